This design comes from an exercise in tuning for small area, a short achievable clock period and few clock cycles per item on the open sky130 flow, not from production work. RTL that was checked went through simulation tests only; none was proved equivalent to the original. The runs stand in the order in which they began. Some may have run side by side, so a run need not build on the results above it, and the first need not be the original design. Not every run is shown, and edits may drop behaviour that the tests do not exercise. No functional check of the RTL was part of runs 1, 2, 4 and 6. Power figures rest on the tool's default switching activity, not on a simulated workload.

<file path="run.sh">
#!/bin/bash
# synth_recipe.tcl (not shown) runs the flow's synth.tcl, then flattens the netlist and writes it again
# the make line also repeats each setting of config.mk as NAME=value (left out here)
make -C /OpenROAD-flow-scripts/flow DESIGN_CONFIG=/design/flow/config.mk WORK_HOME=/design/flow/orfs CLKGATE_MAP_FILE= SYNTH_SCRIPT=/design/flow/synth_recipe.tcl finish
</file>
<file path="config.mk">
export PLATFORM = sky130hd
export DESIGN_NAME = bsc_launch
export DESIGN_NICKNAME = bsc_launch
export VERILOG_FILES = /design/flow/design.v
export SDC_FILE = /design/flow/constraint.sdc
export NUM_CORES = 4
export LEC_CHECK = 0
export CAP_MARGIN = 20
export CORE_MARGIN = 2
export CORE_UTILIZATION = 40
export SLEW_MARGIN = 20
</file>
<file path="constraint.sdc">
create_clock -name core_clock -period 16.0 [get_ports {clk}]
set_input_delay 3.2000 -clock core_clock [delete_from_list [all_inputs] [get_ports {clk}]]
set_output_delay 3.2000 -clock core_clock [all_outputs]
set_load 0.01 [all_outputs]
</file>
<file path="design.v">
module bsc_launch (
    input  wire        clk,
    input  wire        rst,
    input  wire        start,
    output wire        ready,
    input  wire [63:0] inst_sec,
    input  wire [29:0] inst_ns,
    input  wire [63:0] anchor_sec,
    input  wire [29:0] anchor_ns,
    input  wire [31:0] anchor_frac,
    input  wire [95:0] anchor_bc,
    input  wire [63:0] rate,
    output reg         done,
    output reg  [95:0] launch
);
    localparam [29:0] NS_PER_S = 30'd1000000000;
    localparam [1:0] S_IDLE = 2'd0;
    localparam [1:0] S_DIV  = 2'd1;
    localparam [1:0] S_FIN  = 2'd2;
    reg  [1:0]   state;
    reg  [7:0]   count;
    reg          neg;         
    reg  [157:0] quot;        
    reg  [64:0]  rem;
    reg  [63:0]  divisor;
    reg  [95:0]  base;
    wire [125:0] inst_v   = {inst_sec * NS_PER_S + {64'd0, inst_ns}, 32'd0};
    wire [125:0] anch_v   = {anchor_sec * NS_PER_S + {64'd0, anchor_ns}, anchor_frac};
    wire [126:0] diff     = {1'b0, inst_v} - {1'b0, anch_v};
    wire [125:0] mag      = diff[126] ? (126'd0 - diff[125:0]) : diff[125:0];
    wire [64:0]  rem_sh   = {rem[63:0], quot[157]};
    wire         rem_ge   = rem_sh >= {1'b0, divisor};
    wire [64:0]  rem_nx   = rem_ge ? rem_sh - {1'b0, divisor} : rem_sh;
    wire [95:0]  q_up     = quot[95:0] + {95'd0, rem != 65'd0};
    wire [95:0]  offset   = neg ? (96'd0 - quot[95:0]) : q_up;
    assign ready = (state == S_IDLE);
    always @(posedge clk) begin
        if (rst) begin
            state <= S_IDLE;
            count <= 8'd0;
            done  <= 1'b0;
        end else begin
            done <= 1'b0;
            case (state)
                S_IDLE: begin
                    if (start) begin
                        neg     <= diff[126];
                        quot    <= {mag, 32'd0};
                        rem     <= 65'd0;
                        divisor <= rate;
                        base    <= anchor_bc;
                        count   <= 8'd0;
                        state   <= S_DIV;
                    end
                end
                S_DIV: begin
                    rem   <= rem_nx;
                    quot  <= {quot[156:0], rem_ge};
                    count <= count + 8'd1;
                    if (count == 8'd157)
                        state <= S_FIN;
                end
                S_FIN: begin
                    launch <= (divisor == 64'd0) ? base : base + offset;
                    done   <= 1'b1;
                    state  <= S_IDLE;
                end
                default: state <= S_IDLE;
            endcase
        end
    end
endmodule
</file>
==> metrics.md, run 1 <==
| Metric | Value |
|---|---|
| Fin crit period | `15530 ps` |
| Final instance area | `112000 µm²` |
| Nets | `14676` |
| Max cap viols | `0` |
| Seq/Total Area, Yosys | `14.6%` |
| Syn Inst Count | `~11000` |
| Clock sinks | `491` |
| Row count | `about 180` |
| Worst slew pin tran | `roughly 1200 ps` |
| Hold Violations, Final | `0` |
| Clock buffer count from CTS | `59` |
| R2R Setup Slk | `roughly 7700 ps` |
| First-pass GRT wire length | `a little over 500000 µm` |
| Status | `timing/DRC/antenna clean` |
| Vias | `around 82000` |
| Setup bufs post-CTS | `0` |
| Clk slew on worst S/H paths | `60 ps` |
| Number of enable flip-flop cells after synthesis | `480` |
| Initial antenna violation count | `44` |
| Pins Over Slew Limit | `0` |
| Total wire length | `324000 µm` |
| Crit-path most repeated cell | `fa_1` |
| Final hold slack | `509 ps` |
| WP data required | `approximately 16000 ps` |
| Worst path depth | `37` |
| Post-synth cell types | `slightly below 100` |
| Worst R2R Path Depth | `28` |
| Crit-path max FO | `8` |
| Synth Net Count | `approximately 14000` |
| Drc violations | `0` |
| Clock Latency Late Sink | `about 700 ps` |
| CP arrival | `between 15000 and 20000 ps` |
| Pin count of the biggest net entering global routing | `215` |
| Cell Count, Final, Fillers Out | `15210` |
| Synth warn | `1` |
| Clock tree from TritonCTS | `done` |
| Die height | `504 µm` |
| Cell family with most CP delay | `adder cells` |
| Buffers from clock root to sink, at most | `3` |
| Dpl cells | `15079` |
| CP bufs+invs | `6` |
| Worst Hold Path Cells | `2` |
| Reg2Reg Launch Point | `quot[9]` |
| Via density | `between 5 and 6` |
| Vias in the first global route | `84778` |
| Die W | `504 µm` |
| Critical path type | `in -> reg` |
| Die ar. | `254000 µm²` |
| Final period util | `97.1%` |
| Number of port buffers | `480` |
| Share of layout cells above drive strength 1 | `4.42%` |
| Syn_area_per_cell | `8.86 µm²` |
| Worst hold path type | `reg -> reg` |
| Area after DPL | `110000 µm²` |
| H-Tree Level Count | `2` |
| Min-delay src | `quot[126]` |
| Pre-Repair DR Iteration Count | `8` |
| Crit path capture type | `register` |
| Final ANT Viol Nets | `0` |
| RSZ-0062 raised after global routing | `false` |
| Routed WL per cell | `21.3 µm` |
| DRT iter0 DRCs | `6116` |
| Critical Path Start | `anchor_sec[2]` |
| Hold_buf cts | `0` |
| Ys flop type | `edfxtp_1` |
| Final setup viols | `0` |
| Register bit count reported by yosys | `around 500` |
| Total GRT Usage | `25.3%` |
| Ports | `about 480` |
| Gpl congestion | `roughly 1.0` |
| Slowest cell delay on critical path | `between 1000 and 1500 ps` |
| Area of the core | `248000 µm²` |
| CP max stage cell | `o31ai_1` |
| Area Growth Syn to Fin | `12.3%` |
| Max Freq | `0.0644 GHz` |
| Startpoint types | `primary input` |
| HPWL after DPL | `284000 µm` |
| Fin Clk Skew | `61.6 ps` |
| GRT overflow | `0` |
| CTS root buffer | `clkbuf_16` |
| Async S/R FF share, synth | `0%` |
| Synthesized area | `roughly 100000 µm²` |
| Max-slew headroom | `19.4%` |
| Initial core utilization | `40.2%` |
kinds of logic (layout without fill, tap and decap cells):
| group | Yosys count | in the layout | synth area share (%) |
|---|---|---|---|
| xor gates and xnor gates | 765 | 765 | 6.72 |
| muxes | 69 | 69 | 0.702 |
| DFF | 491 | 491 | 14.6 |
| buffers and inverters | 2585 | 3159 | 9.73 |
| other | 0 | 21 | 0 |
| and+or+nand+nor | 2619 | 2619 | 13.0 |
| adders and majority gates | 2483 | 2483 | 41.1 |
| AOI/OAI and AO/OA | 2273 | 2273 | 14.1 |
cell type report:
class | count | area (µm²)
clock inverters | 43 | 415
well taps | 3330 | 4170
inverters | 2259 | 8480
flip-flops and latches | 491 | 14600
diodes | 21 | 52.6
repair buffers | 790 | 7190
fillers | 24207 | 136000
multi-input cells | 8209 | 75700
clock buffers | 67 | 1550
path summary, 6_finish.rpt:
path	end
setup / recovery	quot[157]
hold / removal	quot[127]
setup reg to reg	launch[95]
hold reg to reg	quot[127]
layout by cell type, fill, tap and decap left out, types with 87 or more instances in the layout:
cell type        netlist  final
a21o_1               251    251
a21oi_1              725    724
buf_4                  0    306
clkdlybuf4s50_1        0    478
edfxtp_1             480    480
fa_1                1332   1332
ha_1                1151   1151
inv_1               2258   2258
nand2_1              766    766
nand3_1              191    191
nand4_1              176    176
nor2_1               590    588
nor3_1               200    200
nor4_1               112    107
o21a_1                87     87
o21ai_0              565    561
xnor2_1              451    451
xor2_1               313    313
synthesized netlist by cell type, types with 59 or more instances:
cell type | number | area, µm²
inv_1 | 2258 | 8480
fa_1 | 1332 | 26700
ha_1 | 1151 | 14400
nand2_1 | 766 | 2880
a21oi_1 | 725 | 3630
nor2_1 | 590 | 2210
o21ai_0 | 565 | 2830
edfxtp_1 | 480 | 14400
xnor2_1 | 451 | 3950
xor2_1 | 313 | 2740
clkbuf_1 | 309 | 1160
a21o_1 | 251 | 1880
nor3_1 | 200 | 1000
nand3_1 | 191 | 956
nand4_1 | 176 | 1100
nor4_1 | 112 | 701
o21a_1 | 87 | 653
o21bai_1 | 86 | 646
or3_1 | 86 | 538
and2_1 | 82 | 513
a31oi_1 | 77 | 482
and3_1 | 76 | 475
a211oi_1 | 68 | 510
mux2i_1 | 60 | 601
nor2b_1 | 60 | 375
nand2b_1 | 59 | 369
worst reg2reg max path: cells and delay by family (launching register included):
kind | cells | cell delay, ps
AOI/OAI and AO/OA | 10 | 2940
xor gates and xnor gates | 2 | 390
adders and majority gates | 1 | 420
buffers and inverters | 3 | 450
DFF | 1 | 480
muxes | 1 | 160
and+or+nand+nor | 11 | 3230
state kept, by name, indices dropped and copies added (netlist names):
name / flops
base: 96
count: 8
divisor: 64
done: 1
launch: 96
neg: 1
quot: 158
rem: 65
state: 2
repair_timing:
item                                    CTS  global route
gates resized for setup                   0            13
hold endpoints to repair                  0             0
endpoints found under the setup margin    0           125
through the flow:
| stage | setup slack [ps] | util [%] | setup TNS, ps |
|---|---|---|---|
| final | 468 | 45.2 | 0 |
| after detailed placement | -293 | 44.3 | -7180 |
| after CTS | 433 | 45.1 | 0 |
| after global routing | 26.5 | 45.1 | 0 |
| after floorplan | 1390 | - | 0 |
| after global placement | -484 | 44.3 | -26250 |
routing by layer:
layer,routed length [µm],up-vias,global-route usage [%]
li1,-,38857,-
met1,145000,40808,35.1
met2,151000,2424,41.7
met3,17100,372,2.51
met4,10600,20,7.30
met5,126,-,0
Power of run 1 is left out: the tool's default activity adds up to more than one toggle a clock period on the data nets, which glitch-free logic cannot reach.
==> run 2: changes to the inputs <==
==> design.v (replaced) <==
module bsc_launch (
    input  wire        clk,
    input  wire        rst,
    input  wire        start,
    output wire        ready,
    input  wire [63:0] inst_sec,
    input  wire [29:0] inst_ns,
    input  wire [63:0] anchor_sec,
    input  wire [29:0] anchor_ns,
    input  wire [31:0] anchor_frac,
    input  wire [95:0] anchor_bc,
    input  wire [63:0] rate,
    output reg         done,
    output reg  [95:0] launch
);
    localparam [2:0] S_IDLE = 3'd0;
    localparam [2:0] S_SUB  = 3'd1;
    localparam [2:0] S_M1   = 3'd2;
    localparam [2:0] S_M2   = 3'd3;
    localparam [2:0] S_M3   = 3'd4;
    localparam [2:0] S_ALN  = 3'd5;
    localparam [2:0] S_DIV  = 3'd6;
    localparam [2:0] S_FIN  = 3'd7;
    reg  [2:0]  state;
    reg         rdy;
    reg  [6:0]  cnt;
    reg         neg;
    reg         rz;
    reg  [63:0] dv;      
    reg  [65:0] r3;      
    reg  [63:0] rem;     
    reg  [95:0] t;       
    reg  [95:0] dq;      
    assign ready = rdy;
    wire [1:0]  tap  = (state == S_DIV) ? t[95:94] : 2'b00;
    wire [65:0] x    = {rem, tap};
    wire [66:0] d1   = {1'b0, x} - {3'b000, dv};
    wire [66:0] d2   = {1'b0, x} - {2'b00, dv, 1'b0};
    wire [66:0] d3   = {1'b0, x} - {1'b0, r3};
    wire        ge1  = ~d1[66];
    wire        ge2  = ~d2[66];
    wire        ge3  = ~d3[66];
    wire [1:0]  qd   = ge3 ? 2'd3 : ge2 ? 2'd2 : ge1 ? 2'd1 : 2'd0;
    wire [63:0] rem_nx = ge3 ? d3[63:0] : ge2 ? d2[63:0] : ge1 ? d1[63:0] : x[63:0];
    wire        m3   = (state == S_M3);
    wire        sub  = (state == S_SUB);
    wire [31:0] cns  = dq[63:32];
    wire [95:0] op_a = sub ? {32'd0, t[63:0]}  : m3 ? {t[79:0], 16'd0}  : {t[88:0], 7'd0};
    wire [95:0] op_b = sub ? ~{32'd0, r3[63:0]} : m3 ? ~{t[85:0], 10'd0} : ~{t[94:0], 1'b0};
    wire [95:0] op_c = sub ? 96'd0              : m3 ? ~{t[86:0], 9'd0}  : ~t;
    wire [95:0] op_d = m3 ? {{64{cns[31]}}, cns} : 96'd0;
    wire [95:0] s1   = op_a ^ op_b ^ op_c;
    wire [95:0] c1   = {(op_a[94:0] & op_b[94:0]) | (op_a[94:0] & op_c[94:0]) | (op_b[94:0] & op_c[94:0]), 1'b1};
    wire [95:0] s2   = s1 ^ c1 ^ op_d;
    wire [95:0] c2   = {(s1[94:0] & c1[94:0]) | (s1[94:0] & op_d[94:0]) | (c1[94:0] & op_d[94:0]), ~sub};
    wire [95:0] msum = s2 + c2;
    wire [31:0] cdiff = {2'b00, dq[63:34]} + {2'b11, ~dq[33:4]};
    wire        sgn  = t[95];
    wire [95:0] pp   = t ^ {96{sgn}};
    wire [31:0] ff   = dq[95:64] ^ {32{~sgn}};
    wire        cb   = ~sgn;
    wire [64:0] orr;
    assign orr[64] = 1'b0;
    genvar gi;
    generate
        for (gi = 63; gi >= 0; gi = gi - 1) begin : g_orr
            assign orr[gi] = orr[gi + 1] | dv[gi];
        end
    endgenerate
    wire [63:0] okv0, okv8;
    generate
        for (gi = 0; gi < 64; gi = gi + 1) begin : g_ok
            assign okv0[gi] = ~pp[gi] | orr[gi + 1];
            if (gi + 9 <= 64) begin : g_lo
                assign okv8[gi] = ~pp[gi] | orr[gi + 9];
            end else begin : g_hi
                assign okv8[gi] = ~pp[gi];
            end
        end
    endgenerate
    wire        fit0 = (pp[95:64] == 32'd0) & (&okv0);
    wire        fit8 = (pp[95:64] == 32'd0) & (&okv8);
    wire [95:0] qv    = rz ? 96'd0 : (dq ^ {96{neg}});
    wire [95:0] lsum  = launch + qv + {95'd0, ~rz};
    always @(posedge clk) begin
        if (rst) begin
            state <= S_IDLE;
            rdy   <= 1'b1;
            done  <= 1'b0;
        end else begin
            done <= 1'b0;
            case (state)
                S_IDLE: begin
                    if (start) begin
                        rdy   <= 1'b0;
                        state <= S_SUB;
                    end
                end
                S_SUB:  state <= S_M1;
                S_M1:   state <= S_M2;
                S_M2:   state <= S_M3;
                S_M3:   state <= S_ALN;
                S_ALN:  state <= rz ? S_FIN : S_DIV;
                S_DIV:  if (cnt == 7'd0) state <= S_FIN;
                S_FIN: begin
                    done  <= 1'b1;
                    rdy   <= 1'b1;
                    state <= S_IDLE;
                end
                default: state <= S_IDLE;
            endcase
        end
    end
    always @(posedge clk) begin
        case (state)
            S_IDLE: begin
                if (start && rdy) begin
                    dv     <= rate;
                    rem    <= rate;
                    r3     <= {2'b00, anchor_sec};
                    t      <= {32'd0, inst_sec};
                    dq     <= {anchor_frac, inst_ns, anchor_ns, 4'd0};
                    launch <= anchor_bc;
                end
            end
            S_SUB: begin
                t          <= msum;
                r3         <= d1[65:0];
                dq[63:32]  <= cdiff;
                rz         <= (dv == 64'd0);
            end
            S_M1, S_M2, S_M3: begin
                t <= msum;
            end
            S_ALN: begin
                neg <= sgn;
                if (fit8) begin
                    rem <= {pp[55:0], ff[31:24]};
                    t   <= {ff[23:0], {72{cb}}};
                    dq  <= 96'd0;
                    cnt <= 7'd27;
                end else if (fit0) begin
                    rem <= pp[63:0];
                    t   <= {ff, {64{cb}}};
                    dq  <= 96'd0;
                    cnt <= 7'd31;
                end else begin
                    rem <= 64'd0;
                    t   <= pp;
                    dq  <= {ff, {64{cb}}};
                    cnt <= 7'd79;
                end
            end
            S_DIV: begin
                rem <= rem_nx;
                t   <= {t[93:0], dq[95:94]};
                dq  <= {dq[93:0], qd};
                cnt <= cnt - 7'd1;
            end
            S_FIN: begin
                launch <= lsum;
            end
            default: ;
        endcase
    end
endmodule
==> run 2 against run 1 <==
  * Largest cell class unchanged
  * First-iteration DRC count increased by 19%
  * Final cell count decreased by 36%
  * Sequential share of layout area increased by 8.3 points
  * Still clean
  * Worst hold slack improved by 64 ps
  * Global-route usage increased by 7.1 points
  * Critical path type is now reg -> reg
  * Via count decreased by 26%
==> metrics.md, run 2 <==
| Metric | Value |
|---|---|
| Die height | `395 µm` |
| Final ANT Viol Nets | `0` |
| Area Growth Syn to Fin | `13.5%` |
| Total GRT Usage | `32.4%` |
| Fin Clk Skew | `31.7 ps` |
| Syn Inst Count | `7516` |
| Leading cell type in the layout, fill and taps excluded | `nand2_1` |
| Clock Latency Late Sink | `690 ps` |
| CP max stage cell | `buf_4` |
| Fin crit period | `8300 ps` |
| Async S/R FF share, synth | `0%` |
| Gpl congestion | `0.962` |
| Top cells by count, synth | `nand2_1 (784), o21ai_0 (613), nor2_1 (607)` |
| Seq/Total Area, Yosys | `24.3%` |
| Pre-Repair DR Iteration Count | `9` |
| Max cap viols | `0` |
| Number of port buffers | `480` |
| Pin count of the biggest net entering global routing | `100` |
| Final hold slack | `between 500 and 600 ps` |
| Routed WL per cell | `27.1 µm` |
| Final setup viols | `0` |
| Initial core utilization | `40.3%` |
| Post-synthesis mux area share | `between 1 and 1.5%` |
| Crit path cell chain | `inv_1, or3_4, buf_4, buf_4, and3_1, a21o_1, fa_1, fa_1, ha_1, nand2_1, nor3_1, a21oi_1, o41ai_1, or3b_2, o21ai_1, a41o_1, o31a_1, a31oi_1, or2_2, a31oi_1, o21ai_0` |
| Synthesized area | `61200 µm²` |
| Worst slew pin tran | `about 1100 ps` |
| Largest registers | `dq: 96 flops, launch: 96 flops, t: 96 flops` |
| Final Core Density | `45.7%` |
| Register bit count reported by yosys | `496` |
| Dominant combinational cell family by area after synthesis | `compound AO/OA/AOI/OAI gates` |
| Hold_buf cts | `0` |
| Simple-Gate Fraction of Synth Area | `16.0%` |
| Clk slew on worst S/H paths | `roughly 60 ps` |
| Max-slew headroom | `between 20 and 25%` |
| H-Tree Level Count | `3` |
| WP data required | `roughly 16000 ps` |
| Final period util | `51.9%` |
| Setup_tns | `0 ps` |
| CTS root buffer | `clkbuf_16` |
| Max Freq | `0.121 GHz` |
| Post-synth cell types | `96` |
| Nets | `about 8600` |
| Most common cell in the synthesized netlist | `nand2_1` |
| Post-CTS Resized | `0` |
| RSZ-0062 raised after global routing | `false` |
| Crit path capture type | `register` |
| Pins Over Slew Limit | `0` |
| Die ar. | `156000 µm²` |
| Slowest cell delay on critical path | `830 ps` |
| Synth Net Count | `8511` |
| Share of layout cells above drive strength 1 | `3.61%` |
| Complex-gate fraction of the synthesized area | `29.0%` |
| Setup bufs post-CTS | `0` |
| Reg2Reg Launch Point | `state[0]` |
| Hold Violations, Final | `0` |
| Critical Path Start | `state[0]` |
| Clock buffer count from CTS | `72` |
| Buffers from clock root to sink, at most | `3` |
| Syn_area_per_cell | `8.14 µm²` |
| Final instance area | `69400 µm²` |
| Via density | `about 6.3` |
| Yosys top cell area share | `24.1%` |
| Xor/xnor share of the synthesized area | `8.91%` |
| Vias | `61199` |
| HPWL after DPL | `207000 µm` |
| Status | `timing/DRC/antenna clean` |
| Area after DPL | `~67000 µm²` |
| Worst hold path type | `reg -> reg` |
| Clock sinks | `496` |
| Min-delay src | `rdy` |
| Ys flop type | `edfxtp_1` |
| Adder-cell share of the synthesized area | `14.9%` |
| Critical path type | `reg -> reg` |
| Area contributors post-synth | `edfxtp_1 (24%), ha_1 (8.5%), fa_1 (6.4%), xnor2_1 (5.6%), o21ai_0 (5.0%)` |
| Total wire length | `approximately 260000 µm` |
| DRT iter0 DRCs | `7254` |
| Startpoint types | `register` |
| Vias in the first global route | `58406` |
| Area of the core | `roughly 150000 µm²` |
| Crit-path max FO | `91` |
| Clock tree from TritonCTS | `done` |
| Cell family with most CP delay | `simple AND/OR/NAND/NOR gates` |
| First-pass GRT wire length | `385000 µm` |
| CP arrival | `8710 ps` |
| Die W | `between 300 and 400 µm` |
| Drc violations | `0` |
| CP bufs+invs | `3` |
| Most frequent cells in the layout | `nand2_1 (776), o21ai_0 (613), nor2_1 (604), a21oi_1 (564), edfxtp_1 (491)` |
| Synth warn | `1` |
| Leading area contributor after synthesis | `edfxtp_1` |
| Initial antenna violation count | `51` |
| GRT overflow | `0` |
| R2R Setup Slk | `7700 ps` |
| Row count | `143` |
| Ports | `481` |
| Number of enable flip-flop cells after synthesis | `approximately 490` |
run 2: cell types whose count changed in the layout (fill, tap and decap cells not counted), moves of 65 or more:
cell,previous run,this run
ha_1,1151,416
o211ai_1,54,151
xor2_1,313,230
a21o_1,251,316
or3_1,86,19
nor3_1,200,94
nor4_1,107,30
a21oi_1,724,564
fa_1,1332,196
inv_1,2258,351
nand3_1,191,125
a221o_1,17,85
buf_4,306,76
run 2: routing by layer:
metal | vias to the layer above | GRT usage [%] | wire, µm
met5 | - | 0 | 251
met4 | 40 | 15.0 | 13100
met3 | 527 | 5.69 | 23400
met2 | 2967 | 49.9 | 115000
met1 | 29715 | 44.0 | 111000
li1 | 27950 | - | -
run 2: path summary, 6_finish.rpt:
path | to | cells past startpoint
setup / recovery | t[93] | 21
hold / removal | rdy | 2
setup reg to reg | t[93] | 21
hold reg to reg | rdy | 2
run 2: metrics by stage:
stage                     std cells  worst slack (ps)
after floorplan                7516              7500
after global placement         9541              7840
after detailed placement       9541              7780
after CTS                      9670              7780
after global routing           9692              7260
final                          9695              7700
run 2: area by class of cell:
| cell class | count | area [µm²] |
|---|---|---|
| Antenna cell | 25 | 62.6 |
| Clock buffer | 101 | 2060 |
| Clock inverter | 28 | 277 |
| Fill cell | 15006 | 82500 |
| Inverter | 355 | 1340 |
| Multi-Input combinational cell | 6104 | 42900 |
| Sequential cell | 496 | 14800 |
| Tap cell | 2030 | 2540 |
| Timing Repair Buffer | 556 | 5380 |
run 2: worst reg2reg max path: stages, from the launching register on:
cell and delay (ps):
dfxtp_1 300, inv_1 570, or3_4 540, buf_4 660, buf_4 840, and3_1 430
a21o_1 140, fa_1 460, fa_1 490, ha_1 400, nand2_1 170, nor3_1 220
a21oi_1 120, o41ai_1 580, or3b_2 500, o21ai_1 260, a41o_1 260, o31a_1 250
a31oi_1 250, or2_2 340, a31oi_1 170, o21ai_0 80
run 2: cell families (layout without fill, tap and decap cells):
group,count (synthesis),after routing
compound gates,2667,2667
xor+xnor,622,622
fa+ha+maj,612,612
buf+inv,916,1040
flops,496,496
mux,59,59
other cells,0,25
simple gates,2144,2144
Power of run 2 is not shown: the default activity estimate is doubtful for this run.
==> run 3: changes to the inputs <==
==> design.v (replaced) <==
module bsc_launch (
    input  wire        clk,
    input  wire        rst,
    input  wire        start,
    output wire        ready,
    input  wire [63:0] inst_sec,
    input  wire [29:0] inst_ns,
    input  wire [63:0] anchor_sec,
    input  wire [29:0] anchor_ns,
    input  wire [31:0] anchor_frac,
    input  wire [95:0] anchor_bc,
    input  wire [63:0] rate,
    output reg         done,
    output reg  [95:0] launch
);
    reg         s_idle, s_sub, s_m12, s_m2, s_m3, s_aln, s_div, s_fin;
    reg         ph1;         
    reg  [5:0]  cnt;
    reg         neg;         
    reg         sg;          
    reg         rz;          
    reg  [63:0] dv;          
    reg  [65:0] r3;          
    reg  [63:0] rem;         
    reg  [1:0]  nt;          
    reg  [95:0] t;           
    reg  [95:0] dq;          
    assign ready = s_idle;
    wire [65:0] x    = {rem, nt};
    wire [66:0] d1   = {1'b0, x} - {3'b000, dv};
    wire [66:0] d2   = {1'b0, x} - {2'b00, dv, 1'b0};
    wire [66:0] d3   = {1'b0, x} - {1'b0, r3};
    wire        ge1  = ~d1[66];
    wire        ge2  = ~d2[66];
    wire        ge3  = ~d3[66];
    wire [1:0]  qd   = {ge2, ge3 | (ge1 & ~ge2)};
    wire [63:0] rem_nx = ge3 ? d3[63:0] : ge2 ? d2[63:0] : ge1 ? d1[63:0] : x[63:0];
    wire [95:0] qv   = rz ? 96'd0 : (dq ^ {96{neg}});
    wire [95:0] op_a = ({96{s_sub}} & t)
                     | ({96{s_m12}} & {t[88:0], 7'd0})
                     | ({96{s_m3}}  & {t[79:0], 16'd0})
                     | ({96{s_fin}} & launch);
    wire [95:0] op_b = ({96{s_sub}} & ~{2'b00, dq[61:32], r3[63:0]})
                     | ({96{s_m12}} & ~{t[94:0], 1'b0})
                     | ({96{s_m3}}  & ~{t[85:0], 10'd0})
                     | ({96{s_fin}} & qv);
    wire [95:0] op_c = ({96{s_m12}} & ~t)
                     | ({96{s_m3}}  & ~{t[86:0], 9'd0});
    wire [95:0] op_d = {96{s_m3}} & {{64{dq[63]}}, dq[63:32]};
    wire        k1   = s_sub | s_m12 | s_m3 | (s_fin & ~rz);
    wire        k2   = s_m12 | (s_m3 & sg);
    wire [95:0] s1   = op_a ^ op_b ^ op_c;
    wire [95:0] c1   = {(op_a[94:0] & op_b[94:0]) | (op_a[94:0] & op_c[94:0]) | (op_b[94:0] & op_c[94:0]), k1};
    wire [95:0] s2   = s1 ^ c1 ^ op_d;
    wire [95:0] c2   = {(s1[94:0] & c1[94:0]) | (s1[94:0] & op_d[94:0]) | (c1[94:0] & op_d[94:0]), k2};
    wire [95:0] msum = s2 + c2;
    wire        c64  = msum[64] ^ t[64] ^ ~dq[32];
    wire        sgn  = t[95];
    wire [95:0] pp   = t ^ {96{sgn}};
    wire [31:0] ff   = dq[95:64] ^ {32{~sgn}};
    wire        cb   = ~sgn;
    wire [31:0] ffn  = dq[95:64] ^ {32{~neg}};
    wire [64:0] orr;
    assign orr[64] = 1'b0;
    genvar gi;
    generate
        for (gi = 63; gi >= 0; gi = gi - 1) begin : g_orr
            assign orr[gi] = orr[gi + 1] | dv[gi];
        end
    endgenerate
    wire [55:0] okv;
    generate
        for (gi = 0; gi < 56; gi = gi + 1) begin : g_ok
            assign okv[gi] = ~pp[gi] | orr[gi + 9];
        end
    endgenerate
    wire        fit  = (pp[95:56] == 40'd0) & (&okv);
    always @(posedge clk) begin
        if (rst) begin
            s_idle <= 1'b1;
            s_sub  <= 1'b0;
            s_m12  <= 1'b0;
            s_m2   <= 1'b0;
            s_m3   <= 1'b0;
            s_aln  <= 1'b0;
            s_div  <= 1'b0;
            s_fin  <= 1'b0;
            done   <= 1'b0;
        end else begin
            done   <= s_fin;
            s_idle <= (s_idle & ~start) | s_fin;
            s_sub  <= s_idle & start;
            s_m12  <= s_sub | (s_m12 & ~s_m2);
            s_m2   <= s_m12 & ~s_m2;
            s_m3   <= s_m2;
            s_aln  <= s_m3;
            s_div  <= (s_aln & ~rz) | (s_div & ~(~ph1 & cnt == 6'd0));
            s_fin  <= (s_aln & rz) | (s_div & ~ph1 & cnt == 6'd0);
        end
    end
    always @(posedge clk) begin
        if (s_idle) begin
            dv     <= rate;
            rem    <= rate;
            r3     <= {2'b00, anchor_sec};
            t      <= {2'b00, inst_ns, inst_sec};
            dq     <= {anchor_frac, 2'b00, anchor_ns, 32'd0};
            nt     <= 2'b00;
            launch <= anchor_bc;
        end
        if (s_sub) begin
            t         <= {{32{~c64}}, msum[63:0]};
            sg        <= ~c64;
            dq[63:32] <= msum[95:64];
            r3        <= d1[65:0];
            rz        <= (dv == 64'd0);
        end
        if (s_m12 | s_m3)
            t <= msum;
        if (s_aln) begin
            neg <= sgn;
            if (fit) begin
                rem <= {pp[55:0], ff[31:24]};
                nt  <= ff[23:22];
                dq  <= {ff[21:0], {32{cb}}, 42'd0};
                cnt <= 6'd27;
                ph1 <= 1'b0;
            end else begin
                rem <= 64'd0;
                nt  <= pp[95:94];
                cnt <= 6'd47;
                ph1 <= 1'b1;
            end
        end
        if (s_div) begin
            rem <= rem_nx;
            cnt <= cnt - 6'd1;
            t   <= {t[93:0], qd};
            if (ph1) begin
                if (cnt == 6'd0) begin
                    nt  <= ffn[31:30];
                    dq  <= {ffn[29:0], {32{~neg}}, 2'b00, t[29:0], qd};
                    cnt <= 6'd31;
                    ph1 <= 1'b0;
                end else begin
                    nt  <= t[93:92] ^ {2{neg}};
                end
            end else begin
                nt  <= dq[95:94];
                dq  <= {dq[93:0], qd};
            end
        end
        if (s_fin)
            launch <= msum;
    end
endmodule
--- a/config.mk
+++ b/config.mk
@@ -9,3 +9,4 @@
 export CORE_MARGIN = 2
 export CORE_UTILIZATION = 40
+export GPL_TIMING_DRIVEN = 0
 export SLEW_MARGIN = 20
==> run 3 against run 2 <==
  * Non-clock buffer count rose by 388
  * Worst hold slack got worse by 78 ps
  * Synthesized area fell by 13%
  * Synthesized cell count fell by 16%
  * Cell area fell by 8.5%
  * Register-to-register slack got worse by 1300 ps
  * Highest routed layer unchanged
  * Global-route usage rose by 14 points
  * Core utilization rose by 2.0 points
  * Count of clock-buffer cells in the layout fell by 15
  * First-iteration DRC count rose by 7.6%
  * Fmax fell by 14%
  * Critical path depth rose by 1
==> metrics.md, run 3 <==
| Metric | Value |
|---|---|
| Area contributors post-synth | `edfxtp_1 (22%), fa_1 (7.3%), ha_1 (6.8%), a21oi_1 (5.3%), xnor2_1 (5.0%)` |
| Vias in the first global route | `roughly 55000` |
| Die ar. | `137000 µm²` |
| Critical path type | `reg -> reg` |
| CP arrival | `between 10000 and 15000 ps` |
| Fin crit period | `between 9000 and 10000 ps` |
| Clock tree from TritonCTS | `done` |
| Area of the multi-input gates | `35600 µm²` |
| Buffers from clock root to sink, at most | `3` |
| Place WS | `6870 ps` |
| Clock Latency Late Sink | `between 700 and 800 ps` |
| Worst hold path type | `reg -> reg` |
| Register Area | `14000 µm²` |
| HPWL after DPL | `269000 µm` |
| Hold Violations, Final | `0` |
| Max-slew headroom | `12.4%` |
| Clock sinks | `503` |
| Yosys top cell area share | `22.3%` |
| Setup_tns | `0 ps` |
| Total GRT Usage | `about 46%` |
| Gpl congestion | `1.09` |
| RSZ-0062 raised after global routing | `false` |
| Die height | `370 µm` |
| R2R Setup Slk | `6350 ps` |
| Pre-Repair DR Iteration Count | `9` |
| Post-CTS Resized | `0` |
| Hold_buf cts | `0` |
| Status | `timing/DRC/antenna clean` |
| Nets | `7725` |
| Area of the core | `133000 µm²` |
| FILL cells | `13293` |
| Syn Inst Count | `6282` |
| Area Growth Syn to Fin | `18.8%` |
| Via density | `6.63` |
| Row count | `roughly 130` |
| CTS root buffer | `clkbuf_16` |
| LEAKAGE | `25.6 nW` |
| Share of layout cells above drive strength 1 | `under 10%` |
| Clk slew on worst S/H paths | `70 ps` |
| Async S/R FF share, synth | `0%` |
| Post-synth cell types | `102` |
| Final period util | `60.3%` |
| Synth Net Count | `approximately 7200` |
| Total wire length | `326000 µm` |
| H-Tree Level Count | `3` |
| Final ANT Viol Nets | `0` |
| Most common cell in the synthesized netlist | `a21oi_1` |
| Worst slew pin tran | `1300 ps` |
| Startpoint types | `register` |
| Crit path capture type | `register` |
| Final setup viols | `0` |
| WP data required | `16380 ps` |
| Synth warn | `1` |
| Worst Hold Path Cells | `1` |
| Pins Over Slew Limit | `0` |
| Worst R2R Path Depth | `22` |
| Drc violations | `0` |
| Initial antenna violation count | `16` |
| DRT iter0 DRCs | `about 7800` |
| Pin count of the biggest net entering global routing | `46` |
| Seq/Total Area, Yosys | `26.3%` |
| Register bit count reported by yosys | `503` |
| Die W | `370 µm` |
| Leading area contributor after synthesis | `edfxtp_1` |
| Synthesized area | `53500 µm²` |
| Setup WS post-layout | `6350 ps` |
| Number of port buffers | `between 400 and 500` |
| Top cells by count, synth | `a21oi_1 (567), inv_1 (559), nand2_1 (514)` |
| Crit-path max FO | `10` |
| First-pass GRT wire length | `437000 µm` |
| Routed WL per cell | `37.5 µm` |
| Setup bufs post-CTS | `0` |
| GRT overflow | `0` |
| Max cap viols | `0` |
| Fin Clk Skew | `about 35 ps` |
| Clock buffer count from CTS | `70` |
| Initial core utilization | `40.2%` |
| Ports | `approximately 480` |
| Largest registers | `dq: 96 flops, launch: 96 flops, t: 96 flops` |
| P per Cell Area | `115 nW/µm²` |
| Number of enable flip-flop cells after synthesis | `just under 400` |
| Ys flop type | `edfxtp_1` |
| Syn_area_per_cell | `8.51 µm²` |
| Max Freq | `around 0.10 GHz` |
| Vias | `roughly 58000` |
| VDD IR-drop max | `0.102 mV` |
| Leading cell type in the layout, fill and taps excluded | `a21oi_1` |
| Most frequent cells in the layout | `a21oi_1 (565), inv_1 (557), nand2_1 (514), clkdlybuf4s50_1 (479), edfxtp_1 (397)` |
run 3: cell count changes after synthesis, moves of 150 or more:
cell / before / now
a21o_1: 316 / 141
inv_1: 353 / 559
nand2_1: 784 / 514
nor2_1: 607 / 383
mux2_2: 2 / 152
o21ai_0: 613 / 343
run 3: where the power goes:
part	internal, mW	total, mW	switching, mW
Combinational	1.17	3.58	2.41
Clock	0.983	1.72	0.738
Sequential	1.62	2.02	0.401
Total	3.77	7.32	3.55
run 3: layout make-up:
class / count / area share [%]
well taps: 1768 / 3.48
multi-input cells: 4776 / 56.1
clock buffers: 86 / 3.00
flip-flops and latches: 503 / 22.1
plain buffers: 441 / 2.87
diodes: 15 / 0.0591
inverters: 562 / 3.33
repair buffers: 503 / 8.32
clock inverters: 43 / 0.731
run 3: final timing paths:
| path | end | startpoint |
|---|---|---|
| max | t[88] | neg |
| min | s_m3 | s_m2 |
| max reg2reg | t[88] | neg |
| min reg2reg | s_m3 | s_m2 |
run 3: through the flow:
stage               cell area [µm²]  total power [mW]  cells  util (%)  hold WS, ps
floorplan                     53500              3.87   6282         -          429
global placement              60500              5.40   8529      45.4          440
detailed placement            61100              5.39   8550      45.9          460
CTS                           63400              7.11   8679      47.6          488
global route                  63500              7.50   8687      47.7          497
finish                        63500              7.32   8697      47.7          496
run 3: routing by layer:
metal  vias to the layer above  global-route usage [%]  wire length (µm)
li1                      24390                       -                 -
met1                     28169                    57.5            122000
met2                      4125                    67.6            135000
met3                       987                    12.7             38600
met4                        10                    34.4             29600
met5                         -                   0.855               209
run 3: critical path, stage by stage (launching register included):
cell and delay (ps):
edfxtp_1 340, clkbuf_1 180, clkbuf_1 940, buf_1 880, buf_1 590, xor2_1 150
a21oi_1 230, fa_1 460, fa_1 500, inv_1 40, ha_1 330, nor2b_1 160
o31a_1 280, o22ai_1 470, o2111ai_1 500, a32oi_1 840, nand4_1 250, a31oi_2 400
xnor3_1 720, a31oi_4 330, buf_6 200, buf_4 280, a22oi_1 160
run 3: logic make-up after synthesis:
logic type	synth area share, %
compound gates	26.6
xor+xnor	7.45
fa+ha+maj	14.1
buf+inv	7.28
flops	26.3
mux	5.71
simple gates	12.7
Testbench counts for the RTL of run 3, summed over its fixed seeds: cycles 44,808, items 1,280.
==> run 4: changes to the inputs <==
==> design.v (replaced) <==
module bsc_launch (
    input  wire        clk,
    input  wire        rst,
    input  wire        start,
    output wire        ready,
    input  wire [63:0] inst_sec,
    input  wire [29:0] inst_ns,
    input  wire [63:0] anchor_sec,
    input  wire [29:0] anchor_ns,
    input  wire [31:0] anchor_frac,
    input  wire [95:0] anchor_bc,
    input  wire [63:0] rate,
    output reg         done,
    output reg  [95:0] launch
);
    reg         s_idle, s_sub, s_m12, s_m2, s_m3, s_aln, s_div, s_res, s_fin;
    reg  [6:0]  cnt;
    reg         neg;         
    reg         sg;          
    reg         rz;          
    reg         wneg;        
    reg  [4:0]  lz2;         
    reg  [63:0] dv;          
    reg  [66:0] ws;          
    reg  [66:0] wc;          
    reg  [2:0]  qr;          
    reg  [1:0]  nt;          
    reg  [95:0] t;           
    reg  [95:0] dq;          
    assign ready = s_idle;
    wire [66:0] xs   = {ws[64:0], nt};
    wire [66:0] xc   = {wc[64:0], 2'b00};
    wire signed [7:0] xe = xs[66:59] + xc[66:59];
    reg  signed [7:0] m2, m1, m0, mn;
    always @(*) begin
        case (dv[63:59])
            5'd8: begin m2 = 8'sd12; m1 = 8'sd4; m0 = -8'sd4; mn = -8'sd13; end
            5'd9: begin m2 = 8'sd14; m1 = 8'sd5; m0 = -8'sd5; mn = -8'sd15; end
            5'd10: begin m2 = 8'sd15; m1 = 8'sd5; m0 = -8'sd5; mn = -8'sd16; end
            5'd11: begin m2 = 8'sd17; m1 = 8'sd6; m0 = -8'sd5; mn = -8'sd17; end
            5'd12: begin m2 = 8'sd19; m1 = 8'sd7; m0 = -8'sd6; mn = -8'sd19; end
            5'd13: begin m2 = 8'sd20; m1 = 8'sd7; m0 = -8'sd6; mn = -8'sd20; end
            5'd14: begin m2 = 8'sd22; m1 = 8'sd8; m0 = -8'sd6; mn = -8'sd21; end
            5'd15: begin m2 = 8'sd24; m1 = 8'sd9; m0 = -8'sd7; mn = -8'sd23; end
            5'd16: begin m2 = 8'sd25; m1 = 8'sd9; m0 = -8'sd7; mn = -8'sd24; end
            5'd17: begin m2 = 8'sd27; m1 = 8'sd10; m0 = -8'sd7; mn = -8'sd25; end
            5'd18: begin m2 = 8'sd29; m1 = 8'sd11; m0 = -8'sd8; mn = -8'sd27; end
            5'd19: begin m2 = 8'sd30; m1 = 8'sd11; m0 = -8'sd8; mn = -8'sd28; end
            5'd20: begin m2 = 8'sd32; m1 = 8'sd12; m0 = -8'sd8; mn = -8'sd29; end
            5'd21: begin m2 = 8'sd34; m1 = 8'sd13; m0 = -8'sd9; mn = -8'sd31; end
            5'd22: begin m2 = 8'sd35; m1 = 8'sd13; m0 = -8'sd9; mn = -8'sd32; end
            5'd23: begin m2 = 8'sd37; m1 = 8'sd14; m0 = -8'sd9; mn = -8'sd33; end
            5'd24: begin m2 = 8'sd39; m1 = 8'sd15; m0 = -8'sd10; mn = -8'sd35; end
            5'd25: begin m2 = 8'sd40; m1 = 8'sd15; m0 = -8'sd10; mn = -8'sd36; end
            5'd26: begin m2 = 8'sd42; m1 = 8'sd16; m0 = -8'sd10; mn = -8'sd37; end
            5'd27: begin m2 = 8'sd44; m1 = 8'sd17; m0 = -8'sd11; mn = -8'sd39; end
            5'd28: begin m2 = 8'sd45; m1 = 8'sd17; m0 = -8'sd11; mn = -8'sd40; end
            5'd29: begin m2 = 8'sd47; m1 = 8'sd18; m0 = -8'sd11; mn = -8'sd41; end
            5'd30: begin m2 = 8'sd49; m1 = 8'sd19; m0 = -8'sd12; mn = -8'sd43; end
            5'd31: begin m2 = 8'sd50; m1 = 8'sd19; m0 = -8'sd12; mn = -8'sd44; end
            default: begin m2 = 8'sd0; m1 = 8'sd0; m0 = 8'sd0; mn = 8'sd0; end
        endcase
    end
    wire        qp2  = (xe >= m2);
    wire        qp1  = (xe >= m1) & ~qp2;
    wire        qz   = (xe >= m0) & ~(xe >= m1);
    wire        qn1  = (xe >= mn) & ~(xe >= m0);
    wire        qn2  = ~(xe >= mn);
    wire [2:0]  qd   = qp2 ? 3'd2 : qp1 ? 3'd1 : qz ? 3'd0 : qn1 ? 3'b111 : 3'b110;
    wire [66:0] mag  = ({67{qp2 | qn2}} & {2'b00, dv, 1'b0}) | ({67{qp1 | qn1}} & {3'b000, dv});
    wire        qpos = qp2 | qp1;
    wire [66:0] mq   = mag ^ {67{qpos}};
    wire [66:0] ws_nx = xs ^ xc ^ mq;
    wire [66:0] wc_nx = {(xs[65:0] & xc[65:0]) | (xs[65:0] & mq[65:0]) | (xc[65:0] & mq[65:0]), qpos};
    wire        nm   = s_fin & neg;
    wire [2:0]  qv   = nm ? (3'd0 - qr) : qr;
    wire        tq   = s_div | (s_fin & ~rz);
    wire        s_m  = s_m12 | s_m3;
    wire [95:0] op_a = ({96{s_sub}} & t)
                     | ({96{s_m}}   & {t[85:0], 10'd0})
                     | ({96{s_fin}} & launch);
    wire [95:0] op_b = ({96{s_sub}} & ~{2'b00, dq[61:32], ws[63:0]})
                     | ({96{s_m}}   & ~{t[91:0], 4'd0})
                     | ({96{tq}}    & ({t[93:0], 2'b00} ^ {96{nm}}));
    wire [95:0] op_c = ({96{s_m}}   & ~{t[92:0], 3'd0})
                     | ({96{tq}}    & {{93{qv[2]}}, qv})
                     | ({96{s_res}} & {29'd0, ws});
    wire [95:0] op_d = ({96{s_m3}}  & {{64{dq[63]}}, dq[63:32]})
                     | ({96{s_res}} & {29'd0, wc});
    wire        k1   = s_sub | s_m12 | s_m3 | (s_fin & ~rz & (neg | ~wneg));
    wire        k2   = s_m12 | (s_m3 & sg) | (s_fin & ~rz & neg & wneg);
    wire [95:0] s1   = op_a ^ op_b ^ op_c;
    wire [95:0] c1   = {(op_a[94:0] & op_b[94:0]) | (op_a[94:0] & op_c[94:0]) | (op_b[94:0] & op_c[94:0]), k1};
    wire [95:0] s2   = s1 ^ c1 ^ op_d;
    wire [95:0] c2   = {(s1[94:0] & c1[94:0]) | (s1[94:0] & op_d[94:0]) | (c1[94:0] & op_d[94:0]), k2};
    wire [95:0] msum = s2 + c2;
    wire        c64  = msum[64] ^ t[64] ^ ~dq[32];
    wire        sgn  = t[95];
    wire [95:0] pp   = t ^ {96{sgn}};
    wire [31:0] ff   = dq[95:64] ^ {32{~sgn}};
    wire        cb   = ~sgn;
    wire        pfit = (pp[95:47] == 49'd0);
    wire        nrm  = (dv[63:62] != 2'b00);
    wire        go   = nrm | rz;
    always @(posedge clk) begin
        if (rst) begin
            s_idle <= 1'b1;
            s_sub  <= 1'b0;
            s_m12  <= 1'b0;
            s_m2   <= 1'b0;
            s_m3   <= 1'b0;
            s_aln  <= 1'b0;
            s_div  <= 1'b0;
            s_res  <= 1'b0;
            s_fin  <= 1'b0;
            done   <= 1'b0;
        end else begin
            done   <= s_fin;
            s_idle <= (s_idle & ~start) | s_fin;
            s_sub  <= s_idle & start;
            s_m12  <= s_sub | (s_m12 & ~s_m2);
            s_m2   <= s_m12 & ~s_m2;
            s_m3   <= s_m2;
            s_aln  <= s_m3 | (s_aln & ~go);
            s_div  <= (s_aln & nrm & ~rz) | (s_div & (cnt != 7'd0));
            s_res  <= s_div & (cnt == 7'd0);
            s_fin  <= (s_aln & rz) | s_res;
        end
    end
    always @(posedge clk) begin
        if (s_idle) begin
            dv     <= rate;
            lz2    <= 5'd0;
            t      <= {2'b00, inst_ns, inst_sec};
            dq     <= {anchor_frac, 2'b00, anchor_ns, 32'd0};
            launch <= anchor_bc;
        end
        if (s_sub | s_m12 | s_m3 | s_aln) begin
            if (dv[63:56] == 8'd0) begin
                dv  <= {dv[55:0], 8'd0};
                lz2 <= lz2 + 5'd4;
            end else if (dv[63:62] == 2'b00) begin
                dv  <= {dv[61:0], 2'b00};
                lz2 <= lz2 + 5'd1;
            end
        end
        if (s_sub) begin
            t         <= {{32{~c64}}, msum[63:0]};
            sg        <= ~c64;
            dq[63:32] <= msum[95:64];
            rz        <= (dv == 64'd0);
        end
        if (s_m12 | s_m3 | (s_aln & go))
            t <= msum;
        if (s_aln & go) begin
            neg <= sgn;
            qr  <= 3'd0;
            if (pfit)
                dq  <= {ff[15:0], {32{cb}}, 48'd0};
            else
                dq  <= {pp[31:0], ff, {32{cb}}};
        end
        if (s_div) begin
            qr  <= qd;
            t   <= msum;
            dq  <= {dq[93:0], 2'b00};
        end
        if (s_idle)
            ws <= {3'b000, anchor_sec};
        else if (s_aln)
            ws <= pfit ? {6'd0, pp[46:0], ff[31:18]} : {7'd0, pp[93:34]};
        else
            ws <= ws_nx;
        wc  <= s_div ? wc_nx : 67'd0;
        nt  <= s_div ? dq[95:94] : (pfit ? ff[17:16] : pp[33:32]);
        cnt <= s_div ? cnt - 7'd1 : ({2'b00, lz2} + (pfit ? 7'd24 : 7'd48));
        if (s_res)
            wneg <= msum[66];
        if (s_fin)
            launch <= msum;
    end
endmodule
==> flow/run.sh (new file) <==
#!/bin/bash
# Standard ORFS layout (standard.sh, standard synthesis), with two
# changes to how the layout is made:
#  - ports are buffered with plain buffers instead of the smallest-area cell
#    buffer_ports picks (a delay cell);
#  - timing repair aims for extra setup slack, so that the layout is sized
#    for a shorter period than the 16 ns the constraints allow.
# The constraints (constraint.sdc) and every other step are unchanged.
set -euo pipefail
export SETUP_SLACK_MARGIN=11
export BUFFER_PORTS_ARGS="-buffer_cell sky130_fd_sc_hd__buf_2"
bash standard.sh > standard_flow.log 2>&1
==> standard.sh (new file) <==
#!/bin/bash
# synth_recipe.tcl (not shown) runs the flow's synth.tcl, then flattens the netlist and writes it again
# the make line also repeats each setting of config.mk as NAME=value (left out here)
make -C /OpenROAD-flow-scripts/flow DESIGN_CONFIG=/design/flow/config.mk WORK_HOME=/design/flow/orfs CLKGATE_MAP_FILE= SYNTH_SCRIPT=/design/flow/synth_recipe.tcl "${@:-finish}"
--- a/config.mk
+++ b/config.mk
@@ -9,4 +9,3 @@
 export CORE_MARGIN = 2
 export CORE_UTILIZATION = 40
-export GPL_TIMING_DRIVEN = 0
 export SLEW_MARGIN = 20
removed: run.sh
==> run 4 against run 3 <==
  * Via count down 17%
  * Fmax up 63%
  * Largest power group unchanged
  * Sequential share of layout area down 0.65 points
  * Register-to-register slack better by 3700 ps
  * Highest routed layer unchanged
==> metrics.md, run 4 <==
| Metric | Value |
|---|---|
| Status | `timing/DRC/antenna clean` |
| Crit-path max FO | `6` |
| Largest registers | `launch: 96 flops, t: 96 flops, dq: 80 flops` |
| Initial antenna violation count | `10` |
| VDD IR-drop max | `0.113 mV` |
| Post-synth cell types | `85` |
| Ys flop type | `edfxtp_1` |
| GRT overflow | `0` |
| Dpl cells | `between 6000 and 7000` |
| Cell Count, Final, Fillers Out | `7269` |
| Leading cell type in the layout, fill and taps excluded | `buf_2` |
| Die W | `339 µm` |
| Area of the core | `111000 µm²` |
| Gpl congestion | `1.06` |
| Ports | `481` |
| Seq/Total Area, Yosys | `~30%` |
| Pin count of the biggest net entering global routing | `142` |
| Synth warn | `1` |
| Max-slew headroom | `17.1%` |
| LEAKAGE | `25.5 nW` |
| Slowest cell delay on critical path | `530 ps` |
| Vias in the first global route | `45610` |
| Worst slew pin tran | `1240 ps` |
| Final setup viols | `0` |
| Crit path capture type | `register` |
| Max Freq | `0.169 GHz` |
| Clk slew on worst S/H paths | `60 ps` |
| Total GRT Usage | `41.3%` |
| Fin crit period | `5910 ps` |
| Clock buffer count from CTS | `67` |
| WP data required | `16440 ps` |
| Part of the power in registers | `24.5%` |
| Syn Inst Count | `approximately 5200` |
| Sw Share | `48.6%` |
| Buffers from clock root to sink, at most | `3` |
| H-Tree Level Count | `3` |
| Setup_tns | `0 ps` |
| Final period util | `a little under two fifths` |
| Clock sinks | `522` |
| Final ANT Viol Nets | `0` |
| Clk pwr share | `between 15 and 20%` |
| Pins Over Slew Limit | `0` |
| Number of port buffers | `480` |
| Net Switching | `4.73 mW` |
| RSZ-0062 raised after global routing | `true` |
| CTS root buffer | `clkbuf_16` |
| Row count | `approximately 120` |
| Total wire length | `248000 µm` |
| Combinational cell fraction of total power | `59.7%` |
| Synth Net Count | `5954` |
| Register bit count reported by yosys | `approximately 520` |
| Fin Clk Skew | `33.6 ps` |
| Syn_area_per_cell | `8.67 µm²` |
| Clock Latency Late Sink | `690 ps` |
| Startpoint types | `register` |
| Final Core Density | `55.8%` |
| Number of enable flip-flop cells after synthesis | `280` |
| HPWL after DPL | `171000 µm` |
| Most frequent cells in the layout | `buf_2 (480), nand2_1 (451), inv_1 (411), nor2_1 (409), edfxtp_1 (280)` |
| Initial core utilization | `between 40 and 50%` |
| Internal power | `5.02 mW` |
| Die height | `339 µm` |
| Clock tree from TritonCTS | `done` |
| Yosys top cell area share | `18.8%` |
| Pre-Repair DR Iteration Count | `11` |
| Area Growth Syn to Fin | `38.3%` |
| First-pass GRT wire length | `341000 µm` |
| Leading area contributor after synthesis | `edfxtp_1` |
| Drc violations | `0` |
| Routed WL per cell | `34.1 µm` |
| Final hold slack | `427 ps` |
| Area contributors post-synth | `edfxtp_1 (19%), fa_1 (11%), dfxtp_1 (11%), xnor2_1 (5.1%), nor2_1 (4.2%)` |
| CP max stage cell | `edfxtp_1` |
| Async S/R FF share, synth | `0%` |
| Hold Violations, Final | `0` |
| Worst hold path type | `reg -> reg` |
| Share of layout cells above drive strength 1 | `35.4%` |
| Critical path type | `reg -> reg` |
| Top cells by count, synth | `nor2_1 (504), nand2_1 (488), inv_1 (433)` |
| Max cap viols | `0` |
| DRT iter0 DRCs | `7035` |
| P per Cell Area | `157 nW/µm²` |
| Crit path cell chain | `inv_2, buf_12, nand2_8, nand2_8, buf_12, a221oi_2, fa_1, inv_1, fa_1, ha_4, and4_4, nand4_1, or3_4, nand4b_1, o221a_4, a31oi_4, buf_12, a21oi_4, o31a_1, xnor2_2, mux2_4` |
| CP arrival | `6350 ps` |
| Synthesized area | `44800 µm²` |
| Die ar. | `115000 µm²` |
| Via density | `6.56` |
| Most common cell in the synthesized netlist | `nor2_1` |
| Nets | `6507` |
| Overall power | `about 9.7 mW` |
| Crit-path most repeated cell | `buf_12` |
| Vias | `47669` |
run 4: changes by cell type after synthesis, sizes merged, moves of 62 or more:
cell,delta
a21oi,-215
ha,-148
dfxtp,+136
o21ai,-131
inv,-126
nor2,+120
edfxtp,-117
a211oi,+109
a21o,-91
nand3,-88
o221a,-78
xor2,-71
fa,+62
run 4: layer usage:
metal | track usage (%) | wire length [µm] | part of all wire, % | vias up
met4 | 25.1 | 19900 | 8.0 | 6
met5 | 0 | 34 | 0.014 | -
met1 | 53.0 | 90800 | 37 | 23445
met2 | 59.1 | 102000 | 41 | 3750
li1 | - | - | - | 19528
met3 | 14.9 | 35100 | 14 | 940
run 4: worst paths after layout:
path         startpoint    endpoint  slack [ps]  cells after the start
max reg2reg          rz  launch[91]       10090                     21
max                  rz  launch[91]       10090                     21
min                s_m2        s_m2         430                      1
min reg2reg        s_m2        s_m2         430                      1
run 4: kinds of logic (layout without fill, tap and decap cells):
kind of cell    count (synthesis)  in the layout  share of synthesized area (%)
compound gates               1477           1479                           22.4
xor+xnor                      337            337                           6.62
fa+ha+maj                     399            399                           15.4
buf+inv                       908           1497                           7.79
flops                         522            522                           29.6
mux                           253            253                           6.00
other cells                     0             10                              0
simple gates                 1276           1284                           12.2
run 4: power by group through the flow:
stage	combinational, mW	clock, mW	sequential [mW]
floorplan	2.62	0	1.85
global placement	3.67	0	2.32
detailed placement	3.69	0	2.31
CTS	4.82	1.55	2.30
global route	6.10	1.59	2.35
finish	5.82	1.54	2.39
run 4: final cells by class:
type	count	area, µm²
antenna	10	25.0
clock buffer	82	1800
multi-input combinational	3752	34900
tap	1488	1860
timing repair buffer	947	8060
inverter	435	1670
fill	9809	49000
clock inverter	33	334
sequential	522	13300
run 4: repair_timing:
action	4_1_cts	5_1_grt
gates cloned	40	9
hold buffers	0	0
setup endpoints to repair	354	261
setup buffers	262	111
endpoints found under the hold margin	0	0
resized for setup	1060	426
pin swaps	310	302
run 4: through the flow:
stage,area [µm²],setup slack [ps]
2_1_floorplan,45100,10830
3_3_place_gp,48000,7610
6_report,62000,10090
4_1_cts,58800,10230
3_5_place_dp,48000,7530
5_1_grt,62000,10040
run 4: critical path: cells and delay by family, from the launching register on:
| kind | cells | cell delay (ps) |
|---|---|---|
| buffers and inverters | 5 | 690 |
| AND/OR/NAND/NOR | 6 | 1420 |
| XOR/XNOR | 1 | 190 |
| AO/OA/AOI/OAI | 5 | 1260 |
| multiplexers | 1 | 280 |
| adder cells (fa/ha/maj) | 3 | 1260 |
| flip-flops | 1 | 530 |
==> run 5: changes to the inputs <==
==> design.v: back to that of run 3 <==
==> run 5 against run 4 <==
  * Via count rose by 19%
  * Critical endpoint is now t[66]
  * Still clean on timing, DRC and antenna
  * Register-to-register slack gained 170 ps
  * Non-clock buffer count decreased by 104
  * First-iteration DRC count increased by 8.5%
  * Cell area grew 8.3%
  * Die area is 19% higher
  * Sequential share of layout area is 0.49 points lower
  * Critical path depth increased by 1
  * Largest power group unchanged
  * Largest cell class unchanged
==> metrics.md, run 5 <==
| Metric | Value |
|---|---|
| Ports | `481` |
| Status | `timing/DRC/antenna clean` |
| Post-synth cell types | `102` |
| DRT iter0 DRCs | `7636` |
| Critical Path Start | `neg` |
| Crit-path most repeated cell | `fa_2` |
| Max cap viols | `0` |
| Fin Clk Skew | `35.0 ps` |
| Most frequent cells in the layout | `inv_1 (551), nand2_1 (491), a21oi_1 (484), buf_2 (480), edfxtp_1 (397)` |
| Synth warn | `1` |
| CP max stage cell | `fa_2` |
| Initial core utilization | `40.2%` |
| Worst R2R Path Depth | `22` |
| Register bit count reported by yosys | `503` |
| Hold_buf cts | `0` |
| Nets | `7624` |
| Die ar. | `137000 µm²` |
| Overall power | `7.54 mW` |
| Number of port buffers | `480` |
| GRT overflow | `0` |
| Critical path type | `reg -> reg` |
| Leading area contributor after synthesis | `edfxtp_1` |
| Final instance area | `67100 µm²` |
| Pre-Repair DR Iteration Count | `9` |
| Slowest cell delay on critical path | `a little under 600 ps` |
| Ys flop type | `edfxtp_1` |
| Initial antenna violation count | `14` |
| Die height | `370 µm` |
| H-Tree Level Count | `3` |
| CTS root buffer | `clkbuf_16` |
| Area after DPL | `57000 µm²` |
| Area Growth Syn to Fin | `25.5%` |
| HPWL after DPL | `217000 µm` |
| Buffers from clock root to sink, at most | `3` |
| Die W | `370 µm` |
| P per Cell Area | `112 nW/µm²` |
| First-pass GRT wire length | `397000 µm` |
| Setup_tns | `0 ps` |
| RSZ-0062 raised after global routing | `true` |
| Final period util | `35.9%` |
| Area contributors post-synth | `edfxtp_1 (22%), fa_1 (7.3%), ha_1 (6.8%), a21oi_1 (5.3%), xnor2_1 (5.0%)` |
| Via density | `6.60` |
| Largest registers | `dq: 96 flops, launch: 96 flops, t: 96 flops` |
| Vias in the first global route | `53383` |
| Startpoint types | `register` |
| Leading cell type in the layout, fill and taps excluded | `inv_1` |
| Synthesized area | `53500 µm²` |
| CP endpoint | `t[66]` |
| Cell Count, Final, Fillers Out | `8580` |
| Most common cell in the synthesized netlist | `a21oi_1` |
| Dpl cells | `8158` |
| Routed WL per cell | `~33 µm` |
| Hold Violations, Final | `0` |
| Async S/R FF share, synth | `0%` |
| LEAKAGE | `27.8 nW` |
| Clock buffer count from CTS | `66` |
| Final ANT Viol Nets | `0` |
| Max Freq | `between 0.15 and 0.2 GHz` |
| Gpl congestion | `1.00` |
| Pin count of the biggest net entering global routing | `~70` |
| Clock tree from TritonCTS | `done` |
| WP data required | `16390 ps` |
| Number of enable flip-flop cells after synthesis | `397` |
| Crit path capture type | `register` |
| Total wire length | `287000 µm` |
| Crit path cell chain | `buf_6, buf_12, buf_16, xor2_1, a221oi_2, fa_2, fa_2, fa_2, nor2b_2, o31a_1, o22ai_4, buf_6, o211ai_1, buf_4, a21oi_4, o32ai_4, buf_12, o2111ai_4, a21oi_2, or3_4, nand3_1, a32oi_1` |
| Reg2Reg Capture Point | `t[66]` |
| Clock sinks | `503` |
| Seq/Total Area, Yosys | `26.3%` |
| Synth Net Count | `about 7200` |
| R2R Setup Slk | `between 10000 and 15000 ps` |
| Total GRT Usage | `between 40% and 50%` |
| Worst hold path type | `reg -> reg` |
| Crit-path max FO | `8` |
| CP arrival | `6140 ps` |
| Worst slew pin tran | `between 1000 and 1500 ps` |
| Max-slew headroom | `22.4%` |
| FILL cells | `12573` |
| Syn Inst Count | `6282` |
| Syn_area_per_cell | `8.51 µm²` |
| Top cells by count, synth | `a21oi_1 (567), inv_1 (559), nand2_1 (514)` |
| Final setup viols | `0` |
| Share of layout cells above drive strength 1 | `between 20 and 30%` |
| Vias | `56618` |
| Pins Over Slew Limit | `0` |
| Area of the core | `133000 µm²` |
| VDD IR-drop max | `0.0766 mV` |
| Yosys top cell area share | `between 20 and 25%` |
| Clk slew on worst S/H paths | `70 ps` |
| Row count | `approximately 130` |
| Fin crit period | `5750 ps` |
| Drc violations | `0` |
| Reg2Reg Launch Point | `neg` |
| Clock Latency Late Sink | `700 ps` |
[run 5: cell count changes after synthesis, sizes merged, moves of 71 or more]
cell | before | now
nor2 | 505 | 385
xor2 | 74 | 145
dfxtp | 242 | 106
edfxtp | 280 | 397
a21oi | 353 | 568
nand3 | 23 | 111
a211oi | 182 | 73
ha | 143 | 291
o21ai | 219 | 350
o221a | 3 | 81
inv | 434 | 560
a21o | 50 | 141
[run 5: power by group]
part | total (mW) | internal, mW | switching, mW
registers | 1.99 | 1.62 | 0.370
logic | 3.96 | 1.50 | 2.46
clock network | 1.60 | 0.893 | 0.702
total | 7.54 | 4.02 | 3.53
[run 5: per-layer routing]
layer  GRT usage, %  part of all wire [%]
met1           53.8                    39
met4           24.5                   7.5
met5              0                 0.022
met2           59.4                    42
met3           9.21                    11
[run 5: per-stage QoR]
stage / setup slack (ps) / utilization, % / hold slack, ps
floorplan: 10770 / - / 429
global placement: 8190 / 42.9 / 459
detailed placement: 8120 / 42.9 / 453
CTS: 10480 / 48.7 / 466
global route: 10200 / 50.4 / 462
finish: 10250 / 50.4 / 461
[run 5: worst min path at each step]
| stage | start | endpoint | cells past startpoint |
|---|---|---|---|
| 2_1_floorplan | s_m2 | s_m3 | 1 |
| 3_3_place_gp | s_m2 | s_m3 | 1 |
| 3_5_place_dp | s_m2 | s_m3 | 1 |
| 4_1_cts | s_m2 | s_m3 | 1 |
| 5_1_grt | s_m2 | s_m3 | 1 |
| 6_report | s_m2 | s_m3 | 1 |
[run 5: logic make-up (layout without fill, tap and decap cells)]
| group | count (synthesis) | count (layout) | synth area share (%) |
|---|---|---|---|
| simple gates | 1461 | 1461 | 12.7 |
| compound gates | 2091 | 2093 | 26.6 |
| mux | 286 | 286 | 5.71 |
| fa+ha+maj | 485 | 485 | 14.1 |
| other cells | 0 | 5 | 0 |
| xor+xnor | 453 | 453 | 7.45 |
| buf+inv | 1003 | 1526 | 7.28 |
| flops | 503 | 503 | 26.3 |
[run 5: area by class of cell]
| cell class | count | area [µm²] | area share, % |
|---|---|---|---|
| flip-flops and latches | 503 | 14100 | 21.0 |
| well taps | 1768 | 2210 | 3.30 |
| diodes | 5 | 12.5 | 0.0187 |
| clock inverters | 35 | 420 | 0.627 |
| repair inverters | 2 | 16.3 | 0.0242 |
| repair buffers | 843 | 6360 | 9.48 |
| clock buffers | 84 | 1800 | 2.68 |
| multi-input cells | 4778 | 40000 | 59.7 |
| inverters | 562 | 2150 | 3.21 |
[run 5: worst max-delay path, delay by kind of cell, from the launching register on]
family                     cells  cell delay (ps)
xor gates and xnor gates       1              170
AOI/OAI and AO/OA              9             1990
buffers and inverters          6              920
DFF                            1              410
and+or+nand+nor                3              570
adders and majority gates      3             1320
[run 5: timing repair]
action,4_1_cts,5_1_grt
setup buffers,185,89
setup endpoints to repair,351,223
resized for setup,630,321
pin swaps,128,113
hold endpoints to repair,0,0
cloned,24,0
Testbench counts for the RTL of run 5, summed over its fixed seeds: cycles 44,808, items 1,280.
==> run 6: changes to the inputs <==
==> design.v (replaced) <==
module bsc_launch (
    input  wire        clk,
    input  wire        rst,
    input  wire        start,
    output wire        ready,
    input  wire [63:0] inst_sec,
    input  wire [29:0] inst_ns,
    input  wire [63:0] anchor_sec,
    input  wire [29:0] anchor_ns,
    input  wire [31:0] anchor_frac,
    input  wire [95:0] anchor_bc,
    input  wire [63:0] rate,
    output reg         done,
    output reg  [95:0] launch
);
    reg         s_idle, s_sub, s_m12, s_m2, s_m3, s_m4, s_aln, s_div, s_res, s_fin;
    reg  [6:0]  cnt;
    reg         neg;         
    reg         sg;          
    reg         rz;          
    reg         wneg;        
    reg  [4:0]  lz2;         
    reg  [63:0] dv;          
    reg  [66:0] ws;          
    reg  [66:0] wc;          
    reg  [2:0]  qr;          
    reg  [1:0]  nt;          
    reg  [95:0] t;           
    reg  [95:0] dq;          
    wire        cap  = s_idle | s_fin;
    assign ready = cap;
    wire [66:0] xs   = {ws[64:0], nt};
    wire [66:0] xc   = {wc[64:0], 2'b00};
    wire signed [7:0] xe = xs[66:59] + xc[66:59];
    reg  signed [7:0] m2, m1, m0, mn;
    always @(*) begin
        case (dv[63:59])
            5'd8: begin m2 = 8'sd12; m1 = 8'sd4; m0 = -8'sd4; mn = -8'sd13; end
            5'd9: begin m2 = 8'sd14; m1 = 8'sd5; m0 = -8'sd5; mn = -8'sd15; end
            5'd10: begin m2 = 8'sd15; m1 = 8'sd5; m0 = -8'sd5; mn = -8'sd16; end
            5'd11: begin m2 = 8'sd17; m1 = 8'sd6; m0 = -8'sd5; mn = -8'sd17; end
            5'd12: begin m2 = 8'sd19; m1 = 8'sd7; m0 = -8'sd6; mn = -8'sd19; end
            5'd13: begin m2 = 8'sd20; m1 = 8'sd7; m0 = -8'sd6; mn = -8'sd20; end
            5'd14: begin m2 = 8'sd22; m1 = 8'sd8; m0 = -8'sd6; mn = -8'sd21; end
            5'd15: begin m2 = 8'sd24; m1 = 8'sd9; m0 = -8'sd7; mn = -8'sd23; end
            5'd16: begin m2 = 8'sd25; m1 = 8'sd9; m0 = -8'sd7; mn = -8'sd24; end
            5'd17: begin m2 = 8'sd27; m1 = 8'sd10; m0 = -8'sd7; mn = -8'sd25; end
            5'd18: begin m2 = 8'sd29; m1 = 8'sd11; m0 = -8'sd8; mn = -8'sd27; end
            5'd19: begin m2 = 8'sd30; m1 = 8'sd11; m0 = -8'sd8; mn = -8'sd28; end
            5'd20: begin m2 = 8'sd32; m1 = 8'sd12; m0 = -8'sd8; mn = -8'sd29; end
            5'd21: begin m2 = 8'sd34; m1 = 8'sd13; m0 = -8'sd9; mn = -8'sd31; end
            5'd22: begin m2 = 8'sd35; m1 = 8'sd13; m0 = -8'sd9; mn = -8'sd32; end
            5'd23: begin m2 = 8'sd37; m1 = 8'sd14; m0 = -8'sd9; mn = -8'sd33; end
            5'd24: begin m2 = 8'sd39; m1 = 8'sd15; m0 = -8'sd10; mn = -8'sd35; end
            5'd25: begin m2 = 8'sd40; m1 = 8'sd15; m0 = -8'sd10; mn = -8'sd36; end
            5'd26: begin m2 = 8'sd42; m1 = 8'sd16; m0 = -8'sd10; mn = -8'sd37; end
            5'd27: begin m2 = 8'sd44; m1 = 8'sd17; m0 = -8'sd11; mn = -8'sd39; end
            5'd28: begin m2 = 8'sd45; m1 = 8'sd17; m0 = -8'sd11; mn = -8'sd40; end
            5'd29: begin m2 = 8'sd47; m1 = 8'sd18; m0 = -8'sd11; mn = -8'sd41; end
            5'd30: begin m2 = 8'sd49; m1 = 8'sd19; m0 = -8'sd12; mn = -8'sd43; end
            5'd31: begin m2 = 8'sd50; m1 = 8'sd19; m0 = -8'sd12; mn = -8'sd44; end
            default: begin m2 = 8'sd0; m1 = 8'sd0; m0 = 8'sd0; mn = 8'sd0; end
        endcase
    end
    wire        qp2  = (xe >= m2);
    wire        qp1  = (xe >= m1) & ~qp2;
    wire        qz   = (xe >= m0) & ~(xe >= m1);
    wire        qn1  = (xe >= mn) & ~(xe >= m0);
    wire        qn2  = ~(xe >= mn);
    wire [2:0]  qd   = qp2 ? 3'd2 : qp1 ? 3'd1 : qz ? 3'd0 : qn1 ? 3'b111 : 3'b110;
    wire [66:0] mag  = ({67{qp2 | qn2}} & {2'b00, dv, 1'b0}) | ({67{qp1 | qn1}} & {3'b000, dv});
    wire        qpos = qp2 | qp1;
    wire [66:0] mq   = mag ^ {67{qpos}};
    wire [66:0] ws_nx = xs ^ xc ^ mq;
    wire [66:0] wc_nx = {(xs[65:0] & xc[65:0]) | (xs[65:0] & mq[65:0]) | (xc[65:0] & mq[65:0]), qpos};
    wire        tq   = s_div | s_fin;
    wire        s_m  = s_m12 | s_m3;
    wire [95:0] op_a = ({96{s_sub | s_m4}} & t)
                     | ({96{s_m}}   & {t[85:0], 10'd0})
                     | ({96{s_fin}} & launch)
                     | ({96{s_res}} & {29'd0, ws});
    wire [95:0] op_b = ({96{s_sub}} & ~{2'b00, dq[61:32], ws[63:0]})
                     | ({96{s_m}}   & ~{t[91:0], 4'd0})
                     | ({96{tq}}    & {t[93:0], 2'b00})
                     | ({96{s_m4}}  & {96{~sg}})
                     | ({96{s_res}} & {29'd0, wc});
    wire [95:0] op_c = ({96{s_m}}   & ~{t[92:0], 3'd0})
                     | ({96{tq}}    & {{93{qr[2]}}, qr})
                     | ({96{s_m4}}  & {{64{dq[63]}}, dq[63:32]});
    wire        k1   = s_sub | s_m | (s_fin & ~(neg ^ wneg));
    wire        k2   = s_m;
    wire [95:0] s2   = op_a ^ op_b ^ op_c;
    wire [95:0] c2   = {(op_a[94:0] & op_b[94:0]) | (op_a[94:0] & op_c[94:0]) | (op_b[94:0] & op_c[94:0]), k1};
    wire [95:0] kp0 = s2 ^ c2;
    wire [95:0] kg0 = (s2 & c2) | {95'd0, kp0[0] & k2};
    wire [95:0] kb0 = {{1{kg0[94]}}, 1'd0, {1{kg0[92]}}, 1'd0, {1{kg0[90]}}, 1'd0, {1{kg0[88]}}, 1'd0, {1{kg0[86]}}, 1'd0, {1{kg0[84]}}, 1'd0, {1{kg0[82]}}, 1'd0, {1{kg0[80]}}, 1'd0, {1{kg0[78]}}, 1'd0, {1{kg0[76]}}, 1'd0, {1{kg0[74]}}, 1'd0, {1{kg0[72]}}, 1'd0, {1{kg0[70]}}, 1'd0, {1{kg0[68]}}, 1'd0, {1{kg0[66]}}, 1'd0, {1{kg0[64]}}, 1'd0, {1{kg0[62]}}, 1'd0, {1{kg0[60]}}, 1'd0, {1{kg0[58]}}, 1'd0, {1{kg0[56]}}, 1'd0, {1{kg0[54]}}, 1'd0, {1{kg0[52]}}, 1'd0, {1{kg0[50]}}, 1'd0, {1{kg0[48]}}, 1'd0, {1{kg0[46]}}, 1'd0, {1{kg0[44]}}, 1'd0, {1{kg0[42]}}, 1'd0, {1{kg0[40]}}, 1'd0, {1{kg0[38]}}, 1'd0, {1{kg0[36]}}, 1'd0, {1{kg0[34]}}, 1'd0, {1{kg0[32]}}, 1'd0, {1{kg0[30]}}, 1'd0, {1{kg0[28]}}, 1'd0, {1{kg0[26]}}, 1'd0, {1{kg0[24]}}, 1'd0, {1{kg0[22]}}, 1'd0, {1{kg0[20]}}, 1'd0, {1{kg0[18]}}, 1'd0, {1{kg0[16]}}, 1'd0, {1{kg0[14]}}, 1'd0, {1{kg0[12]}}, 1'd0, {1{kg0[10]}}, 1'd0, {1{kg0[8]}}, 1'd0, {1{kg0[6]}}, 1'd0, {1{kg0[4]}}, 1'd0, {1{kg0[2]}}, 1'd0, {1{kg0[0]}}, 1'd0};
    wire [95:0] kq0 = {{1{kp0[94]}}, {1{1'b1}}, {1{kp0[92]}}, {1{1'b1}}, {1{kp0[90]}}, {1{1'b1}}, {1{kp0[88]}}, {1{1'b1}}, {1{kp0[86]}}, {1{1'b1}}, {1{kp0[84]}}, {1{1'b1}}, {1{kp0[82]}}, {1{1'b1}}, {1{kp0[80]}}, {1{1'b1}}, {1{kp0[78]}}, {1{1'b1}}, {1{kp0[76]}}, {1{1'b1}}, {1{kp0[74]}}, {1{1'b1}}, {1{kp0[72]}}, {1{1'b1}}, {1{kp0[70]}}, {1{1'b1}}, {1{kp0[68]}}, {1{1'b1}}, {1{kp0[66]}}, {1{1'b1}}, {1{kp0[64]}}, {1{1'b1}}, {1{kp0[62]}}, {1{1'b1}}, {1{kp0[60]}}, {1{1'b1}}, {1{kp0[58]}}, {1{1'b1}}, {1{kp0[56]}}, {1{1'b1}}, {1{kp0[54]}}, {1{1'b1}}, {1{kp0[52]}}, {1{1'b1}}, {1{kp0[50]}}, {1{1'b1}}, {1{kp0[48]}}, {1{1'b1}}, {1{kp0[46]}}, {1{1'b1}}, {1{kp0[44]}}, {1{1'b1}}, {1{kp0[42]}}, {1{1'b1}}, {1{kp0[40]}}, {1{1'b1}}, {1{kp0[38]}}, {1{1'b1}}, {1{kp0[36]}}, {1{1'b1}}, {1{kp0[34]}}, {1{1'b1}}, {1{kp0[32]}}, {1{1'b1}}, {1{kp0[30]}}, {1{1'b1}}, {1{kp0[28]}}, {1{1'b1}}, {1{kp0[26]}}, {1{1'b1}}, {1{kp0[24]}}, {1{1'b1}}, {1{kp0[22]}}, {1{1'b1}}, {1{kp0[20]}}, {1{1'b1}}, {1{kp0[18]}}, {1{1'b1}}, {1{kp0[16]}}, {1{1'b1}}, {1{kp0[14]}}, {1{1'b1}}, {1{kp0[12]}}, {1{1'b1}}, {1{kp0[10]}}, {1{1'b1}}, {1{kp0[8]}}, {1{1'b1}}, {1{kp0[6]}}, {1{1'b1}}, {1{kp0[4]}}, {1{1'b1}}, {1{kp0[2]}}, {1{1'b1}}, {1{kp0[0]}}, {1{1'b1}}};
    wire [95:0] kg1 = kg0 | (kp0 & kb0);
    wire [95:0] kp1 = kp0 & kq0;
    wire [95:0] kb1 = {{2{kg1[93]}}, 2'd0, {2{kg1[89]}}, 2'd0, {2{kg1[85]}}, 2'd0, {2{kg1[81]}}, 2'd0, {2{kg1[77]}}, 2'd0, {2{kg1[73]}}, 2'd0, {2{kg1[69]}}, 2'd0, {2{kg1[65]}}, 2'd0, {2{kg1[61]}}, 2'd0, {2{kg1[57]}}, 2'd0, {2{kg1[53]}}, 2'd0, {2{kg1[49]}}, 2'd0, {2{kg1[45]}}, 2'd0, {2{kg1[41]}}, 2'd0, {2{kg1[37]}}, 2'd0, {2{kg1[33]}}, 2'd0, {2{kg1[29]}}, 2'd0, {2{kg1[25]}}, 2'd0, {2{kg1[21]}}, 2'd0, {2{kg1[17]}}, 2'd0, {2{kg1[13]}}, 2'd0, {2{kg1[9]}}, 2'd0, {2{kg1[5]}}, 2'd0, {2{kg1[1]}}, 2'd0};
    wire [95:0] kq1 = {{2{kp1[93]}}, {2{1'b1}}, {2{kp1[89]}}, {2{1'b1}}, {2{kp1[85]}}, {2{1'b1}}, {2{kp1[81]}}, {2{1'b1}}, {2{kp1[77]}}, {2{1'b1}}, {2{kp1[73]}}, {2{1'b1}}, {2{kp1[69]}}, {2{1'b1}}, {2{kp1[65]}}, {2{1'b1}}, {2{kp1[61]}}, {2{1'b1}}, {2{kp1[57]}}, {2{1'b1}}, {2{kp1[53]}}, {2{1'b1}}, {2{kp1[49]}}, {2{1'b1}}, {2{kp1[45]}}, {2{1'b1}}, {2{kp1[41]}}, {2{1'b1}}, {2{kp1[37]}}, {2{1'b1}}, {2{kp1[33]}}, {2{1'b1}}, {2{kp1[29]}}, {2{1'b1}}, {2{kp1[25]}}, {2{1'b1}}, {2{kp1[21]}}, {2{1'b1}}, {2{kp1[17]}}, {2{1'b1}}, {2{kp1[13]}}, {2{1'b1}}, {2{kp1[9]}}, {2{1'b1}}, {2{kp1[5]}}, {2{1'b1}}, {2{kp1[1]}}, {2{1'b1}}};
    wire [95:0] kg2 = kg1 | (kp1 & kb1);
    wire [95:0] kp2 = kp1 & kq1;
    wire [95:0] kb2 = {{4{kg2[91]}}, 4'd0, {4{kg2[83]}}, 4'd0, {4{kg2[75]}}, 4'd0, {4{kg2[67]}}, 4'd0, {4{kg2[59]}}, 4'd0, {4{kg2[51]}}, 4'd0, {4{kg2[43]}}, 4'd0, {4{kg2[35]}}, 4'd0, {4{kg2[27]}}, 4'd0, {4{kg2[19]}}, 4'd0, {4{kg2[11]}}, 4'd0, {4{kg2[3]}}, 4'd0};
    wire [95:0] kq2 = {{4{kp2[91]}}, {4{1'b1}}, {4{kp2[83]}}, {4{1'b1}}, {4{kp2[75]}}, {4{1'b1}}, {4{kp2[67]}}, {4{1'b1}}, {4{kp2[59]}}, {4{1'b1}}, {4{kp2[51]}}, {4{1'b1}}, {4{kp2[43]}}, {4{1'b1}}, {4{kp2[35]}}, {4{1'b1}}, {4{kp2[27]}}, {4{1'b1}}, {4{kp2[19]}}, {4{1'b1}}, {4{kp2[11]}}, {4{1'b1}}, {4{kp2[3]}}, {4{1'b1}}};
    wire [95:0] kg3 = kg2 | (kp2 & kb2);
    wire [95:0] kp3 = kp2 & kq2;
    wire [95:0] kb3 = {{8{kg3[87]}}, 8'd0, {8{kg3[71]}}, 8'd0, {8{kg3[55]}}, 8'd0, {8{kg3[39]}}, 8'd0, {8{kg3[23]}}, 8'd0, {8{kg3[7]}}, 8'd0};
    wire [95:0] kq3 = {{8{kp3[87]}}, {8{1'b1}}, {8{kp3[71]}}, {8{1'b1}}, {8{kp3[55]}}, {8{1'b1}}, {8{kp3[39]}}, {8{1'b1}}, {8{kp3[23]}}, {8{1'b1}}, {8{kp3[7]}}, {8{1'b1}}};
    wire [95:0] kg4 = kg3 | (kp3 & kb3);
    wire [95:0] kp4 = kp3 & kq3;
    wire [95:0] kb4 = {{16{kg4[79]}}, 16'd0, {16{kg4[47]}}, 16'd0, {16{kg4[15]}}, 16'd0};
    wire [95:0] kq4 = {{16{kp4[79]}}, {16{1'b1}}, {16{kp4[47]}}, {16{1'b1}}, {16{kp4[15]}}, {16{1'b1}}};
    wire [95:0] kg5 = kg4 | (kp4 & kb4);
    wire [95:0] kp5 = kp4 & kq4;
    wire [95:0] kb5 = {32'd0, {32{kg5[31]}}, 32'd0};
    wire [95:0] kq5 = {{32{1'b1}}, {32{kp5[31]}}, {32{1'b1}}};
    wire [95:0] kg6 = kg5 | (kp5 & kb5);
    wire [95:0] kp6 = kp5 & kq5;
    wire [95:0] kb6 = {{32{kg6[63]}}, 64'd0};
    wire [95:0] kq6 = {{32{kp6[63]}}, {64{1'b1}}};
    wire [95:0] kg7 = kg6 | (kp6 & kb6);
    wire [95:0] kp7 = kp6 & kq6;
    wire [95:0] msum = kp0 ^ {kg7[94:0], k2};
    wire        c64  = msum[64] ^ t[64] ^ ~dq[32];
    wire        sgn  = t[95];
    wire [95:0] pp   = t ^ {96{sgn}};
    wire [31:0] ff   = dq[95:64] ^ {32{~sgn}};
    wire        cb   = ~sgn;
    wire        pfit = (pp[95:47] == 49'd0);
    wire        nrm  = (dv[63:62] != 2'b00);
    wire        go   = nrm | rz;
    always @(posedge clk) begin
        if (rst) begin
            s_idle <= 1'b1;
            s_sub  <= 1'b0;
            s_m12  <= 1'b0;
            s_m2   <= 1'b0;
            s_m3   <= 1'b0;
            s_m4   <= 1'b0;
            s_aln  <= 1'b0;
            s_div  <= 1'b0;
            s_res  <= 1'b0;
            s_fin  <= 1'b0;
            done   <= 1'b0;
        end else begin
            done   <= s_fin;
            s_idle <= cap & ~start;
            s_sub  <= cap & start;
            s_m12  <= s_sub | (s_m12 & ~s_m2);
            s_m2   <= s_m12 & ~s_m2;
            s_m3   <= s_m2;
            s_m4   <= s_m3;
            s_aln  <= s_m4 | (s_aln & ~go);
            s_div  <= (s_aln & nrm & ~rz) | (s_div & (cnt != 7'd0));
            s_res  <= s_div & (cnt == 7'd0);
            s_fin  <= (s_aln & rz) | s_res;
        end
    end
    always @(posedge clk) begin
        if (cap) begin
            dv     <= rate;
            lz2    <= 5'd0;
            t      <= {2'b00, inst_ns, inst_sec};
            dq     <= {anchor_frac, 2'b00, anchor_ns, anchor_bc[95:64]};
        end
        if (s_sub | s_m12 | s_m3 | s_m4 | s_aln) begin
            if (dv[63:56] == 8'd0) begin
                dv  <= {dv[55:0], 8'd0};
                lz2 <= lz2 + 5'd4;
            end else if (dv[63:62] == 2'b00) begin
                dv  <= {dv[61:0], 2'b00};
                lz2 <= lz2 + 5'd1;
            end
        end
        if (s_sub) begin
            launch    <= {dq[31:0], wc[63:0]};
            t         <= {{32{~c64}}, msum[63:0]};
            sg        <= ~c64;
            dq[63:32] <= msum[95:64];
            rz        <= (dv == 64'd0);
        end
        if (s_m12 | s_m3 | s_m4 | (s_aln & go))
            t <= msum;
        if (s_aln & go) begin
            neg  <= sgn & ~rz;
            wneg <= 1'b1;
            qr   <= 3'd0;
            if (pfit)
                dq  <= {ff[15:0], {32{cb}}, 48'd0};
            else
                dq  <= {pp[31:0], ff, {32{cb}}};
        end
        if (s_div) begin
            qr  <= neg ? 3'd0 - qd : qd;
            t   <= msum;
            dq  <= {dq[93:0], 2'b00};
        end
        if (cap)
            ws <= {3'b000, anchor_sec};
        else if (s_aln)
            ws <= pfit ? {6'd0, pp[46:0], ff[31:18]} : {7'd0, pp[93:34]};
        else
            ws <= ws_nx;
        wc  <= cap ? {3'b000, anchor_bc[63:0]} : s_div ? wc_nx : 67'd0;
        nt  <= s_div ? dq[95:94] : (pfit ? ff[17:16] : pp[33:32]);
        cnt <= s_div ? cnt - 7'd1 : ({2'b00, lz2} + (pfit ? 7'd24 : 7'd48));
        if (s_res)
            wneg <= msum[66];
        if (s_fin)
            launch <= msum;
    end
endmodule
==> run 6 against run 5 <==
  * Via count is 23% lower
  * Critical path depth rose by 2
  * Critical endpoint is now t[74]
  * Sequential share of layout area grew 5.5 points
  * Still clean
  * Count of clock-buffer cells in the layout increased by 10
  * Clock power rose by 4%
==> metrics.md, run 6 <==
| Metric | Value |
|---|---|
| Seq/Total Area, Yosys | `32.5%` |
| GRT busiest layer | `met2` |
| Vias | `43493` |
| Worst slew pin tran | `1240 ps` |
| Share of layout cells above drive strength 1 | `approximately a quarter` |
| Most frequent cells in the layout | `nand2_1 (696), buf_2 (480), nor2_1 (324), edfxtp_1 (295), a21oi_1 (288)` |
| Status | `timing/DRC/antenna clean` |
| Clock sinks | `539` |
| CP bufs+invs | `5` |
| Clock buffer count from CTS | `69` |
| Met3 usage | `10.2%` |
| CP arrival | `6360 ps` |
| First-pass GRT wire length | `295000 µm` |
| Gpl congestion | `between 1 and 1.5` |
| Place WS | `7940 ps` |
| Cell family with most CP delay | `compound AO/OA/AOI/OAI gates` |
| Critical path type | `reg -> reg` |
| Row count | `between 100 and 150` |
| Clock Latency Late Sink | `between 600 and 700 ps` |
| Clk slew on worst S/H paths | `50 ps` |
| Final hold slack | `433 ps` |
| H-Tree Level Count | `3` |
| Pins Over Slew Limit | `0` |
| Synth warn | `1` |
| Syn Inst Count | `roughly 4900` |
| Max Freq | `0.168 GHz` |
| GRT met1 Usage | `50.2%` |
| Initial core utilization | `between 40% and 50%` |
| Most common cell in the synthesized netlist | `nand2_1` |
| Crit path capture type | `register` |
| Hold_buf cts | `0` |
| Crit-path max FO | `8` |
| VDD IR-drop max | `between 0.2 and 0.25 mV` |
| Leading cell type in the layout, fill and taps excluded | `nand2_1` |
| Leading area contributor after synthesis | `edfxtp_1` |
| Final Core Density | `49.5%` |
| Die W | `329 µm` |
| CP max stage cell | `fa_2` |
| Largest registers | `dq: 96 flops, launch: 96 flops, t: 96 flops` |
| Final setup viols | `0` |
| Async S/R FF share, synth | `0%` |
| Grt met2 use | `between 50% and 60%` |
| HPWL after DPL | `149000 µm` |
| Cell Count, Final, Fillers Out | `between 6000 and 7000` |
| Ports | `481` |
| Simple-Gate Fraction of Synth Area | `around 16%` |
| Crit path cell chain | `buf_12, or2_4, a222oi_1, fa_1, inv_2, ha_4, a21o_1, fa_2, a211oi_4, o211ai_4, a211oi_4, buf_12, o221ai_4, o211ai_2, nand2_2, fa_2, xnor2_2, xnor2_2, nor2_2, nor2_4, buf_6, buf_16, a21oi_1, o21ba_2` |
| Slowest cell delay on critical path | `about 640 ps` |
| Setup WS post-layout | `10030 ps` |
| Number of port buffers | `480` |
| LEAKAGE | `21.2 nW` |
| Total wire length | `214000 µm` |
| CTS root buffer | `clkbuf_16` |
| Hold Violations, Final | `0` |
| Routed WL per cell | `32.1 µm` |
| RSZ-0062 raised after global routing | `true` |
| Synthesized area | `42300 µm²` |
| WP data required | `16400 ps` |
| Setup_tns | `0 ps` |
| Fin crit period | `5970 ps` |
| Area contributors post-synth | `edfxtp_1 (21%), dfxtp_1 (12%), fa_1 (7.9%), nand2_1 (6.3%), ha_1 (4.2%)` |
| Post-synthesis mux area share | `5.63%` |
| Total GRT Usage | `between 30 and 40%` |
| GRT overflow | `0` |
| Xor/xnor share of the synthesized area | `4.39%` |
| Complex-gate fraction of the synthesized area | `24.1%` |
| Area Growth Syn to Fin | `22.9%` |
| Top cells by count, synth | `nand2_1 (709), a21oi_1 (339), nor2_1 (338)` |
| Dpl cells | `6368` |
| Buffers from clock root to sink, at most | `3` |
| Ys flop type | `edfxtp_1` |
| Fin Clk Skew | `between 30 and 40 ps` |
| Final period util | `37.3%` |
| DRT iter0 DRCs | `a little under 7000` |
| Clock tree from TritonCTS | `done` |
| Yosys top cell area share | `20.9%` |
| Max cap viols | `0` |
| Adder-cell share of the synthesized area | `12.1%` |
| Dominant combinational cell family by area after synthesis | `compound AO/OA/AOI/OAI gates` |
| Worst hold path type | `reg -> reg` |
| Final ANT Viol Nets | `0` |
| Synth Net Count | `5581` |
| Drc violations | `0` |
| Via density | `approximately 6.5` |
| Vias in the first global route | `39932` |
| Max-slew headroom | `between 10% and 20%` |
| Syn_area_per_cell | `between 8 and 9 µm²` |
| Post-synth cell types | `91` |
| Startpoint types | `register` |
| Die ar. | `108000 µm²` |
| Number of enable flip-flop cells after synthesis | `295` |
| Die height | `329 µm` |
| Initial antenna violation count | `8` |
| Pin count of the biggest net entering global routing | `88` |
| P per Cell Area | `208 nW/µm²` |
| R2R Setup Slk | `10030 ps` |
| Nets | `5914` |
| Area of the core | `around 110000 µm²` |
| Pre-Repair DR Iteration Count | `8` |
| Register bit count reported by yosys | `539` |
-- run 6: cell types whose count changed in the layout (fill, tap and decap cells not counted), sizes merged, moves of 104 or more --
cell    change
a21oi     -227
ha        -150
inv       -392
xnor2     -164
a21o      -104
a221oi    -115
a22oi     -118
nand2     +194
o211ai    +127
buf       -139
dfxtp     +138
-- run 6: stage by stage --
step,power [mW],cell area (µm²)
2_1_floorplan,5.63,42500
3_3_place_gp,7.52,45400
3_5_place_dp,7.60,45400
4_1_cts,10.0,50100
5_1_grt,11.2,52000
6_report,10.8,52000
-- run 6: what timing repair did --
item                                    CTS  global route
cloned                                   26             8
pin swaps                                76           140
resized for setup                       247           224
endpoints found under the setup margin  344           199
setup buffers                            72            66
-- run 6: layout make-up --
class / count / area, µm²
Tap cell: 1391 / 1740
Fill cell: 10037 / 53100
Sequential cell: 539 / 13800
Timing Repair Buffer: 709 / 5290
Clock inverter: 30 / 334
Inverter: 173 / 674
Antenna cell: 1 / 2.50
Timing Repair inverter: 1 / 8.76
Clock buffer: 94 / 2010
Multi-Input combinational cell: 3730 / 28200
-- run 6: cells by family (layout without fill, tap and decap cells) --
family	count (synthesis)	after routing
simple gates	1499	1505
compound gates	1478	1481
buf+inv	630	1007
flops	539	539
fa+ha+maj	308	308
mux	224	224
xor+xnor	212	212
other cells	0	1
-- run 6: worst register-to-register path, cell delays in order (launching register included) --
cell and delay (ps):
dfxtp_4 350, buf_12 120, or2_4 230, a222oi_1 540, fa_1 540, inv_2 80, ha_4 190, a21o_1 170
fa_2 400, a211oi_4 310, o211ai_4 140, a211oi_4 260, buf_12 160, o221ai_4 130, o211ai_2 260, nand2_2 130
fa_2 640, xnor2_2 90, xnor2_2 170, nor2_2 200, nor2_4 90, buf_6 140, buf_16 150, a21oi_1 100
o21ba_2 160
-- run 6: worst paths after layout --
| kind | cells after the start | endpoint | start |
|---|---|---|---|
| max | 24 | t[74] | s_m4 |
| min | 1 | s_m2 | s_m2 |
| max reg2reg | 24 | t[74] | s_m4 |
| min reg2reg | 1 | s_m2 | s_m2 |
-- run 6: per-layer routing --
layer / share of wire (%) / routed length [µm] / up-vias
met5: 0.066 / 142 / -
met3: 13 / 27400 / 660
met2: 41 / 88500 / 3173
met1: 38 / 81200 / 21097
met4: 8.0 / 17100 / 14
li1: - / - / 18549
-- run 6: power by group --
part	internal, mW	total, mW	leakage, nW	switching (mW)
clock	0.993	1.66	1.15	0.671
combinational	2.68	6.62	15.1	3.94
sequential	1.79	2.55	5.00	0.753
==> run 7: changes to the inputs <==
--- a/design.v
+++ b/design.v
@@ -92,35 +92,5 @@
     wire [95:0] s2   = op_a ^ op_b ^ op_c;
     wire [95:0] c2   = {(op_a[94:0] & op_b[94:0]) | (op_a[94:0] & op_c[94:0]) | (op_b[94:0] & op_c[94:0]), k1};
-    wire [95:0] kp0 = s2 ^ c2;
-    wire [95:0] kg0 = (s2 & c2) | {95'd0, kp0[0] & k2};
-    wire [95:0] kb0 = {{1{kg0[94]}}, 1'd0, {1{kg0[92]}}, 1'd0, {1{kg0[90]}}, 1'd0, {1{kg0[88]}}, 1'd0, {1{kg0[86]}}, 1'd0, {1{kg0[84]}}, 1'd0, {1{kg0[82]}}, 1'd0, {1{kg0[80]}}, 1'd0, {1{kg0[78]}}, 1'd0, {1{kg0[76]}}, 1'd0, {1{kg0[74]}}, 1'd0, {1{kg0[72]}}, 1'd0, {1{kg0[70]}}, 1'd0, {1{kg0[68]}}, 1'd0, {1{kg0[66]}}, 1'd0, {1{kg0[64]}}, 1'd0, {1{kg0[62]}}, 1'd0, {1{kg0[60]}}, 1'd0, {1{kg0[58]}}, 1'd0, {1{kg0[56]}}, 1'd0, {1{kg0[54]}}, 1'd0, {1{kg0[52]}}, 1'd0, {1{kg0[50]}}, 1'd0, {1{kg0[48]}}, 1'd0, {1{kg0[46]}}, 1'd0, {1{kg0[44]}}, 1'd0, {1{kg0[42]}}, 1'd0, {1{kg0[40]}}, 1'd0, {1{kg0[38]}}, 1'd0, {1{kg0[36]}}, 1'd0, {1{kg0[34]}}, 1'd0, {1{kg0[32]}}, 1'd0, {1{kg0[30]}}, 1'd0, {1{kg0[28]}}, 1'd0, {1{kg0[26]}}, 1'd0, {1{kg0[24]}}, 1'd0, {1{kg0[22]}}, 1'd0, {1{kg0[20]}}, 1'd0, {1{kg0[18]}}, 1'd0, {1{kg0[16]}}, 1'd0, {1{kg0[14]}}, 1'd0, {1{kg0[12]}}, 1'd0, {1{kg0[10]}}, 1'd0, {1{kg0[8]}}, 1'd0, {1{kg0[6]}}, 1'd0, {1{kg0[4]}}, 1'd0, {1{kg0[2]}}, 1'd0, {1{kg0[0]}}, 1'd0};
-    wire [95:0] kq0 = {{1{kp0[94]}}, {1{1'b1}}, {1{kp0[92]}}, {1{1'b1}}, {1{kp0[90]}}, {1{1'b1}}, {1{kp0[88]}}, {1{1'b1}}, {1{kp0[86]}}, {1{1'b1}}, {1{kp0[84]}}, {1{1'b1}}, {1{kp0[82]}}, {1{1'b1}}, {1{kp0[80]}}, {1{1'b1}}, {1{kp0[78]}}, {1{1'b1}}, {1{kp0[76]}}, {1{1'b1}}, {1{kp0[74]}}, {1{1'b1}}, {1{kp0[72]}}, {1{1'b1}}, {1{kp0[70]}}, {1{1'b1}}, {1{kp0[68]}}, {1{1'b1}}, {1{kp0[66]}}, {1{1'b1}}, {1{kp0[64]}}, {1{1'b1}}, {1{kp0[62]}}, {1{1'b1}}, {1{kp0[60]}}, {1{1'b1}}, {1{kp0[58]}}, {1{1'b1}}, {1{kp0[56]}}, {1{1'b1}}, {1{kp0[54]}}, {1{1'b1}}, {1{kp0[52]}}, {1{1'b1}}, {1{kp0[50]}}, {1{1'b1}}, {1{kp0[48]}}, {1{1'b1}}, {1{kp0[46]}}, {1{1'b1}}, {1{kp0[44]}}, {1{1'b1}}, {1{kp0[42]}}, {1{1'b1}}, {1{kp0[40]}}, {1{1'b1}}, {1{kp0[38]}}, {1{1'b1}}, {1{kp0[36]}}, {1{1'b1}}, {1{kp0[34]}}, {1{1'b1}}, {1{kp0[32]}}, {1{1'b1}}, {1{kp0[30]}}, {1{1'b1}}, {1{kp0[28]}}, {1{1'b1}}, {1{kp0[26]}}, {1{1'b1}}, {1{kp0[24]}}, {1{1'b1}}, {1{kp0[22]}}, {1{1'b1}}, {1{kp0[20]}}, {1{1'b1}}, {1{kp0[18]}}, {1{1'b1}}, {1{kp0[16]}}, {1{1'b1}}, {1{kp0[14]}}, {1{1'b1}}, {1{kp0[12]}}, {1{1'b1}}, {1{kp0[10]}}, {1{1'b1}}, {1{kp0[8]}}, {1{1'b1}}, {1{kp0[6]}}, {1{1'b1}}, {1{kp0[4]}}, {1{1'b1}}, {1{kp0[2]}}, {1{1'b1}}, {1{kp0[0]}}, {1{1'b1}}};
-    wire [95:0] kg1 = kg0 | (kp0 & kb0);
-    wire [95:0] kp1 = kp0 & kq0;
-    wire [95:0] kb1 = {{2{kg1[93]}}, 2'd0, {2{kg1[89]}}, 2'd0, {2{kg1[85]}}, 2'd0, {2{kg1[81]}}, 2'd0, {2{kg1[77]}}, 2'd0, {2{kg1[73]}}, 2'd0, {2{kg1[69]}}, 2'd0, {2{kg1[65]}}, 2'd0, {2{kg1[61]}}, 2'd0, {2{kg1[57]}}, 2'd0, {2{kg1[53]}}, 2'd0, {2{kg1[49]}}, 2'd0, {2{kg1[45]}}, 2'd0, {2{kg1[41]}}, 2'd0, {2{kg1[37]}}, 2'd0, {2{kg1[33]}}, 2'd0, {2{kg1[29]}}, 2'd0, {2{kg1[25]}}, 2'd0, {2{kg1[21]}}, 2'd0, {2{kg1[17]}}, 2'd0, {2{kg1[13]}}, 2'd0, {2{kg1[9]}}, 2'd0, {2{kg1[5]}}, 2'd0, {2{kg1[1]}}, 2'd0};
-    wire [95:0] kq1 = {{2{kp1[93]}}, {2{1'b1}}, {2{kp1[89]}}, {2{1'b1}}, {2{kp1[85]}}, {2{1'b1}}, {2{kp1[81]}}, {2{1'b1}}, {2{kp1[77]}}, {2{1'b1}}, {2{kp1[73]}}, {2{1'b1}}, {2{kp1[69]}}, {2{1'b1}}, {2{kp1[65]}}, {2{1'b1}}, {2{kp1[61]}}, {2{1'b1}}, {2{kp1[57]}}, {2{1'b1}}, {2{kp1[53]}}, {2{1'b1}}, {2{kp1[49]}}, {2{1'b1}}, {2{kp1[45]}}, {2{1'b1}}, {2{kp1[41]}}, {2{1'b1}}, {2{kp1[37]}}, {2{1'b1}}, {2{kp1[33]}}, {2{1'b1}}, {2{kp1[29]}}, {2{1'b1}}, {2{kp1[25]}}, {2{1'b1}}, {2{kp1[21]}}, {2{1'b1}}, {2{kp1[17]}}, {2{1'b1}}, {2{kp1[13]}}, {2{1'b1}}, {2{kp1[9]}}, {2{1'b1}}, {2{kp1[5]}}, {2{1'b1}}, {2{kp1[1]}}, {2{1'b1}}};
-    wire [95:0] kg2 = kg1 | (kp1 & kb1);
-    wire [95:0] kp2 = kp1 & kq1;
-    wire [95:0] kb2 = {{4{kg2[91]}}, 4'd0, {4{kg2[83]}}, 4'd0, {4{kg2[75]}}, 4'd0, {4{kg2[67]}}, 4'd0, {4{kg2[59]}}, 4'd0, {4{kg2[51]}}, 4'd0, {4{kg2[43]}}, 4'd0, {4{kg2[35]}}, 4'd0, {4{kg2[27]}}, 4'd0, {4{kg2[19]}}, 4'd0, {4{kg2[11]}}, 4'd0, {4{kg2[3]}}, 4'd0};
-    wire [95:0] kq2 = {{4{kp2[91]}}, {4{1'b1}}, {4{kp2[83]}}, {4{1'b1}}, {4{kp2[75]}}, {4{1'b1}}, {4{kp2[67]}}, {4{1'b1}}, {4{kp2[59]}}, {4{1'b1}}, {4{kp2[51]}}, {4{1'b1}}, {4{kp2[43]}}, {4{1'b1}}, {4{kp2[35]}}, {4{1'b1}}, {4{kp2[27]}}, {4{1'b1}}, {4{kp2[19]}}, {4{1'b1}}, {4{kp2[11]}}, {4{1'b1}}, {4{kp2[3]}}, {4{1'b1}}};
-    wire [95:0] kg3 = kg2 | (kp2 & kb2);
-    wire [95:0] kp3 = kp2 & kq2;
-    wire [95:0] kb3 = {{8{kg3[87]}}, 8'd0, {8{kg3[71]}}, 8'd0, {8{kg3[55]}}, 8'd0, {8{kg3[39]}}, 8'd0, {8{kg3[23]}}, 8'd0, {8{kg3[7]}}, 8'd0};
-    wire [95:0] kq3 = {{8{kp3[87]}}, {8{1'b1}}, {8{kp3[71]}}, {8{1'b1}}, {8{kp3[55]}}, {8{1'b1}}, {8{kp3[39]}}, {8{1'b1}}, {8{kp3[23]}}, {8{1'b1}}, {8{kp3[7]}}, {8{1'b1}}};
-    wire [95:0] kg4 = kg3 | (kp3 & kb3);
-    wire [95:0] kp4 = kp3 & kq3;
-    wire [95:0] kb4 = {{16{kg4[79]}}, 16'd0, {16{kg4[47]}}, 16'd0, {16{kg4[15]}}, 16'd0};
-    wire [95:0] kq4 = {{16{kp4[79]}}, {16{1'b1}}, {16{kp4[47]}}, {16{1'b1}}, {16{kp4[15]}}, {16{1'b1}}};
-    wire [95:0] kg5 = kg4 | (kp4 & kb4);
-    wire [95:0] kp5 = kp4 & kq4;
-    wire [95:0] kb5 = {32'd0, {32{kg5[31]}}, 32'd0};
-    wire [95:0] kq5 = {{32{1'b1}}, {32{kp5[31]}}, {32{1'b1}}};
-    wire [95:0] kg6 = kg5 | (kp5 & kb5);
-    wire [95:0] kp6 = kp5 & kq5;
-    wire [95:0] kb6 = {{32{kg6[63]}}, 64'd0};
-    wire [95:0] kq6 = {{32{kp6[63]}}, {64{1'b1}}};
-    wire [95:0] kg7 = kg6 | (kp6 & kb6);
-    wire [95:0] kp7 = kp6 & kq6;
-    wire [95:0] msum = kp0 ^ {kg7[94:0], k2};
+    wire [95:0] msum = s2 + c2 + {95'd0, k2};
     wire        c64  = msum[64] ^ t[64] ^ ~dq[32];
     wire        sgn  = t[95];
==> run 7 against run 6 <==
  * Still clean
  * Die area rose by 2.6%
  * Global-route usage rose by 2.3 points
  * Worst setup slack improved by 760 ps
  * Largest cell class unchanged
  * Highest routed layer unchanged
==> metrics.md, run 7 <==
| Metric | Value |
|---|---|
| Row count | `120` |
| Final ANT Viol Nets | `0` |
| Nets | `6057` |
| Overall power | `9.67 mW` |
| Pins Over Slew Limit | `0` |
| Number of port buffers | `between 400 and 500` |
| Setup WS post-layout | `10800 ps` |
| Total wire length | `231000 µm` |
| Clk slew on worst S/H paths | `60 ps` |
| Initial core utilization | `between 40% and 50%` |
| Share of layout cells above drive strength 1 | `a little under a quarter` |
| Clock buffer count from CTS | `67` |
| Final instance area | `52500 µm²` |
| Final hold slack | `around 440 ps` |
| Final period util | `32.5%` |
| Die height | `334 µm` |
| Hold Violations, Final | `0` |
| Routed WL per cell | `33.9 µm` |
| Initial antenna violation count | `12` |
| Leading area contributor after synthesis | `edfxtp_1` |
| Clock Latency Late Sink | `690 ps` |
| Place WS | `~7900 ps` |
| Area Growth Syn to Fin | `20.9%` |
| Critical Path Start | `s_fin` |
| CP bufs+invs | `3` |
| Clock sinks | `539` |
| Startpoint types | `register` |
| Syn_area_per_cell | `about 8.5 µm²` |
| Area contributors post-synth | `edfxtp_1 (20%), dfxtp_1 (11%), nand2_1 (7.9%), fa_1 (7.4%), a21oi_1 (4.8%)` |
| Leading cell type in the layout, fill and taps excluded | `nand2_1` |
| Number of enable flip-flop cells after synthesis | `295` |
| Max cap viols | `0` |
| Setup_tns | `0 ps` |
| Die ar. | `111000 µm²` |
| Area of the core | `between 100000 and 150000 µm²` |
| Fin crit period | `between 5000 and 6000 ps` |
| Total GRT Usage | `around 40%` |
| Vias in the first global route | `42969` |
| Die W | `334 µm` |
| VDD IR-drop max | `0.256 mV` |
| Largest registers | `dq: 96 flops, launch: 96 flops, t: 96 flops` |
| Clock tree from TritonCTS | `done` |
| Synth Net Count | `5801` |
| Slowest cell delay on critical path | `630 ps` |
| Crit-path max FO | `23` |
| Max-slew headroom | `17.4%` |
| Hold_buf cts | `0` |
| Vias | `between 40000 and 50000` |
| Seq/Total Area, Yosys | `31.6%` |
| Cell Count, Final, Fillers Out | `6833` |
| Critical path type | `reg -> reg` |
| Most common cell in the synthesized netlist | `nand2_1` |
| Fin Clk Skew | `42.2 ps` |
| Dpl cells | `~6600` |
| Area after DPL | `between 40000 and 50000 µm²` |
| Ys flop type | `edfxtp_1` |
| Most frequent cells in the layout | `nand2_1 (900), buf_2 (480), a21oi_1 (372), nor2_1 (310), edfxtp_1 (295)` |
| Worst hold path type | `reg -> reg` |
| Drc violations | `0` |
| Buffers from clock root to sink, at most | `3` |
| Status | `timing/DRC/antenna clean` |
| CP max stage cell | `fa_1` |
| WP data required | `16400 ps` |
| H-Tree Level Count | `3` |
| Via density | `6.61` |
| Final Core Density | `48.9%` |
| Top cells by count, synth | `nand2_1 (911), a21oi_1 (417), clkbuf_1 (360)` |
| Crit-path most repeated cell | `a21oi_1` |
| RSZ-0062 raised after global routing | `true` |
| Yosys top cell area share | `20.4%` |
| Min-delay src | `s_m2` |
| Reg2Reg Launch Point | `s_fin` |
| Post-synth cell types | `105` |
| Crit path capture type | `register` |
| Pin count of the biggest net entering global routing | `175` |
| CP arrival | `5610 ps` |
| CTS root buffer | `clkbuf_16` |
| Async S/R FF share, synth | `0%` |
| Register bit count reported by yosys | `approximately 540` |
| DRT iter0 DRCs | `6719` |
| Max Freq | `0.192 GHz` |
| Pre-Repair DR Iteration Count | `9` |
| Syn Inst Count | `5115` |
| LEAKAGE | `between 20 and 25 nW` |
| First-pass GRT wire length | `321000 µm` |
| Synthesized area | `43400 µm²` |
| P per Cell Area | `184 nW/µm²` |
| Worst slew pin tran | `1230 ps` |
| Synth warn | `1` |
| GRT overflow | `0` |
| Ports | `481` |
| Crit path cell chain | `clkinv_8, buf_4, nand2_4, a221oi_1, o21ai_1, fa_1, ha_2, a21oi_1, o21bai_1, a21oi_1, o21ai_0, a21oi_1, o21ai_2, nor4_2, a2111oi_4, buf_6, mux2_2` |
| Cell family with most CP delay | `compound AO/OA/AOI/OAI gates` |
| Gpl congestion | `1.01` |
| Final setup viols | `0` |
| HPWL after DPL | `around 170000 µm` |
run 7: changes by cell type after synthesis, moves of 33 or more:
cell | previous run | this run
nand3_1 | 152 | 81
nand2_1 | 709 | 911
nor3b_1 | 68 | 3
a211o_1 | 63 | 4
a211oi_1 | 67 | 28
a21oi_1 | 339 | 417
o221ai_1 | 5 | 63
nand4_1 | 36 | 69
o211ai_1 | 190 | 104
o21ai_0 | 261 | 309
a22o_1 | 12 | 63
run 7: final timing paths:
check / cells after the start / to / slack, ps
max: 17 / launch[92] / 10800
min: 1 / s_m2 / 440
max reg2reg: 17 / launch[92] / 10800
min reg2reg: 1 / s_m2 / 440
run 7: cell type report:
class	instances	area, µm²
antenna	5	12.5
clock buffer	94	1920
clock inverter	29	288
fill	10374	54900
inverter	144	591
multi-input combinational	3963	29500
sequential	539	13800
tap	1403	1760
timing repair buffer	653	4660
timing repair inverter	3	26.3
run 7: report_power, final:
group | total, mW | internal [mW] | switching, mW
clock | 1.57 | 0.883 | 0.686
combinational | 5.51 | 2.23 | 3.28
sequential | 2.59 | 1.79 | 0.802
total | 9.67 | 4.90 | 4.76
run 7: timing repair:
item                                   in CTS  in global routing
setup endpoints to repair                 386                227
gates cloned                               27                  2
setup buffers                              67                 29
endpoints found under the hold margin       0                  0
resized for setup                         347                156
pin swaps                                  53                 59
run 7: kinds of logic (layout without fill, tap and decap cells):
kind of cell	count (synthesis)	in the layout	share of synthesized area, %
fa+ha+maj	303	303	11.5
buf+inv	619	923	5.54
flops	539	539	31.6
mux	232	232	5.68
compound gates	1597	1598	25.3
simple gates	1594	1599	15.7
other cells	0	5	0
xor+xnor	231	231	4.67
run 7: routing by layer:
layer / part of all wire (%) / GRT usage (%)
met5: 0.012 / 0
met3: 12 / 12.0
met1: 38 / 51.2
met4: 7.2 / 22.9
met2: 42 / 60.0
Testbench counts for the RTL of run 7, summed over its fixed seeds: cycles 46,096, items 1,280.
==> run 8: changes to the inputs <==
--- a/flow/run.sh
+++ b/flow/run.sh
@@ -9,4 +9,4 @@
 set -euo pipefail
 export SETUP_SLACK_MARGIN=11
-export BUFFER_PORTS_ARGS="-buffer_cell sky130_fd_sc_hd__buf_2"
+export BUFFER_PORTS_ARGS="-buffer_cell sky130_fd_sc_hd__buf_1"
 bash standard.sh > standard_flow.log 2>&1
==> run 8 against run 7 <==
  * Still clean
  * Core utilization rose by 0.35 points
  * Worst setup slack got worse by 73 ps
  * Highest routed layer unchanged
  * Critical path type unchanged
  * Synthesized area did not move
  * Non-clock buffer count rose by 53
  * Worst hold slack got worse by 9.4 ps
  * Cell area rose by 0.72%
  * Critical path depth rose by 6
  * Sequential power barely moved
  * Largest cell class unchanged
  * Register-to-register slack got worse by 70 ps
  * Count of clock-buffer cells in the layout fell by 7
  * Sequential share of layout area fell by 0.18 points
  * Power rose by 1.5%
==> metrics.md, run 8 <==
| Metric | Value |
|---|---|
| Reg2Reg Capture Point | `t[83]` |
| GRT overflow | `0` |
| CP bufs+invs | `8` |
| Clock buffer count from CTS | `69` |
| Worst slew pin tran | `roughly 1100 ps` |
| Status | `timing/DRC/antenna clean` |
| Synth warn | `1` |
| Area Growth Syn to Fin | `21.7%` |
| Syn Inst Count | `5115` |
| Total GRT Usage | `39.9%` |
| Row count | `120` |
| Combinational cell fraction of total power | `between 50 and 60%` |
| Wire length on met3 | `approximately 30000 µm` |
| P per Cell Area | `185 nW/µm²` |
| FILL cells | `slightly above 10000` |
| Pre-Repair DR Iteration Count | `10` |
| Final ANT Viol Nets | `0` |
| CP endpoint | `t[83]` |
| CP max stage cell | `fa_1` |
| Number of enable flip-flop cells after synthesis | `slightly below 300` |
| Nets | `between 6000 and 7000` |
| First-pass GRT wire length | `319000 µm` |
| LEAKAGE | `20.5 nW` |
| Worst path depth | `23` |
| Highest routed layer | `met5` |
| Critical path type | `reg -> reg` |
| Share of layout cells above drive strength 1 | `around 16%` |
| Most frequent cells in the layout | `nand2_1 (899), buf_1 (480), a21oi_1 (368), nor2_1 (303), edfxtp_1 (295)` |
| Routed WL per cell | `roughly 34 µm` |
| Cell family with most CP delay | `buffers and inverters` |
| Net Switching | `4.82 mW` |
| Final period util | `33.0%` |
| Crit-path most repeated cell | `buf_12` |
| Hold_buf cts | `0` |
| Clock Latency Late Sink | `700 ps` |
| Crit path cell chain | `inv_4, buf_12, nand2_8, and2_4, a21oi_4, buf_12, bufbuf_16, o21ai_0, fa_1, ha_2, nand4_1, or2_4, or3_4, o21ba_4, nor4_4, a211oi_4, buf_6, xnor2_4, o21ai_4, buf_6, buf_12, buf_16, a21oi_2` |
| Startpoint types | `register` |
| Register bit count reported by yosys | `~540` |
| Top cells by count, synth | `nand2_1 (911), a21oi_1 (417), clkbuf_1 (360)` |
| Setup_tns | `0 ps` |
| Die W | `334 µm` |
| Area contributors post-synth | `edfxtp_1 (20%), dfxtp_1 (11%), nand2_1 (7.9%), fa_1 (7.4%), a21oi_1 (4.8%)` |
| Vias | `45861` |
| Leading cell type in the layout, fill and taps excluded | `nand2_1` |
| Post-synth cell types | `105` |
| Drc violations | `0` |
| Metal-1 WL | `87600 µm` |
| DRT iter0 DRCs | `about 7100` |
| Vias in the first global route | `42773` |
| Final instance area | `52900 µm²` |
| Leading area contributor after synthesis | `edfxtp_1` |
| Overall power | `9.81 mW` |
| Pin count of the biggest net entering global routing | `141` |
| Area after DPL | `45700 µm²` |
| Syn_area_per_cell | `8.49 µm²` |
| Clock sinks | `539` |
| Async S/R FF share, synth | `0%` |
| Clk pwr share | `16.2%` |
| Fin Clk Skew | `between 40 and 50 ps` |
| Internal power | `4.98 mW` |
| Clk slew on worst S/H paths | `~60 ps` |
| Fin crit period | `5280 ps` |
| Worst R2R Path Depth | `23` |
| Max Freq | `approximately 0.19 GHz` |
| Ports | `about 480` |
| Gpl congestion | `1.01` |
| Via density | `6.66` |
| Most common cell in the synthesized netlist | `nand2_1` |
| Reg2Reg Launch Point | `s_fin` |
| Buffers from clock root to sink, at most | `3` |
| Seq/Total Area, Yosys | `a little under a third` |
| Hold Violations, Final | `0` |
| Dpl cells | `6580` |
| Crit path capture type | `register` |
| Ys flop type | `edfxtp_1` |
| Largest registers | `dq: 96 flops, launch: 96 flops, t: 96 flops` |
| Critical Path Start | `s_fin` |
| WP data required | `16440 ps` |
| Total wire length | `233000 µm` |
| Part of the power in registers | `between 20% and 30%` |
| HPWL after DPL | `166000 µm` |
| Met2 WL post-DR | `98700 µm` |
| Area of the core | `107000 µm²` |
| Sw Share | `49.2%` |
| Die ar. | `111000 µm²` |
| CP arrival | `5720 ps` |
| Clock tree from TritonCTS | `done` |
| H-Tree Level Count | `3` |
| Final Core Density | `around half` |
| RSZ-0062 raised after global routing | `true` |
| Initial antenna violation count | `13` |
| Slowest cell delay on critical path | `490 ps` |
| CTS root buffer | `clkbuf_16` |
| Max-slew headroom | `24.5%` |
| Cell Count, Final, Fillers Out | `6890` |
| VDD IR-drop max | `0.231 mV` |
| Worst hold path type | `reg -> reg` |
| Yosys top cell area share | `between 20% and 30%` |
| Number of port buffers | `480` |
| R2R Setup Slk | `about 11000 ps` |
| Synth Net Count | `5801` |
| Final setup viols | `0` |
| Pins Over Slew Limit | `0` |
| Die height | `334 µm` |
| Crit-path max FO | `16` |
| Synthesized area | `43400 µm²` |
| Max cap viols | `0` |
| Initial core utilization | `around two fifths` |
==> run 8: cell counts after synthesis <==
No cell type changed its count.
==> run 8: layout make-up <==
class | count | area, µm² | share of cell area, %
Multi-Input combinational cell | 3964 | 29900 | 56.6
Sequential cell | 539 | 13800 | 26.1
Timing Repair Buffer | 706 | 4610 | 8.72
Clock buffer | 87 | 1890 | 3.57
Tap cell | 1403 | 1760 | 3.32
Inverter | 144 | 577 | 1.09
Clock inverter | 39 | 324 | 0.613
Timing Repair inverter | 2 | 17.5 | 0.0331
Antenna cell | 6 | 15.0 | 0.0284
==> run 8: through the flow <==
step / hold WS, ps / setup WS (ps)
3_3_place_gp: 411 / 8650
6_report: 427 / 10720
2_1_floorplan: 398 / 10670
4_1_cts: 417 / 10710
3_5_place_dp: 409 / 8560
5_1_grt: 449 / 10650
==> run 8: metal layers <==
layer / up-vias / GRT usage, %
met2: 3399 / 59.2
met5: - / 0.651
met1: 22397 / 51.4
met3: 739 / 11.9
li1: 19318 / -
met4: 8 / 22.8
==> run 8: power by group through the flow <==
| stage | combinational (mW) | sequential, mW | clock (mW) |
|---|---|---|---|
| floorplan | 3.27 | 2.03 | 0 |
| global placement | 4.46 | 2.51 | 0 |
| detailed placement | 4.50 | 2.51 | 0 |
| CTS | 5.18 | 2.50 | 1.59 |
| global route | 6.00 | 2.55 | 1.64 |
| finish | 5.63 | 2.59 | 1.59 |
==> run 8: worst min-delay path by stage <==
stage / start / end / slack (ps) / cells after the start
6_report: s_m2 / s_m2 / 430 / 1
4_1_cts: s_m2 / s_m2 / 420 / 1
5_1_grt: s_m2 / s_m2 / 450 / 1
2_1_floorplan: s_m2 / s_m2 / 400 / 1
3_3_place_gp: s_m2 / s_m2 / 410 / 1
3_5_place_dp: s_m2 / s_m2 / 410 / 1
==> run 8: logic make-up after synthesis <==
| group | synth area share (%) |
|---|---|
| AOI/OAI and AO/OA | 25.3 |
| and+or+nand+nor | 15.7 |
| buffers and inverters | 5.54 |
| DFF | 31.6 |
| adders and majority gates | 11.5 |
| muxes | 5.68 |
| xor gates and xnor gates | 4.67 |
==> run 8: repair_timing <==
action	CTS	global route
endpoints found under the hold margin	0	0
setup buffers	86	58
gates resized for setup	360	220
endpoints found under the setup margin	370	203
pin swaps	82	111
gates cloned	25	9
==> run 9: changes to the inputs <==
--- a/flow/run.sh
+++ b/flow/run.sh
@@ -8,5 +8,5 @@
 # The constraints (constraint.sdc) and every other step are unchanged.
 set -euo pipefail
-export SETUP_SLACK_MARGIN=11
+export SETUP_SLACK_MARGIN=12
 export BUFFER_PORTS_ARGS="-buffer_cell sky130_fd_sc_hd__buf_1"
 bash standard.sh > standard_flow.log 2>&1
==> run 9 against run 8 <==
  * Sequential share of layout area fell by 3.5 points
  * Sequential power is 2% lower
  * Sequential cell count unchanged
  * Synthesized cell count unchanged
  * Wire length increased by 5.1%
  * Via count grew 5.1%
  * Worst hold slack improved by 13 ps
  * Still clean on timing, DRC and antenna
  * First-iteration DRC count rose by 4.2%
  * Core utilization up 7.6 points
  * Largest power group unchanged
  * Fmax up 2.5%
  * Highest routed layer unchanged
  * Critical path type unchanged
  * Count of clock-buffer cells in the layout unchanged
==> metrics.md, run 9 <==
| Metric | Value |
|---|---|
| Status | `timing/DRC/antenna clean` |
| Die height | `between 300 and 400 µm` |
| Hold Violations, Final | `0` |
| Buffers from clock root to sink, at most | `3` |
| Ys flop type | `edfxtp_1` |
| Top cells by count, synth | `nand2_1 (911), a21oi_1 (417), clkbuf_1 (360)` |
| CP arrival | `roughly 5600 ps` |
| Place WS | `8930 ps` |
| Clk slew on worst S/H paths | `70 ps` |
| H-Tree Level Count | `3` |
| Worst hold path type | `reg -> reg` |
| Leading cell type in the layout, fill and taps excluded | `nand2_1` |
| Async S/R FF share, synth | `0%` |
| Clock sinks | `between 500 and 600` |
| Share of layout cells above drive strength 1 | `30.1%` |
| HPWL after DPL | `approximately 160000 µm` |
| Routed WL per cell | `~34 µm` |
| Critical path type | `reg -> reg` |
| Post-synth cell types | `105` |
| Register bit count reported by yosys | `539` |
| Pin count of the biggest net entering global routing | `133` |
| Gpl congestion | `1.02` |
| Most frequent cells in the layout | `nand2_1 (821), buf_1 (410), a21oi_1 (325), edfxtp_1 (295), nor2_1 (280)` |
| VDD IR-drop max | `0.214 mV` |
| Crit-path max FO | `6` |
| Yosys top cell area share | `20.4%` |
| First-pass GRT wire length | `335000 µm` |
| Clock tree from TritonCTS | `done` |
| Synthesized area | `43400 µm²` |
| Setup WS post-layout | `10850 ps` |
| Drc violations | `0` |
| Synth Net Count | `roughly 5800` |
| Ports | `around 480` |
| Fin Clk Skew | `42.7 ps` |
| Register Area | `13800 µm²` |
| Clock buffer count from CTS | `67` |
| Row count | `120` |
| FILL cells | `9377` |
| Final ANT Viol Nets | `0` |
| Leading area contributor after synthesis | `edfxtp_1` |
| Worst slew pin tran | `between 1000 and 1500 ps` |
| GRT overflow | `0` |
| Total wire length | `245000 µm` |
| Die W | `between 300 and 400 µm` |
| Area contributors post-synth | `edfxtp_1 (20%), dfxtp_1 (11%), nand2_1 (7.9%), fa_1 (7.4%), a21oi_1 (4.8%)` |
| WP data required | `roughly 16000 ps` |
| Max Freq | `between 0.15 and 0.2 GHz` |
| Initial antenna violation count | `10` |
| RSZ-0062 raised after global routing | `true` |
| Initial core utilization | `between 40 and 50%` |
| Startpoint types | `register` |
| Max cap viols | `0` |
| Syn_area_per_cell | `8.49 µm²` |
| P per Cell Area | `209 nW/µm²` |
| Area Growth Syn to Fin | `40.5%` |
| CTS root buffer | `clkbuf_16` |
| Pins Over Slew Limit | `0` |
| Hold_buf cts | `0` |
| Final setup viols | `0` |
| Number of port buffers | `480` |
| Die ar. | `roughly 110000 µm²` |
| Final period util | `32.2%` |
| Vias in the first global route | `45383` |
| Clock Latency Late Sink | `680 ps` |
| Most common cell in the synthesized netlist | `nand2_1` |
| LEAKAGE | `23.6 nW` |
| Max-slew headroom | `26.1%` |
| Syn Inst Count | `5115` |
| Area of the multi-input gates | `33700 µm²` |
| Nets | `6446` |
| Total GRT Usage | `41.8%` |
| Vias | `48220` |
| Largest registers | `dq: 96 flops, launch: 96 flops, t: 96 flops` |
| Via density | `around 6.7` |
| Number of enable flip-flop cells after synthesis | `roughly 300` |
| Setup_tns | `0 ps` |
| Fin crit period | `around 5200 ps` |
| Area of the core | `107000 µm²` |
| Seq/Total Area, Yosys | `about a third` |
| Pre-Repair DR Iteration Count | `10` |
| Synth warn | `1` |
| Crit path capture type | `register` |
| DRT iter0 DRCs | `between 7000 and 8000` |
-- run 9: area by class of cell --
cell class / instances / share of cell area (%)
multi-input cells: 3964 / 55.3
flip-flops and latches: 539 / 22.6
repair buffers: 1039 / 14.5
clock buffers: 87 / 3.06
well taps: 1403 / 2.88
inverters: 144 / 1.01
clock inverters: 36 / 0.595
repair inverters: 5 / 0.0677
diodes: 4 / 0.0164
-- run 9: kinds of logic (layout without fill, tap and decap cells) --
| group | Yosys count | after routing | share of synthesized area [%] |
|---|---|---|---|
| compound gates | 1597 | 1597 | 25.3 |
| xor+xnor | 231 | 231 | 4.67 |
| fa+ha+maj | 303 | 303 | 11.5 |
| buf+inv | 619 | 1311 | 5.54 |
| flops | 539 | 539 | 31.6 |
| mux | 232 | 232 | 5.68 |
| other cells | 0 | 4 | 0 |
| simple gates | 1594 | 1601 | 15.7 |
-- run 9: critical path, cell delays in order, from the launching register on --
cell and delay (ps):
dfxtp_4 360, or2_4 300, buf_16 140, buf_8 130, buf_12 140, a222oi_1 340
nand2_1 180, fa_2 600, ha_4 240, a21oi_4 220, a21boi_1 150, a211oi_4 350
o221ai_4 180, a31o_4 270, a31o_4 280, or2_4 270, a21oi_4 220, xnor2_4 180
mux2_2 300
-- run 9: final timing paths --
check	from	endpoint	slack, ps	cells after the start
max	s_m4	launch[74]	10850	18
min	s_m2	s_m2	440	1
max reg2reg	s_m4	launch[74]	10850	18
min reg2reg	s_m2	s_m2	440	1
-- run 9: report_power, final --
part / total [mW] / leakage (nW) / internal (mW) / switching (mW)
Clock: 1.59 / 1.10 / 0.913 / 0.680
Combinational: 8.64 / 17.5 / 3.99 / 4.65
Sequential: 2.54 / 5.00 / 1.79 / 0.748
-- run 9: per-stage QoR --
stage | hold WS, ps | cell area [µm²] | total power, mW | util (%) | instances
final | 440 | 61000 | 12.8 | 56.8 | 7221
after global routing | 446 | 61000 | 13.1 | 56.8 | 7218
after CTS | 432 | 58000 | 11.5 | 54.1 | 7080
after detailed placement | 424 | 46500 | 7.15 | 43.3 | 6585
after global placement | 405 | 46500 | 7.11 | 43.3 | 6584
after floorplan | 398 | 44500 | 5.44 | - | 5115
-- run 9: repair_timing --
| action | CTS | global route |
|---|---|---|
| gates cloned | 59 | 9 |
| endpoints found under the setup margin | 604 | 481 |
| setup buffers | 313 | 127 |
| gates resized for setup | 1087 | 458 |
| pin swaps | 374 | 312 |
-- run 9: routing by layer --
| metal | vias up | global-route usage [%] | part of all wire, % |
|---|---|---|---|
| met5 | - | 0 | 0.11 |
| met4 | 12 | 28.1 | 8.8 |
| met3 | 959 | 13.6 | 13 |
| met2 | 3762 | 61.3 | 42 |
| met1 | 23497 | 52.2 | 36 |
| li1 | 19990 | - | - |

## static timing again, ports no longer ideal
How much do the figures lean on ideal ports? The routed layouts below were timed once more, with nothing changed but the port constraints. Step 1 assumes that a clkbuf_16 drives the clock port and a buf_2 every other input. Step 2 adds t to the input delays and takes it off the output delays; t is the mean of the earliest and latest rising clock arrival at the registers after step 1. Input paths then give back, and output paths get back, about the clock's delay inside the block. Slacks: ideal / step 1 / step 2; pairs: ideal / step 1.
run | shift t [ns] | slack for setup (ns) | slew at the worst register clock pin (ns) | worst data-port slew with drivers (ns) | pins driven straight from the clock port
run 1 | 0.768 | 0.468 / 0.383 / -0.385 | 0.07 / 0.07 | 0.25 | 1
run 2 | 0.760 | 7.702 / 7.702 / 7.702 | 0.07 / 0.07 | 0.18 | 1
run 3 | 0.769 | 6.355 / 6.355 / 6.355 | 0.07 / 0.07 | 0.09 | 1
run 4 | 0.758 | 10.086 / 10.086 / 10.086 | 0.06 / 0.06 | 0.08 | 1
run 5 | 0.760 | 10.252 / 10.252 / 10.252 | 0.07 / 0.07 | 0.12 | 1
run 6 | 0.722 | 10.032 / 10.032 / 10.032 | 0.07 / 0.07 | 0.06 | 1
run 7 | 0.743 | 10.796 / 10.796 / 10.548 | 0.07 / 0.07 | 0.07 | 1
run 8 | 0.757 | 10.722 / 10.722 / 10.566 | 0.07 / 0.07 | 0.07 | 1
run 9 | 0.738 | 10.849 / 10.849 / 10.849 | 0.07 / 0.07 | 0.08 | 1
With both steps, setup timing fails in run 1, where it was met with ideal ports. The setup slack of run 1, which loses most, moves by -0.085 ns with the drivers and by -0.853 ns with both steps.
